Source: an optimization exercise on an open RTL-to-GDS flow (aim: small area, a short achievable clock period and few clock cycles per item). Production flows keep margins and buffers that such runs may drop.
At most, simulation tests tie the RTL to the original design; equivalence was not proved.
Runs are listed by start time; runs that overlapped did not see each other's results, and the first one shown may already differ from the original design.
Some runs may be left out. An edit can pass the tests and still lose a function that they never use.
Only the layout flow was run in runs 2 to 4; the RTL was not checked for function there.
Power figures rest on the tool's default switching activity, not on a simulated workload.

==> design/flow/design.v <==
module sha384_core (
    input  wire         clk,
    input  wire         rst,
    input  wire         in_valid,
    output wire         in_ready,
    input  wire [63:0]  in_data,
    input  wire         in_first,
    input  wire         in_last,
    output reg          out_valid,
    output wire [383:0] out_digest
);
    localparam [63:0] IV0 = 64'hcbbb9d5dc1059ed8;
    localparam [63:0] IV1 = 64'h629a292a367cd507;
    localparam [63:0] IV2 = 64'h9159015a3070dd17;
    localparam [63:0] IV3 = 64'h152fecd8f70e5939;
    localparam [63:0] IV4 = 64'h67332667ffc00b31;
    localparam [63:0] IV5 = 64'h8eb44a8768581511;
    localparam [63:0] IV6 = 64'hdb0c2e0d64f98fa7;
    localparam [63:0] IV7 = 64'h47b5481dbefa4fa4;
    localparam S_LOAD  = 2'd0;
    localparam S_ROUND = 2'd1;
    localparam S_FINAL = 2'd2;
    reg [1:0]  state;
    reg [6:0]  t;             
    reg        last_blk;
    reg [63:0] h0, h1, h2, h3, h4, h5, h6, h7;    
    reg [63:0] a, b, c, d, e, f, g, h;            
    reg [63:0] w [0:15];                          
    reg [63:0] k_t;
    always @(*) begin
        case (t)
            7'd0: k_t = 64'h428a2f98d728ae22;
            7'd1: k_t = 64'h7137449123ef65cd;
            7'd2: k_t = 64'hb5c0fbcfec4d3b2f;
            7'd3: k_t = 64'he9b5dba58189dbbc;
            7'd4: k_t = 64'h3956c25bf348b538;
            7'd5: k_t = 64'h59f111f1b605d019;
            7'd6: k_t = 64'h923f82a4af194f9b;
            7'd7: k_t = 64'hab1c5ed5da6d8118;
            7'd8: k_t = 64'hd807aa98a3030242;
            7'd9: k_t = 64'h12835b0145706fbe;
            7'd10: k_t = 64'h243185be4ee4b28c;
            7'd11: k_t = 64'h550c7dc3d5ffb4e2;
            7'd12: k_t = 64'h72be5d74f27b896f;
            7'd13: k_t = 64'h80deb1fe3b1696b1;
            7'd14: k_t = 64'h9bdc06a725c71235;
            7'd15: k_t = 64'hc19bf174cf692694;
            7'd16: k_t = 64'he49b69c19ef14ad2;
            7'd17: k_t = 64'hefbe4786384f25e3;
            7'd18: k_t = 64'h0fc19dc68b8cd5b5;
            7'd19: k_t = 64'h240ca1cc77ac9c65;
            7'd20: k_t = 64'h2de92c6f592b0275;
            7'd21: k_t = 64'h4a7484aa6ea6e483;
            7'd22: k_t = 64'h5cb0a9dcbd41fbd4;
            7'd23: k_t = 64'h76f988da831153b5;
            7'd24: k_t = 64'h983e5152ee66dfab;
            7'd25: k_t = 64'ha831c66d2db43210;
            7'd26: k_t = 64'hb00327c898fb213f;
            7'd27: k_t = 64'hbf597fc7beef0ee4;
            7'd28: k_t = 64'hc6e00bf33da88fc2;
            7'd29: k_t = 64'hd5a79147930aa725;
            7'd30: k_t = 64'h06ca6351e003826f;
            7'd31: k_t = 64'h142929670a0e6e70;
            7'd32: k_t = 64'h27b70a8546d22ffc;
            7'd33: k_t = 64'h2e1b21385c26c926;
            7'd34: k_t = 64'h4d2c6dfc5ac42aed;
            7'd35: k_t = 64'h53380d139d95b3df;
            7'd36: k_t = 64'h650a73548baf63de;
            7'd37: k_t = 64'h766a0abb3c77b2a8;
            7'd38: k_t = 64'h81c2c92e47edaee6;
            7'd39: k_t = 64'h92722c851482353b;
            7'd40: k_t = 64'ha2bfe8a14cf10364;
            7'd41: k_t = 64'ha81a664bbc423001;
            7'd42: k_t = 64'hc24b8b70d0f89791;
            7'd43: k_t = 64'hc76c51a30654be30;
            7'd44: k_t = 64'hd192e819d6ef5218;
            7'd45: k_t = 64'hd69906245565a910;
            7'd46: k_t = 64'hf40e35855771202a;
            7'd47: k_t = 64'h106aa07032bbd1b8;
            7'd48: k_t = 64'h19a4c116b8d2d0c8;
            7'd49: k_t = 64'h1e376c085141ab53;
            7'd50: k_t = 64'h2748774cdf8eeb99;
            7'd51: k_t = 64'h34b0bcb5e19b48a8;
            7'd52: k_t = 64'h391c0cb3c5c95a63;
            7'd53: k_t = 64'h4ed8aa4ae3418acb;
            7'd54: k_t = 64'h5b9cca4f7763e373;
            7'd55: k_t = 64'h682e6ff3d6b2b8a3;
            7'd56: k_t = 64'h748f82ee5defb2fc;
            7'd57: k_t = 64'h78a5636f43172f60;
            7'd58: k_t = 64'h84c87814a1f0ab72;
            7'd59: k_t = 64'h8cc702081a6439ec;
            7'd60: k_t = 64'h90befffa23631e28;
            7'd61: k_t = 64'ha4506cebde82bde9;
            7'd62: k_t = 64'hbef9a3f7b2c67915;
            7'd63: k_t = 64'hc67178f2e372532b;
            7'd64: k_t = 64'hca273eceea26619c;
            7'd65: k_t = 64'hd186b8c721c0c207;
            7'd66: k_t = 64'heada7dd6cde0eb1e;
            7'd67: k_t = 64'hf57d4f7fee6ed178;
            7'd68: k_t = 64'h06f067aa72176fba;
            7'd69: k_t = 64'h0a637dc5a2c898a6;
            7'd70: k_t = 64'h113f9804bef90dae;
            7'd71: k_t = 64'h1b710b35131c471b;
            7'd72: k_t = 64'h28db77f523047d84;
            7'd73: k_t = 64'h32caab7b40c72493;
            7'd74: k_t = 64'h3c9ebe0a15c9bebc;
            7'd75: k_t = 64'h431d67c49c100d4c;
            7'd76: k_t = 64'h4cc5d4becb3e42b6;
            7'd77: k_t = 64'h597f299cfc657e2a;
            7'd78: k_t = 64'h5fcb6fab3ad6faec;
            7'd79: k_t = 64'h6c44198c4a475817;
            default: k_t = 64'd0;
        endcase
    end
    wire [63:0] big_s0 = {a[27:0], a[63:28]} ^ {a[33:0], a[63:34]} ^ {a[38:0], a[63:39]};
    wire [63:0] big_s1 = {e[13:0], e[63:14]} ^ {e[17:0], e[63:18]} ^ {e[40:0], e[63:41]};
    wire [63:0] ch     = (e & f) ^ (~e & g);
    wire [63:0] maj    = (a & b) ^ (a & c) ^ (b & c);
    wire [63:0] t1     = h + big_s1 + ch + k_t + w[0];
    wire [63:0] t2     = big_s0 + maj;
    wire [63:0] sm0    = {w[1][0], w[1][63:1]} ^ {w[1][7:0], w[1][63:8]} ^ (w[1] >> 7);
    wire [63:0] sm1    = {w[14][18:0], w[14][63:19]} ^ {w[14][60:0], w[14][63:61]} ^ (w[14] >> 6);
    wire [63:0] w_new  = sm1 + w[9] + sm0 + w[0];
    assign in_ready   = (state == S_LOAD);
    assign out_digest = {h0, h1, h2, h3, h4, h5};
    wire take = in_valid && in_ready;
    integer i;
    always @(posedge clk) begin
        if (rst) begin
            state     <= S_LOAD;
            t         <= 7'd0;
            last_blk  <= 1'b0;
            out_valid <= 1'b0;
        end else begin
            out_valid <= 1'b0;
            case (state)
            S_LOAD: begin
                if (take) begin
                    for (i = 0; i < 15; i = i + 1)
                        w[i] <= w[i + 1];
                    w[15] <= in_data;
                    if (t == 7'd0) begin
                        last_blk <= in_last;
                        if (in_first) begin
                            h0 <= IV0; h1 <= IV1; h2 <= IV2; h3 <= IV3;
                            h4 <= IV4; h5 <= IV5; h6 <= IV6; h7 <= IV7;
                        end
                    end
                    if (t == 7'd15) begin
                        t     <= 7'd0;
                        state <= S_ROUND;
                        a <= h0; b <= h1; c <= h2; d <= h3;
                        e <= h4; f <= h5; g <= h6; h <= h7;
                    end else begin
                        t <= t + 7'd1;
                    end
                end
            end
            S_ROUND: begin
                h <= g;
                g <= f;
                f <= e;
                e <= d + t1;
                d <= c;
                c <= b;
                b <= a;
                a <= t1 + t2;
                for (i = 0; i < 15; i = i + 1)
                    w[i] <= w[i + 1];
                w[15] <= w_new;
                if (t == 7'd79) begin
                    t     <= 7'd0;
                    state <= S_FINAL;
                end else begin
                    t <= t + 7'd1;
                end
            end
            S_FINAL: begin
                h0 <= h0 + a; h1 <= h1 + b; h2 <= h2 + c; h3 <= h3 + d;
                h4 <= h4 + e; h5 <= h5 + f; h6 <= h6 + g; h7 <= h7 + h;
                out_valid <= last_blk;
                state     <= S_LOAD;
            end
            default: state <= S_LOAD;
            endcase
        end
    end
endmodule
==> design/flow/run.sh <==
#!/bin/bash
# synth_recipe.tcl (not shown) runs the flow's synth.tcl, then flattens the netlist and writes it again
# the make line also repeats each setting of config.mk as NAME=value (left out here)
make -C /OpenROAD-flow-scripts/flow DESIGN_CONFIG=/design/flow/config.mk WORK_HOME=/design/flow/orfs CLKGATE_MAP_FILE= SYNTH_SCRIPT=/design/flow/synth_recipe.tcl finish
==> design/flow/config.mk <==
export PLATFORM = sky130hd
export DESIGN_NAME = sha384_core
export DESIGN_NICKNAME = sha384_core
export VERILOG_FILES = /design/flow/design.v
export SDC_FILE = /design/flow/constraint.sdc
export NUM_CORES = 4
export LEC_CHECK = 0
export CAP_MARGIN = 20
export CORE_MARGIN = 2
export CORE_UTILIZATION = 28
export SLEW_MARGIN = 20
export SYNTH_MEMORY_MAX_BITS = 16384
==> design/flow/constraint.sdc <==
create_clock -name core_clock -period 15.0 [get_ports {clk}]
set_input_delay 3.0000 -clock core_clock [delete_from_list [all_inputs] [get_ports {clk}]]
set_output_delay 3.0000 -clock core_clock [all_outputs]
set_load 0.01 [all_outputs]
==> out/qor.csv, run 1 <==
stage,metric,value,unit
status,outcome,no timing/DRC/antenna violations,
layout,fin area,0.155,sq mm
placement,post-DP HPWL,463,mm
cts,TritonCTS Buffers,244,
drt,vias,108000,
floorplan,die width,700,um
cts,Worst-Skew Late Latency,0.99,ns
floorplan,die height,700,um
cts,cts hold-fix bufs,0,
cts,Bufs on Longest Clock Path,4,
timing,Tmin final,10.33,ns
yosys,Yosys Warn Count,2,
worst_hold_path,worst hold path type,flop to flop,
power,Max IR drop VDD,0.112,mV
timing,Setup Skew,0.124,ns
yosys,Post-synth top cells,"nand2_1, edfxtp_1, a21oi_1",
layout,share of layout cells above drive strength 1,5.18,%
flow_run,Max Cap Violations,0,
critical_path,"Largest stage delay, worst path",0.65,ns
yosys,register area share after synthesis,46.5,%
global_route,first-pass GRT wire length,816,mm
drt,DRT Pass-1 Iters,6,
cts,CTS root buf,clkbuf_16,
yosys,Yosys top cell by area,edfxtp_1,
critical_path,Crit. End Element,flop,
timing,count of final hold-check violations,0,
critical_path,Reg2Reg Launch Point,e[19]$_DFFE_PP_,
timing,Tcrit/Tclk final,68.9,%
worst_hold_path,WHS Endpoint,w[4][29]$_DFFE_PP_,
yosys,Mapped Nets,14400,
global_route,GR Util met1,33.0,%
timing,Hold Worst Slack,0.380,ns
critical_path,slowest library cell on the worst path,o31ai_1,
cts,clock-pin slew on the worst setup and hold paths,0.06,ns
drt,Iter 0 DRT Violations,14000,
power,Pleak,58.7,nW
yosys,synth unique cells,108,
floorplan,initial core utilization,28.1,%
cts,TritonCTS clock tree,done,
global_route,initial antenna violation count,46,
floorplan,Boundary Pins,455,
timing,Worst-Margin Slew,1.28,ns
worst_hold_path,Hold Crit Start,w[5][29]$_DFFE_PP_,
global_route,total gr overflow,0,
critical_path,Setup CP Type,flop to flop,
global_route,largest net degree at the start of global routing,186,
timing,# setup viols final,0,
layout,Layout area overhead,14.4,%
critical_path,r2r setup slk,4.67,ns
global_route,GR Layer Usage met2,34.8,%
critical_path,r2r endpoint,a[62]$_DFFE_PP_,
cts,post-CTS sizing,0,
drt,vias per cell,5.40,
timing,Max-slew headroom,14.9,%
layout,Top reg by flops,w,
layout,final core occ,32.1,%
layout,nets,14600,
yosys,"top cells by area, synth","edfxtp_1, ha_1, nand2_1",
yosys,Synth Register Bits,2123,
drt,DR WL/cell,29.7,um
critical_path,critical path launch point type,flop,
placement,I/O Buffers,454,
yosys,number of synthesized flops with an enable pin,2048,
drt,antenna-violating nets left,0,
yosys,top-area cell type share of the netlist area,45.4,%
yosys,Syn Area/Cell,10.3,sq um
power,Pwr Density,125,mW/mm^2
floorplan,Die Area,0.490,sq mm
drt,DRC,0,
global_route,GR Layer Usage met3,4.60,%
critical_path,crit path buf inv count,2,
global_route,vias in the first global route,101000,
timing,RSZ-0062 raised after global routing,no,
yosys,Synth Instances,13200,
critical_path,Top delay family on crit path,compound AO/OA/AOI/OAI gates,
layout,number of flip-flops in the largest register,1024,
cts,CTS Sinks,2123,
yosys,most frequent cell after synthesis,nand2_1,
global_route,gr busiest metal,met2,
critical_path,Worst EP required,15.63,ns
cts,buffer count from post-CTS setup fixing,0,
timing,max-slew violation count,0,
global_route,Overall Global Routing Usage,23.4,%
cts,# H-tree levels,4,
yosys,ys flop type,edfxtp_1,
power,Pwr Total,19.3,mW
critical_path,"Data arrival, critical path",10.96,ns
drt,routed wire length,595,mm
yosys,"FFs w/ async S/R, synth",0,%
floorplan,row cnt,255,
worst_hold_path,worst hold path depth,0,
placement,Placed Area,0.147,sq mm
critical_path,R2R depth,33,
timing,maximum clock rate,0.0968,GHz
placement,routability cong.,1.01,
floorplan,Core ar.,0.482,sq mm
critical_path,critical-path maximum fanout,8,
yosys,Post-Synthesis Cell Area,0.136,sq mm
layout,fill count,49100,
timing,TNS Setup,0,ns
==> metrics by stage <==
step	cells	setup WS, ns
after floorplan	13200	-42.82
after global placement	19600	4.95
after detailed placement	19600	5.00
after CTS	20000	4.84
after global routing	20000	4.26
final	20000	4.67
==> worst max path at each step <==
stage,start,to,slack [ns],cells past startpoint
after global routing,e[19]$_DFFE_PP_,a[62]$_DFFE_PP_,4.26,33
after floorplan,in_valid,a[0]$_DFFE_PP_,-42.82,5
after detailed placement,e[19]$_DFFE_PP_,a[62]$_DFFE_PP_,5.00,33
after CTS,e[19]$_DFFE_PP_,a[62]$_DFFE_PP_,4.84,33
final,e[19]$_DFFE_PP_,a[62]$_DFFE_PP_,4.67,33
after global placement,e[42]$_DFFE_PP_,a[62]$_DFFE_PP_,4.95,34
==> logic make-up (layout without fill, tap and decap cells) <==
family,after synthesis,in the layout,share of synthesized area (%)
other cells,0,22,0
buf+inv,1407,1788,4.00
compound gates,3314,3314,15.5
fa+ha+maj,1212,1212,13.3
xor+xnor,1204,1204,7.80
flops,2123,2123,46.5
mux,80,80,0.649
simple gates,3862,3862,12.3
==> worst register-to-register path: cells and delay by family, from the launching register on <==
kind                     cells  cell delay (ns)
flip-flops                   1             0.59
buffers and inverters        2             0.14
adder cells (fa/ha/maj)      7             3.02
XOR/XNOR                     4             1.40
AO/OA/AOI/OAI               18             4.49
AND/OR/NAND/NOR              2             0.37
==> layout by cell type (no fill, tap or decap), types with 158 or more instances in the layout <==
master           count
nand2_1           2196
xor2_1             397
ha_1               773
clkbuf_16          247
a21oi_1            943
nor3_1             158
edfxtp_1          2048
nand3_1            178
xnor2_1            805
clkdlybuf4s50_1    454
inv_1              703
nand4_1            159
o21ai_0            777
a21o_1             528
fa_1               391
nor2_1             662
==> layer usage <==
| layer | routed length [um] | part of all wire, % |
|---|---|---|
| met1 | 259000 | 44 |
| met2 | 253000 | 42 |
| met3 | 53100 | 8.9 |
| met4 | 29900 | 5.0 |
| met5 | 141 | 0.024 |
==> where the power goes <==
part / internal (mW) / switching (mW)
Combinational: 2.28 / 4.16
Clock: 3.47 / 2.67
Sequential: 6.62 / 0.127
==> final cells by class <==
cell class	count	area, sq um	area share (%)
multi-input combinational	9672	67300	43.4
sequential	2123	63000	40.7
tap	6425	8040	5.19
clock buffer	285	6340	4.09
timing repair buffer	623	5960	3.85
inverter	709	2660	1.72
clock inverter	171	1640	1.06
antenna	22	55.1	0.0355
Testbench counts, summed over its fixed seeds: cycles 68,199, blocks 703.
==> run 2: changes to the inputs <==
--- a/design/flow/design.v
+++ b/design/flow/design.v
@@ -17,15 +17,24 @@
     localparam [63:0] IV5 = 64'h8eb44a8768581511;
     localparam [63:0] IV6 = 64'hdb0c2e0d64f98fa7;
     localparam [63:0] IV7 = 64'h47b5481dbefa4fa4;
-    localparam S_LOAD  = 2'd0;
-    localparam S_ROUND = 2'd1;
-    localparam S_FINAL = 2'd2;
-    reg [1:0]  state;
-    reg [6:0]  t;             
+    localparam [2:0] ST_INIT  = 3'd0;    
+    localparam [2:0] ST_WAIT  = 3'd1;    
+    localparam [2:0] ST_ROUND = 3'd2;    
+    localparam [2:0] ST_SPIN  = 3'd3;    
+    localparam [2:0] ST_FIN   = 3'd4;    
+    localparam [2:0] ST_ISPIN = 3'd5;    
+    reg [2:0]  st;
+    reg [3:0]  cnt;
+    reg [6:0]  t;
     reg        last_blk;
-    reg [63:0] h0, h1, h2, h3, h4, h5, h6, h7;    
-    reg [63:0] a, b, c, d, e, f, g, h;            
+    reg        fresh;        
+    reg        rdy;
+    reg [63:0] a, b, c, d, e, f, g, h;
+    reg [63:0] q0, q1, q2, q3, q4, q5, q6, q7;    
     reg [63:0] w [0:15];                          
+    assign in_ready   = rdy;
+    assign out_digest = {a, b, c, d, e, f};
+    wire take = in_valid & rdy;
     reg [63:0] k_t;
     always @(*) begin
         case (t)
@@ -112,77 +121,154 @@
             default: k_t = 64'd0;
         endcase
     end
+    wire [63:0] w_t    = w[15];
     wire [63:0] big_s0 = {a[27:0], a[63:28]} ^ {a[33:0], a[63:34]} ^ {a[38:0], a[63:39]};
     wire [63:0] big_s1 = {e[13:0], e[63:14]} ^ {e[17:0], e[63:18]} ^ {e[40:0], e[63:41]};
     wire [63:0] ch     = (e & f) ^ (~e & g);
-    wire [63:0] maj    = (a & b) ^ (a & c) ^ (b & c);
-    wire [63:0] t1     = h + big_s1 + ch + k_t + w[0];
-    wire [63:0] t2     = big_s0 + maj;
-    wire [63:0] sm0    = {w[1][0], w[1][63:1]} ^ {w[1][7:0], w[1][63:8]} ^ (w[1] >> 7);
-    wire [63:0] sm1    = {w[14][18:0], w[14][63:19]} ^ {w[14][60:0], w[14][63:61]} ^ (w[14] >> 6);
-    wire [63:0] w_new  = sm1 + w[9] + sm0 + w[0];
-    assign in_ready   = (state == S_LOAD);
-    assign out_digest = {h0, h1, h2, h3, h4, h5};
-    wire take = in_valid && in_ready;
+    wire [63:0] maj    = (a & b) | (a & c) | (b & c);
+    wire [63:0] x1s = h ^ k_t ^ w_t;
+    wire [63:0] x1c = {((h & k_t) | (h & w_t) | (k_t & w_t)), 1'b0};
+    wire [63:0] x2s = big_s1 ^ ch ^ big_s0;
+    wire [63:0] x2c = {((big_s1 & ch) | (big_s1 & big_s0) | (ch & big_s0)), 1'b0};
+    wire [63:0] x3s = maj ^ x1s ^ x1c;
+    wire [63:0] x3c = {((maj & x1s) | (maj & x1c) | (x1s & x1c)), 1'b0};
+    wire [63:0] x4s = x2s ^ x2c ^ x3s;
+    wire [63:0] x4c = {((x2s & x2c) | (x2s & x3s) | (x2c & x3s)), 1'b0};
+    wire [63:0] x5s = x4s ^ x4c ^ x3c;
+    wire [63:0] x5c = {((x4s & x4c) | (x4s & x3c) | (x4c & x3c)), 1'b0};
+    wire [63:0] a_rnd = x5s + x5c;
+    wire [63:0] y1s = x1s ^ x1c ^ d;
+    wire [63:0] y1c = {((x1s & x1c) | (x1s & d) | (x1c & d)), 1'b0};
+    wire [63:0] y2s = big_s1 ^ ch ^ y1s;
+    wire [63:0] y2c = {((big_s1 & ch) | (big_s1 & y1s) | (ch & y1s)), 1'b0};
+    wire [63:0] y3s = y2s ^ y2c ^ y1c;
+    wire [63:0] y3c = {((y2s & y2c) | (y2s & y1c) | (y2c & y1c)), 1'b0};
+    wire [63:0] e_rnd = y3s + y3c;
+    wire [63:0] sm0 = {w[1][0], w[1][63:1]} ^ {w[1][7:0], w[1][63:8]} ^ (w[1] >> 7);
+    wire [63:0] sm1 = {w[14][18:0], w[14][63:19]} ^ {w[14][60:0], w[14][63:61]} ^ (w[14] >> 6);
+    wire [63:0] z1s = sm0 ^ sm1 ^ w[9];
+    wire [63:0] z1c = {((sm0 & sm1) | (sm0 & w[9]) | (sm1 & w[9])), 1'b0};
+    wire [63:0] z2s = z1s ^ z1c ^ w[0];
+    wire [63:0] z2c = {((z1s & z1c) | (z1s & w[0]) | (z1c & w[0])), 1'b0};
+    wire [63:0] w_new = z2s + z2c;
+    wire [63:0] fin_a = d + q0;
+    wire [63:0] fin_e = h + q4;
+    reg [63:0] iv_a, iv_e;
+    always @(*) begin
+        case (cnt[1:0])
+            2'd0: begin iv_a = IV3; iv_e = IV7; end
+            2'd1: begin iv_a = IV2; iv_e = IV6; end
+            2'd2: begin iv_a = IV1; iv_e = IV5; end
+            default: begin iv_a = IV0; iv_e = IV4; end
+        endcase
+    end
+    wire op_round = (st == ST_ROUND);
+    wire op_fin   = (st == ST_FIN);
+    wire op_init  = (st == ST_INIT) || (st == ST_ISPIN && cnt[3:2] == 2'd0);
+    wire ld_in    = (op_round && t <= 7'd14) || st == ST_WAIT || st == ST_INIT ||
+                    op_fin || (st == ST_SPIN && cnt == 4'd15);
+    wire ld_sched = op_round && t >= 7'd15;
+    reg [2:0] st_n;
+    reg [3:0] cnt_n;
+    reg [6:0] t_n;
+    reg       last_n, fresh_n, ov_n;
+    always @(*) begin
+        st_n    = st;
+        cnt_n   = cnt + 4'd1;
+        t_n     = t;
+        last_n  = last_blk;
+        fresh_n = fresh;
+        ov_n    = 1'b0;
+        case (st)
+        ST_INIT: begin
+            fresh_n = 1'b1;
+            if (cnt[1:0] == 2'd3) begin
+                cnt_n = 4'd0;
+                if (take) begin
+                    st_n = ST_ROUND; t_n = 7'd0; last_n = in_last;
+                end else begin
+                    st_n = ST_WAIT;
+                end
+            end
+        end
+        ST_WAIT: begin
+            if (take) begin
+                cnt_n = 4'd0; t_n = 7'd0; last_n = in_last;
+                st_n  = (in_first && !fresh) ? ST_ISPIN : ST_ROUND;
+            end
+        end
+        ST_FIN: begin
+            fresh_n = 1'b0;
+            if (cnt[1:0] == 2'd3) begin
+                cnt_n = 4'd0;
+                if (last_blk) begin
+                    st_n = ST_INIT; ov_n = 1'b1;
+                end else if (take) begin
+                    t_n = 7'd0; last_n = in_last;
+                    st_n = in_first ? ST_ISPIN : ST_ROUND;
+                end else begin
+                    st_n = ST_WAIT;
+                end
+            end
+        end
+        ST_ROUND: begin
+            t_n = t + 7'd1;
+            cnt_n = 4'd0;
+            if (t == 7'd79) st_n = ST_FIN;
+            else if (t <= 7'd14 && !take) st_n = ST_SPIN;
+        end
+        ST_SPIN: begin
+            if (cnt == 4'd15 && take) st_n = ST_ROUND;
+        end
+        ST_ISPIN: begin
+            if (cnt == 4'd15) st_n = ST_ROUND;
+        end
+        default: begin
+            st_n = ST_INIT; cnt_n = 4'd0;
+        end
+        endcase
+    end
+    wire rdy_n = (st_n == ST_INIT  && cnt_n[1:0] == 2'd3) ||
+                 (st_n == ST_WAIT  && cnt_n[1:0] == 2'd3) ||
+                 (st_n == ST_FIN   && cnt_n[1:0] == 2'd3 && !last_n) ||
+                 (st_n == ST_ROUND && t_n <= 7'd14) ||
+                 (st_n == ST_SPIN  && cnt_n == 4'd15);
+    always @(posedge clk) begin
+        if (rst) begin
+            st        <= ST_INIT;
+            cnt       <= 4'd0;
+            rdy       <= 1'b0;
+            out_valid <= 1'b0;
+            fresh     <= 1'b0;
+            last_blk  <= 1'b0;
+            t         <= 7'd0;
+        end else begin
+            st        <= st_n;
+            cnt       <= cnt_n;
+            rdy       <= rdy_n;
+            out_valid <= ov_n;
+            fresh     <= fresh_n;
+            last_blk  <= last_n;
+            t         <= t_n;
+        end
+    end
     integer i;
     always @(posedge clk) begin
-        if (rst) begin
-            state     <= S_LOAD;
-            t         <= 7'd0;
-            last_blk  <= 1'b0;
-            out_valid <= 1'b0;
-        end else begin
-            out_valid <= 1'b0;
-            case (state)
-            S_LOAD: begin
-                if (take) begin
-                    for (i = 0; i < 15; i = i + 1)
-                        w[i] <= w[i + 1];
-                    w[15] <= in_data;
-                    if (t == 7'd0) begin
-                        last_blk <= in_last;
-                        if (in_first) begin
-                            h0 <= IV0; h1 <= IV1; h2 <= IV2; h3 <= IV3;
-                            h4 <= IV4; h5 <= IV5; h6 <= IV6; h7 <= IV7;
-                        end
-                    end
-                    if (t == 7'd15) begin
-                        t     <= 7'd0;
-                        state <= S_ROUND;
-                        a <= h0; b <= h1; c <= h2; d <= h3;
-                        e <= h4; f <= h5; g <= h6; h <= h7;
-                    end else begin
-                        t <= t + 7'd1;
-                    end
-                end
-            end
-            S_ROUND: begin
-                h <= g;
-                g <= f;
-                f <= e;
-                e <= d + t1;
-                d <= c;
-                c <= b;
-                b <= a;
-                a <= t1 + t2;
-                for (i = 0; i < 15; i = i + 1)
-                    w[i] <= w[i + 1];
-                w[15] <= w_new;
-                if (t == 7'd79) begin
-                    t     <= 7'd0;
-                    state <= S_FINAL;
-                end else begin
-                    t <= t + 7'd1;
-                end
-            end
-            S_FINAL: begin
-                h0 <= h0 + a; h1 <= h1 + b; h2 <= h2 + c; h3 <= h3 + d;
-                h4 <= h4 + e; h5 <= h5 + f; h6 <= h6 + g; h7 <= h7 + h;
-                out_valid <= last_blk;
-                state     <= S_LOAD;
-            end
-            default: state <= S_LOAD;
-            endcase
-        end
+        b <= a; c <= b; d <= c;
+        f <= e; g <= f; h <= g;
+        if (op_round)     begin a <= a_rnd; e <= e_rnd; end
+        else if (op_fin)  begin a <= fin_a; e <= fin_e; end
+        else if (op_init) begin a <= iv_a;  e <= iv_e;  end
+        else              begin a <= d;     e <= h;     end
+        q0 <= q1; q1 <= q2; q2 <= q3;
+        q4 <= q5; q5 <= q6; q6 <= q7;
+        if (op_fin)       begin q3 <= fin_a; q7 <= fin_e; end
+        else if (op_init) begin q3 <= iv_a;  q7 <= iv_e;  end
+        else              begin q3 <= q0;    q7 <= q4;    end
+        for (i = 0; i < 15; i = i + 1)
+            w[i] <= w[i + 1];
+        if (ld_in)         w[15] <= in_data;
+        else if (ld_sched) w[15] <= w_new;
+        else               w[15] <= w[0];
     end
 endmodule
==> run 2 against run 1 <==
Effect of this change: clock skew decreased by 0.0061 ns; synthesized cell count decreased by 30%; still clean on timing, DRC and antenna; critical path depth decreased by 17; area after synthesis decreased by 30%; via count decreased by 30%; design area decreased by 27%.
==> out/qor.csv, run 2 <==
stage,metric,value,unit
placement,post-DP HPWL,367,mm
flow_run,Max Cap Violations,0,
floorplan,die height,585,um
yosys,Synth Instances,9231,
yosys,most frequent cell after synthesis,dfxtp_1,
cts,TritonCTS Buffers,221,
drt,vias per cell,5.22,
cts,TritonCTS clock tree,done,
critical_path,critical path launch point type,input port,
placement,I/O Buffers,454,
critical_path,slowest library cell on the worst path,a21oi_1,
timing,TNS Setup,0,ns
critical_path,cells along the critical path,"clkdlybuf4s50_1, and3b_1, a31oi_2, nand2_1, o21ai_0, buf_4, nand2_1, inv_2, buf_4, ha_2, buf_4, nand2_1, a21oi_1, o21ai_0, a31oi_1, o22ai_1",
global_route,Overall Global Routing Usage,26.2,%
floorplan,Boundary Pins,455,
cts,CTS Sinks,2130,
global_route,GR Util met1,33.3,%
drt,DR WL/cell,31.9,um
yosys,Syn Area/Cell,10.2,sq um
timing,Max-slew headroom,18.7,%
global_route,largest net degree at the start of global routing,96,
cts,Worst-Skew Late Latency,0.98,ns
yosys,Yosys Warn Count,2,
drt,DRT Pass-1 Iters,6,
layout,Layout area overhead,19.1,%
yosys,"FFs w/ async S/R, synth",0,%
critical_path,"Data arrival, critical path",8.49,ns
floorplan,initial core utilization,28.1,%
timing,Tmin final,7.71,ns
layout,nets,10800,
critical_path,Setup CP Type,input port to flop,
yosys,"top cells by area, synth","dfxtp_1, fa_1, xnor2_1",
timing,Worst-Margin Slew,1.21,ns
yosys,Synth Register Bits,2130,
global_route,gr busiest metal,met2,
critical_path,Worst EP required,15.78,ns
global_route,total gr overflow,0,
timing,count of final hold-check violations,0,
layout,share of layout cells above drive strength 1,7.45,%
critical_path,critical-path maximum fanout,29,
timing,Setup Skew,0.118,ns
yosys,top-area cell type share of the netlist area,45.2,%
yosys,register area share after synthesis,45.2,%
floorplan,die width,585,um
placement,routability cong.,1.08,
floorplan,Die Area,0.342,sq mm
global_route,first-pass GRT wire length,615,mm
drt,DRC,0,
layout,"commonest non-fill, non-tap cells in the layout","dfxtp_1, nand2_1, a21oi_1",
global_route,GR Layer Usage met3,7.98,%
drt,Iter 0 DRT Violations,8923,
yosys,number of synthesized flops with an enable pin,0,
floorplan,Core ar.,0.336,sq mm
timing,max-slew violation count,0,
cts,clock-pin slew on the worst setup and hold paths,0.07,ns
layout,number of flip-flops in the largest register,1024,
global_route,vias in the first global route,72500,
timing,RSZ-0062 raised after global routing,no,
worst_hold_path,worst hold path type,flop to flop,
yosys,ys flop type,dfxtp_1,
cts,cts hold-fix bufs,0,
cts,post-CTS sizing,0,
status,outcome,no timing/DRC/antenna violations,
cts,# H-tree levels,4,
yosys,Post-synth top cells,"dfxtp_1, nand2_1, a21oi_1",
drt,routed wire length,460,mm
yosys,synth unique cells,103,
cts,Bufs on Longest Clock Path,4,
layout,"commonest non-fill, non-tap cell in the layout",dfxtp_1,
yosys,Mapped Nets,10300,
cts,CTS root buf,clkbuf_16,
timing,Tcrit/Tclk final,51.4,%
global_route,initial antenna violation count,45,
drt,antenna-violating nets left,0,
drt,vias,75400,
critical_path,"Largest stage delay, worst path",0.78,ns
floorplan,row cnt,213,
global_route,GR Layer Usage met2,38.4,%
yosys,Post-Synthesis Cell Area,0.0944,sq mm
critical_path,Crit. End Element,flop,
layout,Top reg by flops,w,
timing,# setup viols final,0,
yosys,Yosys top cell by area,dfxtp_1,
timing,maximum clock rate,0.130,GHz
cts,buffer count from post-CTS setup fixing,0,
## run 2: cell type report
type	instances	area [sq um]
Clock buffer	284	6150
Timing Repair Buffer	637	5930
Inverter	674	2530
Antenna cell	22	55.1
Tap cell	4515	5650
Clock inverter	124	1580
Multi-Input combinational cell	6049	48000
Fill cell	34300	224000
Sequential cell	2130	42600
## run 2: final timing paths
path | from | endpoint | slack [ns] | cells past startpoint
setup reg to reg | a[49]$_DFF_P_ | a[63]$_DFF_P_ | 7.37 | 19
setup / recovery | in_valid | k_t[22]$_DFF_P_ | 7.29 | 16
hold reg to reg | q6[32]$_DFF_P_ | q5[32]$_DFF_P_ | 0.25 | 0
hold / removal | q6[32]$_DFF_P_ | q5[32]$_DFF_P_ | 0.25 | 0
## run 2: worst max-delay path: cells and delay by family
family,cells,cell delay [ns]
buffers and inverters,5,1.87
AOI/OAI and AO/OA,6,2.07
and+or+nand+nor,4,1.20
adders and majority gates,1,0.29
## run 2: cells by family after synthesis
family          count (synthesis)  synth area share (%)
compound gates               2276                  15.1
xor+xnor                      851                  7.89
mux                            78                 0.910
simple gates                 1806                  8.53
buf+inv                      1052                  4.30
fa+ha+maj                    1038                  18.1
flops                        2130                  45.2
## run 2: metal layers
layer,vias up,part of all wire [%]
li1,32400,-
met1,37400,40
met2,4483,42
met3,1041,11
met4,16,7.6
met5,-,0.022
## run 2: per-stage QoR
stage	utilization (%)	hold WS, ns	worst slack [ns]	std cells	area [sq um]
4_1_cts	33.4	0.224	7.64	14400	112000
2_1_floorplan	-	0.310	8.64	9231	94400
6_report	33.5	0.250	7.29	14400	112000
3_5_place_dp	31.1	0.312	6.60	14000	105000
5_1_grt	33.5	0.231	7.23	14400	112000
3_3_place_gp	31.1	0.310	6.61	14000	105000
Power of run 2 is not shown: default switching activity piles up to over one toggle a cycle in this logic, so the estimate is an artifact.
==> run 3: changes to the inputs <==
==> design/flow/design.v (replaced) <==
module sha384_core (
    input  wire         clk,
    input  wire         rst,
    input  wire         in_valid,
    output wire         in_ready,
    input  wire [63:0]  in_data,
    input  wire         in_first,
    input  wire         in_last,
    output reg          out_valid,
    output wire [383:0] out_digest
);
    localparam [63:0] IV0 = 64'hcbbb9d5dc1059ed8;
    localparam [63:0] IV1 = 64'h629a292a367cd507;
    localparam [63:0] IV2 = 64'h9159015a3070dd17;
    localparam [63:0] IV3 = 64'h152fecd8f70e5939;
    localparam [63:0] IV4 = 64'h67332667ffc00b31;
    localparam [63:0] IV5 = 64'h8eb44a8768581511;
    localparam [63:0] IV6 = 64'hdb0c2e0d64f98fa7;
    localparam [63:0] IV7 = 64'h47b5481dbefa4fa4;
    localparam [2:0] ST_INIT  = 3'd0;    
    localparam [2:0] ST_WAIT  = 3'd1;    
    localparam [2:0] ST_ROUND = 3'd2;    
    localparam [2:0] ST_SPIN  = 3'd3;    
    localparam [2:0] ST_FIN   = 3'd4;    
    localparam [2:0] ST_ISPIN = 3'd5;    
    function [63:0] krom(input [6:0] i);
        case (i)
            7'd0: krom = 64'h428a2f98d728ae22;
            7'd1: krom = 64'h7137449123ef65cd;
            7'd2: krom = 64'hb5c0fbcfec4d3b2f;
            7'd3: krom = 64'he9b5dba58189dbbc;
            7'd4: krom = 64'h3956c25bf348b538;
            7'd5: krom = 64'h59f111f1b605d019;
            7'd6: krom = 64'h923f82a4af194f9b;
            7'd7: krom = 64'hab1c5ed5da6d8118;
            7'd8: krom = 64'hd807aa98a3030242;
            7'd9: krom = 64'h12835b0145706fbe;
            7'd10: krom = 64'h243185be4ee4b28c;
            7'd11: krom = 64'h550c7dc3d5ffb4e2;
            7'd12: krom = 64'h72be5d74f27b896f;
            7'd13: krom = 64'h80deb1fe3b1696b1;
            7'd14: krom = 64'h9bdc06a725c71235;
            7'd15: krom = 64'hc19bf174cf692694;
            7'd16: krom = 64'he49b69c19ef14ad2;
            7'd17: krom = 64'hefbe4786384f25e3;
            7'd18: krom = 64'h0fc19dc68b8cd5b5;
            7'd19: krom = 64'h240ca1cc77ac9c65;
            7'd20: krom = 64'h2de92c6f592b0275;
            7'd21: krom = 64'h4a7484aa6ea6e483;
            7'd22: krom = 64'h5cb0a9dcbd41fbd4;
            7'd23: krom = 64'h76f988da831153b5;
            7'd24: krom = 64'h983e5152ee66dfab;
            7'd25: krom = 64'ha831c66d2db43210;
            7'd26: krom = 64'hb00327c898fb213f;
            7'd27: krom = 64'hbf597fc7beef0ee4;
            7'd28: krom = 64'hc6e00bf33da88fc2;
            7'd29: krom = 64'hd5a79147930aa725;
            7'd30: krom = 64'h06ca6351e003826f;
            7'd31: krom = 64'h142929670a0e6e70;
            7'd32: krom = 64'h27b70a8546d22ffc;
            7'd33: krom = 64'h2e1b21385c26c926;
            7'd34: krom = 64'h4d2c6dfc5ac42aed;
            7'd35: krom = 64'h53380d139d95b3df;
            7'd36: krom = 64'h650a73548baf63de;
            7'd37: krom = 64'h766a0abb3c77b2a8;
            7'd38: krom = 64'h81c2c92e47edaee6;
            7'd39: krom = 64'h92722c851482353b;
            7'd40: krom = 64'ha2bfe8a14cf10364;
            7'd41: krom = 64'ha81a664bbc423001;
            7'd42: krom = 64'hc24b8b70d0f89791;
            7'd43: krom = 64'hc76c51a30654be30;
            7'd44: krom = 64'hd192e819d6ef5218;
            7'd45: krom = 64'hd69906245565a910;
            7'd46: krom = 64'hf40e35855771202a;
            7'd47: krom = 64'h106aa07032bbd1b8;
            7'd48: krom = 64'h19a4c116b8d2d0c8;
            7'd49: krom = 64'h1e376c085141ab53;
            7'd50: krom = 64'h2748774cdf8eeb99;
            7'd51: krom = 64'h34b0bcb5e19b48a8;
            7'd52: krom = 64'h391c0cb3c5c95a63;
            7'd53: krom = 64'h4ed8aa4ae3418acb;
            7'd54: krom = 64'h5b9cca4f7763e373;
            7'd55: krom = 64'h682e6ff3d6b2b8a3;
            7'd56: krom = 64'h748f82ee5defb2fc;
            7'd57: krom = 64'h78a5636f43172f60;
            7'd58: krom = 64'h84c87814a1f0ab72;
            7'd59: krom = 64'h8cc702081a6439ec;
            7'd60: krom = 64'h90befffa23631e28;
            7'd61: krom = 64'ha4506cebde82bde9;
            7'd62: krom = 64'hbef9a3f7b2c67915;
            7'd63: krom = 64'hc67178f2e372532b;
            7'd64: krom = 64'hca273eceea26619c;
            7'd65: krom = 64'hd186b8c721c0c207;
            7'd66: krom = 64'heada7dd6cde0eb1e;
            7'd67: krom = 64'hf57d4f7fee6ed178;
            7'd68: krom = 64'h06f067aa72176fba;
            7'd69: krom = 64'h0a637dc5a2c898a6;
            7'd70: krom = 64'h113f9804bef90dae;
            7'd71: krom = 64'h1b710b35131c471b;
            7'd72: krom = 64'h28db77f523047d84;
            7'd73: krom = 64'h32caab7b40c72493;
            7'd74: krom = 64'h3c9ebe0a15c9bebc;
            7'd75: krom = 64'h431d67c49c100d4c;
            7'd76: krom = 64'h4cc5d4becb3e42b6;
            7'd77: krom = 64'h597f299cfc657e2a;
            7'd78: krom = 64'h5fcb6fab3ad6faec;
            7'd79: krom = 64'h6c44198c4a475817;
            default: krom = 64'd0;
        endcase
    endfunction
    function [63:0] add_bk(input [63:0] x, input [63:0] y);
        reg [63:0] gg, pp;
        integer i, l;
        begin
            gg = x & y;
            pp = x ^ y;
            for (l = 1; l < 64; l = l * 2)
                for (i = 2 * l - 1; i < 64; i = i + 2 * l) begin
                    gg[i] = gg[i] | (pp[i] & gg[i - l]);
                    pp[i] = pp[i] & pp[i - l];
                end
            for (l = 16; l >= 1; l = l / 2)
                for (i = 3 * l - 1; i < 64; i = i + 2 * l) begin
                    gg[i] = gg[i] | (pp[i] & gg[i - l]);
                    pp[i] = pp[i] & pp[i - l];
                end
            add_bk = (x ^ y) ^ {gg[62:0], 1'b0};
        end
    endfunction
    reg [2:0]  st;
    reg [3:0]  cnt;
    reg [6:0]  t;            
    reg        got0;         
    reg        ufirst;       
    reg        last_pend;    
    reg        last_blk;     
    reg        fresh;        
    reg        qiv;          
    reg        rdy;
    reg [63:0] a, b, c, d, e, f, g, h;
    reg [63:0] q0, q1, q2, q3, q4, q5, q6, q7;    
    reg [63:0] w [0:15];                          
    reg [63:0] p;                                 
    reg [63:0] kn;
    assign in_ready   = rdy;
    assign out_digest = {q3, q2, q1, q0, q7, q6};
    wire take = in_valid & rdy;
    wire [63:0] big_s0 = {a[27:0], a[63:28]} ^ {a[33:0], a[63:34]} ^ {a[38:0], a[63:39]};
    wire [63:0] big_s1 = {e[13:0], e[63:14]} ^ {e[17:0], e[63:18]} ^ {e[40:0], e[63:41]};
    wire [63:0] ch     = (e & f) | (~e & g);
    wire [63:0] maj    = (a & b) | (a & c) | (b & c);
    wire [63:0] x1s = p ^ ch ^ maj;
    wire [63:0] x1c = {((p & ch) | (p & maj) | (ch & maj)), 1'b0};
    wire [63:0] x2s = x1s ^ big_s1 ^ big_s0;
    wire [63:0] x2c = {((x1s & big_s1) | (x1s & big_s0) | (big_s1 & big_s0)), 1'b0};
    wire [63:0] x3s = x2s ^ x2c ^ x1c;
    wire [63:0] x3c = {((x2s & x2c) | (x2s & x1c) | (x2c & x1c)), 1'b0};
    wire [63:0] a_rnd = x3s + x3c;
    wire [63:0] y1s = d ^ p ^ ch;
    wire [63:0] y1c = {((d & p) | (d & ch) | (p & ch)), 1'b0};
    wire [63:0] y2s = y1s ^ y1c ^ big_s1;
    wire [63:0] y2c = {((y1s & y1c) | (y1s & big_s1) | (y1c & big_s1)), 1'b0};
    wire [63:0] e_rnd = y2s + y2c;
    wire [63:0] w15 = w[15];
    wire [63:0] v1s = g ^ kn ^ w15;
    wire [63:0] v1c = {((g & kn) | (g & w15) | (kn & w15)), 1'b0};
    wire [63:0] p_n = add_bk(v1s, v1c);
    wire [63:0] sm0 = {w[1][0], w[1][63:1]} ^ {w[1][7:0], w[1][63:8]} ^ (w[1] >> 7);
    wire [63:0] sm1 = {w[14][18:0], w[14][63:19]} ^ {w[14][60:0], w[14][63:61]} ^ (w[14] >> 6);
    wire [63:0] z1s = sm0 ^ sm1 ^ w[9];
    wire [63:0] z1c = {((sm0 & sm1) | (sm0 & w[9]) | (sm1 & w[9])), 1'b0};
    wire [63:0] z2s = z1s ^ z1c ^ w[0];
    wire [63:0] z2c = {((z1s & z1c) | (z1s & w[0]) | (z1c & w[0])), 1'b0};
    wire        fin_now = (st == ST_FIN);
    wire [63:0] w_sum = add_bk(fin_now ? h : z2s, fin_now ? q4 : z2c);
    wire [63:0] w_new = w_sum;
    wire [63:0] fin_a = add_bk(d, q0);
    wire [63:0] fin_e = w_sum;
    wire op_round = (st == ST_ROUND);
    wire op_fin   = (st == ST_FIN);
    wire op_init  = (st == ST_INIT) || (st == ST_ISPIN && cnt[3:2] == 2'd0);
    wire q_iv     = op_init || (op_round && qiv && t[6:2] == 5'd0);
    wire a_iv     = op_init || (op_fin && last_blk);
    wire a_fin    = op_fin && !last_blk;
    wire slot1    = ((st == ST_INIT || st == ST_FIN) && cnt[1:0] == 2'd3) ||
                    (st == ST_WAIT && cnt[1:0] == 2'd3) ||
                    ((st == ST_SPIN || st == ST_ISPIN) && cnt == 4'd15);
    wire ld_in    = st == ST_INIT || st == ST_WAIT || op_fin ||
                    (op_round && t <= 7'd13) ||
                    ((st == ST_SPIN || st == ST_ISPIN) && cnt == 4'd15);
    wire ld_sched = op_round && t >= 7'd14;
    wire [1:0] iv_i = op_round ? t[1:0] : cnt[1:0];
    reg [63:0] iv_a, iv_e;
    always @(*) begin
        case (iv_i)
            2'd0: begin iv_a = IV3; iv_e = IV7; end
            2'd1: begin iv_a = IV2; iv_e = IV6; end
            2'd2: begin iv_a = IV1; iv_e = IV5; end
            default: begin iv_a = IV0; iv_e = IV4; end
        endcase
    end
    wire [6:0] kidx = op_round ? t + 7'd2 : slot1 ? t + 7'd1 : t;
    reg [2:0] st_n;
    reg [3:0] cnt_n;
    reg [6:0] t_n;
    reg       got0_n, ufirst_n, lp_n, lb_n, fresh_n, qiv_n, ov_n;
    always @(*) begin
        st_n     = st;
        cnt_n    = cnt + 4'd1;
        t_n      = t;
        got0_n   = 1'b0;
        ufirst_n = ufirst;
        lp_n     = last_pend;
        lb_n     = last_blk;
        fresh_n  = fresh;
        qiv_n    = qiv;
        ov_n     = 1'b0;
        case (st)
        ST_INIT, ST_WAIT, ST_FIN: begin
            if (cnt[1:0] == 2'd2) begin
                got0_n = take;
                if (take) begin
                    lp_n     = in_last;
                    ufirst_n = in_first && !(st == ST_INIT || fresh ||
                                             (st == ST_FIN && last_blk));
                end
            end
            if (cnt[1:0] == 2'd3) begin
                cnt_n = 4'd0;
                if (st == ST_INIT) begin
                    fresh_n = 1'b1;
                end
                if (st == ST_FIN) begin
                    ov_n    = last_blk;
                    fresh_n = last_blk;
                    qiv_n   = last_blk;
                end
                if (got0 && ufirst)  st_n = ST_ISPIN;
                else if (take)       st_n = ST_ROUND;
                else if (got0)       st_n = ST_SPIN;
                else                 st_n = ST_WAIT;
            end
        end
        ST_ROUND: begin
            cnt_n = 4'd0;
            t_n   = (t == 7'd79) ? 7'd0 : t + 7'd1;
            if (t == 7'd0) begin
                lb_n    = last_pend;
                fresh_n = 1'b0;
            end
            if (t == 7'd3) qiv_n = 1'b0;
            if (t == 7'd79)                 st_n = ST_FIN;
            else if (t <= 7'd13 && !take)   st_n = ST_SPIN;
        end
        ST_SPIN: begin
            if (cnt == 4'd15 && take) st_n = ST_ROUND;
        end
        ST_ISPIN: begin
            ufirst_n = 1'b0;
            qiv_n    = 1'b0;
            if (cnt == 4'd15) st_n = take ? ST_ROUND : ST_SPIN;
        end
        default: begin
            st_n = ST_INIT; cnt_n = 4'd0;
        end
        endcase
    end
    wire slot0_n = (st_n == ST_INIT || st_n == ST_WAIT || st_n == ST_FIN) &&
                   cnt_n[1:0] == 2'd2;
    wire slot1_n = (st_n == ST_INIT || st_n == ST_WAIT || st_n == ST_FIN) &&
                   cnt_n[1:0] == 2'd3 && got0_n && !ufirst_n;
    wire rdy_n   = slot0_n || slot1_n ||
                   (st_n == ST_ROUND && t_n <= 7'd13) ||
                   ((st_n == ST_SPIN || st_n == ST_ISPIN) && cnt_n == 4'd15);
    always @(posedge clk) begin
        if (rst) begin
            st        <= ST_INIT;
            cnt       <= 4'd0;
            t         <= 7'd0;
            rdy       <= 1'b0;
            out_valid <= 1'b0;
            got0      <= 1'b0;
            ufirst    <= 1'b0;
            last_pend <= 1'b0;
            last_blk  <= 1'b0;
            fresh     <= 1'b1;
            qiv       <= 1'b0;
        end else begin
            st        <= st_n;
            cnt       <= cnt_n;
            t         <= t_n;
            rdy       <= rdy_n;
            out_valid <= ov_n;
            got0      <= got0_n;
            ufirst    <= ufirst_n;
            last_pend <= lp_n;
            last_blk  <= lb_n;
            fresh     <= fresh_n;
            qiv       <= qiv_n;
        end
    end
    integer i;
    always @(posedge clk) begin
        kn <= krom(kidx);
        p  <= p_n;
        b <= a; c <= b; d <= c;
        f <= e; g <= f; h <= g;
        if (op_round)   begin a <= a_rnd; e <= e_rnd; end
        else if (a_fin) begin a <= fin_a; e <= fin_e; end
        else if (a_iv)  begin a <= iv_a;  e <= iv_e;  end
        else            begin a <= d;     e <= h;     end
        q0 <= q1; q1 <= q2; q2 <= q3;
        q4 <= q5; q5 <= q6; q6 <= q7;
        if (op_fin)     begin q3 <= fin_a; q7 <= fin_e; end
        else if (q_iv)  begin q3 <= iv_a;  q7 <= iv_e;  end
        else            begin q3 <= q0;    q7 <= q4;    end
        for (i = 0; i < 15; i = i + 1)
            w[i] <= w[i + 1];
        if (ld_in)         w[15] <= in_data;
        else if (ld_sched) w[15] <= w_new;
        else               w[15] <= w[0];
    end
endmodule
==> design/flow/flow/run.sh (new file) <==
#!/bin/bash
# Standard synthesis and layout; timing repair aims at a margin of
# MARGIN ns over the design's clock period, so the design is sized for
# a shorter period than the design's constraint alone would ask.
set -euo pipefail
MARGIN=$(cat flow/margin.txt)
bash standard.sh synth > synth.log 2>&1
bash standard.sh SETUP_SLACK_MARGIN=$MARGIN finish > layout.log 2>&1
==> design/flow/flow/margin.txt (new file) <==
10.5
==> design/flow/standard.sh (new file) <==
#!/bin/bash
# synth_recipe.tcl (not shown) runs the flow's synth.tcl, then flattens the netlist and writes it again
# the make line also repeats each setting of config.mk as NAME=value (left out here)
make -C /OpenROAD-flow-scripts/flow DESIGN_CONFIG=/design/flow/config.mk WORK_HOME=/design/flow/orfs CLKGATE_MAP_FILE= SYNTH_SCRIPT=/design/flow/synth_recipe.tcl "${@:-finish}"
--- a/design/flow/config.mk
+++ b/design/flow/config.mk
@@ -5,8 +5,9 @@
 export SDC_FILE = /design/flow/constraint.sdc
 export NUM_CORES = 4
 export LEC_CHECK = 0
+export ABC_AREA = 1
 export CAP_MARGIN = 20
 export CORE_MARGIN = 2
-export CORE_UTILIZATION = 28
+export CORE_UTILIZATION = 45
 export SLEW_MARGIN = 20
 export SYNTH_MEMORY_MAX_BITS = 16384
removed: design/flow/run.sh
==> run 3 against run 2 <==
Effect of this change: wire length grew 11%; clock skew is essentially flat; synthesized cell count grew 9.7%; sequential cell count grew 68; count of clock-buffer cells in the layout shrank 6.
==> out/qor.csv, run 3 <==
stage,metric,value,unit
layout,Layout area overhead,24.7,%
critical_path,Worst EP required,15.71,ns
flow_run,Max Cap Violations,0,
timing,PnR worst setup slack,9.88,ns
yosys,adder-cell share of the synthesized area,17.4,%
critical_path,"Data arrival, critical path",5.83,ns
timing,Max-slew headroom,12.2,%
cts,cts hold-fix bufs,0,
drt,DRC,0,
placement,routability cong.,1.16,
worst_hold_path,worst hold path type,flop to flop,
timing,Worst-Margin Slew,1.32,ns
drt,DRT Pass-1 Iters,10,
critical_path,slowest library cell on the worst path,o211ai_1,
floorplan,Die Area,0.213,sq mm
yosys,"top cells by area, synth","dfxtp_1, fa_1, nand2_1",
layout,"commonest non-fill, non-tap cells in the layout","dfxtp_1, nand2_1, inv_1",
yosys,Post-synth top cells,"dfxtp_1, nand2_1, inv_1",
global_route,first-pass GRT wire length,669,mm
yosys,Yosys Warn Count,2,
global_route,total gr overflow,0,
yosys,number of synthesized flops with an enable pin,0,
placement,I/O Buffers,454,
yosys,Syn Area/Cell,9.28,sq um
critical_path,cells along the critical path,"xnor2_1, xor2_1, inv_1, fa_1, fa_1, nand2_1, o21ai_0, ha_2, a21oi_2, nor2_1, nor2_1, nand3_2, a21oi_4, nand2_8, nand2_4, nand2_4, nand3_2, nand2_2, fa_2, o211ai_1, nand2_1",
yosys,Post-Synthesis Cell Area,0.0940,sq mm
critical_path,Setup CP Type,flop to flop,
critical_path,r2r setup slk,9.88,ns
floorplan,die width,461,um
layout,share of layout cells above drive strength 1,22.2,%
floorplan,row cnt,167,
yosys,most frequent cell after synthesis,dfxtp_1,
cts,# H-tree levels,4,
layout,"commonest non-fill, non-tap cell in the layout",dfxtp_1,
global_route,Overall Global Routing Usage,46.7,%
global_route,initial antenna violation count,54,
drt,antenna-violating nets left,0,
timing,count of final hold-check violations,0,
global_route,vias in the first global route,78400,
critical_path,R2R depth,21,
layout,Top reg by flops,w,
layout,multi-input logic area,0.0491,sq mm
drt,Iter 0 DRT Violations,11800,
critical_path,critical path launch point type,flop,
floorplan,die height,461,um
drt,DR WL/cell,36.7,um
yosys,simple logic cell fraction of the synthesized area,14.2,%
layout,nets,11900,
yosys,Yosys top cell by area,dfxtp_1,
worst_hold_path,worst hold path depth,0,
yosys,mux share of post-synthesis cell area,0,%
yosys,ys flop type,dfxtp_1,
floorplan,Boundary Pins,455,
layout,fill count,18000,
placement,post-DP HPWL,413,mm
drt,vias per cell,5.91,
drt,vias,82200,
cts,TritonCTS clock tree,done,
critical_path,"Largest stage delay, worst path",0.67,ns
floorplan,initial core utilization,45.3,%
yosys,Synth Register Bits,2198,
timing,maximum clock rate,0.195,GHz
timing,Tmin final,5.12,ns
placement,pre-CTS WS,8.87,ns
cts,CTS root buf,clkbuf_16,
timing,RSZ-0062 raised after global routing,yes,
timing,TNS Setup,0,ns
timing,Setup Skew,0.117,ns
status,outcome,no timing/DRC/antenna violations,
timing,# setup viols final,0,
yosys,post-synthesis compound-gate area fraction,8.84,%
yosys,XOR/XNOR share of the synthesized area,5.87,%
yosys,largest family of logic cells by synthesized area,adder cells,
layout,final core occ,56.6,%
yosys,synth unique cells,57,
critical_path,critical-path maximum fanout,4,
floorplan,Core ar.,0.207,sq mm
yosys,register area share after synthesis,46.8,%
yosys,Synth Instances,10100,
yosys,"FFs w/ async S/R, synth",0,%
cts,clock-pin slew on the worst setup and hold paths,0.07,ns
yosys,Mapped Nets,11100,
drt,routed wire length,510,mm
layout,number of flip-flops in the largest register,1024,
cts,Bufs on Longest Clock Path,3,
layout,area of all sequential standard cells,0.0450,sq mm
timing,max-slew violation count,0,
critical_path,Crit. End Element,flop,
cts,TritonCTS Buffers,213,
cts,Worst-Skew Late Latency,0.95,ns
cts,CTS Sinks,2198,
timing,Hold Worst Slack,0.292,ns
timing,Tcrit/Tclk final,34.1,%
yosys,top-area cell type share of the netlist area,46.8,%
global_route,largest net degree at the start of global routing,120,
==> run 3: critical path: cells and delay by family, from the launching register on <==
family                   cells  cell delay (ns)
buffers and inverters        1             0.11
AO/OA/AOI/OAI                4             1.21
XOR/XNOR                     2             0.50
AND/OR/NAND/NOR             10             0.92
adder cells (fa/ha/maj)      4             1.82
flip-flops                   1             0.40
==> run 3: per-stage QoR <==
stage,cell area [sq um],cells
final,117000,13900
after global routing,117000,13900
after CTS,113000,13800
after detailed placement,102000,13300
after global placement,102000,13300
after floorplan,94000,10100
==> run 3: final timing paths <==
path / from / to
setup reg to reg: w[14][42]$_DFF_P_ / e[58]$_DFF_P_
hold reg to reg: w[2][15]$_DFF_P_ / w[1][15]$_DFF_P_
hold / removal: w[2][15]$_DFF_P_ / w[1][15]$_DFF_P_
setup / recovery: w[14][42]$_DFF_P_ / e[58]$_DFF_P_
==> run 3: metal layers <==
metal / GRT usage (%) / vias to the layer above / wire length [um]
met1: 60.8 / 40500 / 196000
met2: 63.6 / 6390 / 199000
met3: 20.2 / 1611 / 75800
li1: - / 33600 / -
met4: 27.6 / 58 / 38700
met5: 1.72 / - / 1210
==> run 3: logic make-up after synthesis <==
kind of cell    after synthesis
fa+ha+maj                   945
compound gates             1470
buf+inv                    1672
flops                      2198
simple gates               3215
xor+xnor                    630
==> run 3: repair_timing <==
| item | 4_1_cts | 5_1_grt |
|---|---|---|
| pin swaps | 101 | 224 |
| hold endpoints to repair | 0 | 0 |
| endpoints found under the setup margin | 668 | 302 |
| setup buffers | 100 | 130 |
| gates cloned | 1 | 1 |
| gates resized for setup | 2534 | 780 |
==> run 3: final cells by class <==
| class | instances | area share, % |
|---|---|---|
| Antenna cell | 29 | 0.0619 |
| Clock inverter | 121 | 1.40 |
| Multi-Input combinational cell | 6261 | 41.9 |
| Clock buffer | 278 | 5.05 |
| Sequential cell | 2198 | 38.4 |
| Tap cell | 2788 | 2.98 |
| Inverter | 1450 | 4.69 |
| Timing Repair Buffer | 796 | 5.55 |
Power of run 3 is left out for the same reason.
==> run 4: changes to the inputs <==
--- a/design/flow/design.v
+++ b/design/flow/design.v
@@ -127,6 +127,22 @@
             add_bk = (x ^ y) ^ {gg[62:0], 1'b0};
         end
     endfunction
+    function [63:0] add_sk(input [63:0] x, input [63:0] y);
+        reg [63:0] gg, pp;
+        integer i, l, j;
+        begin
+            gg = x & y;
+            pp = x ^ y;
+            for (l = 1; l < 64; l = l * 2)
+                for (i = 0; i < 64; i = i + 1)
+                    if (((i / l) % 2) == 1) begin
+                        j = (i / l) * l - 1;
+                        gg[i] = gg[i] | (pp[i] & gg[j]);
+                        pp[i] = pp[i] & pp[j];
+                    end
+            add_sk = (x ^ y) ^ {gg[62:0], 1'b0};
+        end
+    endfunction
     reg [2:0]  st;
     reg [3:0]  cnt;
     reg [6:0]  t;            
@@ -172,7 +188,7 @@
     wire [63:0] z2s = z1s ^ z1c ^ w[0];
     wire [63:0] z2c = {((z1s & z1c) | (z1s & w[0]) | (z1c & w[0])), 1'b0};
     wire        fin_now = (st == ST_FIN);
-    wire [63:0] w_sum = add_bk(fin_now ? h : z2s, fin_now ? q4 : z2c);
+    wire [63:0] w_sum = add_sk(fin_now ? h : z2s, fin_now ? q4 : z2c);
     wire [63:0] w_new = w_sum;
     wire [63:0] fin_a = add_bk(d, q0);
     wire [63:0] fin_e = w_sum;
==> design/flow/flow/run.sh (replaced) <==
#!/bin/bash
# Standard synthesis and layout, with these changes to how the layout is made:
#  * timing repair aims at a setup margin of MARGIN ns over the design's
#    clock period (flow/margin.txt), so gates are sized for a shorter period;
#  * clock tree synthesis uses smaller clock buffers and no dummy loads;
#  * ports are buffered with buf_2 cells.
# The constraints (constraint.sdc) are the standard flow's, unchanged.
set -euo pipefail
MARGIN=$(cat flow/margin.txt)
CTS="-sink_clustering_enable -repair_clock_nets -dont_use_dummy_load -buf_list $(cat flow/ctsbuf.txt)"
bash standard.sh synth > synth.log 2>&1
bash standard.sh SETUP_SLACK_MARGIN=$MARGIN "CTS_ARGS=$CTS" "BUFFER_PORTS_ARGS=-buffer_cell sky130_fd_sc_hd__buf_2" finish > layout.log 2>&1
==> design/flow/flow/ctsbuf.txt (new file) <==
sky130_fd_sc_hd__clkbuf_4 sky130_fd_sc_hd__clkbuf_8
==> run 4 against run 3 <==
Effect of this change: the flow now stops in clock tree synthesis; synthesized cell count increased by 0.25%; area after synthesis decreased by 0.14%.
==> out/qor.csv, run 4 <==
stage,metric,value,unit
status,outcome,stopped before the end,
status,Failed at,clock tree synthesis,
status,Error,[ERROR STA-0564] clock_tree_synthesis positional arguments not supported.,
floorplan,Boundary Pins,455,
yosys,"FFs w/ async S/R, synth",0,%
yosys,register area share after synthesis,46.9,%
yosys,Post-synth top cells,"dfxtp_1, nand2_1, inv_1",
yosys,Yosys top cell by area,dfxtp_1,
floorplan,initial core utilization,45.3,%
yosys,Syn Area/Cell,9.24,sq um
yosys,Synth Instances,10200,
yosys,ys flop type,dfxtp_1,
yosys,most frequent cell after synthesis,dfxtp_1,
floorplan,row cnt,167,
yosys,top-area cell type share of the netlist area,46.9,%
placement,DP Cell Count,13200,
yosys,synth unique cells,61,
yosys,Yosys Warn Count,2,
yosys,Synth Register Bits,2198,
placement,Placed Area,0.0993,sq mm
yosys,Mapped Nets,11100,
placement,I/O Buffers,454,
placement,post-DP HPWL,413,mm
yosys,Post-Synthesis Cell Area,0.0939,sq mm
yosys,"top cells by area, synth","dfxtp_1, fa_1, nand2_1",
floorplan,die width,461,um
floorplan,die height,461,um
placement,routability cong.,1.16,
yosys,number of synthesized flops with an enable pin,0,
==> run 4: stage by stage <==
| step | setup WS (ns) | utilization [%] |
|---|---|---|
| floorplan | 10.81 | - |
| global placement | 8.63 | 47.9 |
| detailed placement | 8.83 | 47.9 |
==> run 4: cell families after synthesis <==
kind of cell | synth area share [%]
AOI/OAI and AO/OA | 7.74
xor gates and xnor gates | 5.76
adders and majority gates | 17.5
buffers and inverters | 5.72
DFF | 46.9
muxes | 0.468
and+or+nand+nor | 15.9
==> run 4: how the worst max path moves through the flow <==
stage	depth (start not counted)	end	startpoint
after detailed placement	20	e[48]$_DFF_P_	st[1]$_SDFF_PP0_
after global placement	19	e[48]$_DFF_P_	st[1]$_SDFF_PP0_
after floorplan	25	e[33]$_DFF_P_	w[14][23]$_DFF_P_
==> run 5: changes to the inputs <==
--- a/design/flow/design.v
+++ b/design/flow/design.v
@@ -163,8 +163,8 @@
     wire take = in_valid & rdy;
     wire [63:0] big_s0 = {a[27:0], a[63:28]} ^ {a[33:0], a[63:34]} ^ {a[38:0], a[63:39]};
     wire [63:0] big_s1 = {e[13:0], e[63:14]} ^ {e[17:0], e[63:18]} ^ {e[40:0], e[63:41]};
-    wire [63:0] ch     = (e & f) | (~e & g);
-    wire [63:0] maj    = (a & b) | (a & c) | (b & c);
+    wire [63:0] ch     = g ^ (e & (f ^ g));
+    wire [63:0] maj    = (a & (b | c)) | (b & c);
     wire [63:0] x1s = p ^ ch ^ maj;
     wire [63:0] x1c = {((p & ch) | (p & maj) | (ch & maj)), 1'b0};
     wire [63:0] x2s = x1s ^ big_s1 ^ big_s0;
@@ -187,11 +187,9 @@
     wire [63:0] z1c = {((sm0 & sm1) | (sm0 & w[9]) | (sm1 & w[9])), 1'b0};
     wire [63:0] z2s = z1s ^ z1c ^ w[0];
     wire [63:0] z2c = {((z1s & z1c) | (z1s & w[0]) | (z1c & w[0])), 1'b0};
-    wire        fin_now = (st == ST_FIN);
-    wire [63:0] w_sum = add_sk(fin_now ? h : z2s, fin_now ? q4 : z2c);
-    wire [63:0] w_new = w_sum;
+    wire [63:0] w_new = add_sk(z2s, z2c);
     wire [63:0] fin_a = add_bk(d, q0);
-    wire [63:0] fin_e = w_sum;
+    wire [63:0] fin_e = add_bk(h, q4);
     wire op_round = (st == ST_ROUND);
     wire op_fin   = (st == ST_FIN);
     wire op_init  = (st == ST_INIT) || (st == ST_ISPIN && cnt[3:2] == 2'd0);
--- a/design/flow/flow/run.sh
+++ b/design/flow/flow/run.sh
@@ -7,6 +7,6 @@
 # The constraints (constraint.sdc) are the standard flow's, unchanged.
 set -euo pipefail
 MARGIN=$(cat flow/margin.txt)
-CTS="-sink_clustering_enable -repair_clock_nets -dont_use_dummy_load -buf_list $(cat flow/ctsbuf.txt)"
+CTS="-sink_clustering_enable -repair_clock_nets -dont_use_dummy_load -buf_list {$(cat flow/ctsbuf.txt)}"
 bash standard.sh synth > synth.log 2>&1
 bash standard.sh SETUP_SLACK_MARGIN=$MARGIN "CTS_ARGS=$CTS" "BUFFER_PORTS_ARGS=-buffer_cell sky130_fd_sc_hd__buf_2" finish > layout.log 2>&1
--- a/design/flow/config.mk
+++ b/design/flow/config.mk
@@ -8,6 +8,6 @@
 export ABC_AREA = 1
 export CAP_MARGIN = 20
 export CORE_MARGIN = 2
-export CORE_UTILIZATION = 45
+export CORE_UTILIZATION = 40
 export SLEW_MARGIN = 20
 export SYNTH_MEMORY_MAX_BITS = 16384
==> run 5 against run 4 <==
Effect of this change: area after synthesis increased by 0.74%; now clean on timing, DRC and antenna; synthesized cell count fell by 1.9%.
==> out/qor.csv, run 5 <==
stage,metric,value,unit
floorplan,initial core utilization,40.2,%
floorplan,Core ar.,0.235,sq mm
layout,nets,11900,
critical_path,critical-path maximum fanout,5,
yosys,Synth Instances,9963,
layout,"commonest non-fill, non-tap cell in the layout",nand2_1,
critical_path,R2R depth,12,
layout,Layout area overhead,19.2,%
timing,Max-slew headroom,22.1,%
global_route,first-pass GRT wire length,639,mm
timing,count of final hold-check violations,0,
placement,post-DP HPWL,393,mm
yosys,ys flop type,dfxtp_1,
drt,antenna-violating nets left,0,
floorplan,die width,490,um
floorplan,row cnt,178,
critical_path,Worst EP required,15.89,ns
timing,Worst-Margin Slew,1.16,ns
timing,Tcrit/Tclk final,30.6,%
layout,fin cells,14000,
yosys,"top cells by area, synth","dfxtp_1, fa_1, nand2_1",
cts,CTS Sinks,2198,
status,outcome,no timing/DRC/antenna violations,
cts,cts hold-fix bufs,0,
floorplan,Die Area,0.240,sq mm
timing,Setup Skew,0.159,ns
floorplan,die height,490,um
layout,number of flip-flops in the largest register,1024,
yosys,Mapped Nets,11000,
cts,clock-pin slew on the worst setup and hold paths,0.06,ns
layout,Top reg by flops,w,
yosys,Yosys top cell by area,dfxtp_1,
yosys,Syn Area/Cell,9.49,sq um
cts,Worst-Skew Late Latency,1.14,ns
cts,# H-tree levels,5,
critical_path,Setup CP Type,flop to flop,
yosys,most frequent cell after synthesis,dfxtp_1,
global_route,initial antenna violation count,41,
yosys,Synth Register Bits,2198,
worst_hold_path,Hold Crit Start,w[10][42]$_DFF_P_,
drt,wire length on met2,208,mm
drt,vias,76900,
timing,# setup viols final,0,
timing,max-slew violation count,0,
critical_path,r2r setup slk,10.41,ns
drt,vias per cell,5.49,
critical_path,"Data arrival, critical path",5.48,ns
placement,DP Cell Count,13400,
timing,maximum clock rate,0.218,GHz
placement,I/O Buffers,454,
global_route,total gr overflow,0,
drt,Iter 0 DRT Violations,8386,
drt,Metal-1 WL,191,mm
yosys,synth unique cells,62,
timing,TNS Setup,0,ns
yosys,register area share after synthesis,46.5,%
drt,max layer used,met5,
worst_hold_path,WHS Endpoint,w[9][42]$_DFF_P_,
worst_hold_path,worst hold path type,flop to flop,
yosys,number of synthesized flops with an enable pin,0,
critical_path,Crit. End Element,flop,
yosys,top-area cell type share of the netlist area,46.5,%
worst_hold_path,worst hold path depth,0,
critical_path,Setup crit start,g[22]$_DFF_P_,
yosys,Post-synth top cells,"dfxtp_1, nand2_1, inv_1",
cts,TritonCTS Buffers,370,
drt,met3 WL post-DR,45.3,mm
floorplan,Boundary Pins,455,
cts,CTS root buf,clkbuf_8,
layout,"commonest non-fill, non-tap cells in the layout","nand2_1, dfxtp_1, inv_1",
drt,DR WL/cell,34.1,um
yosys,Post-Synthesis Cell Area,0.0946,sq mm
yosys,"FFs w/ async S/R, synth",0,%
drt,DRC,0,
global_route,largest net degree at the start of global routing,129,
cts,Bufs on Longest Clock Path,4,
critical_path,Reg2Reg Launch Point,g[22]$_DFF_P_,
drt,DRT Pass-1 Iters,6,
cts,TritonCTS clock tree,done,
timing,Tmin final,4.59,ns
drt,routed wire length,478,mm
critical_path,r2r endpoint,e[33]$_DFF_P_,
layout,share of layout cells above drive strength 1,20.2,%
placement,routability cong.,1.08,
yosys,Yosys Warn Count,2,
critical_path,critical path launch point type,flop,
global_route,Overall Global Routing Usage,38.8,%
global_route,vias in the first global route,76500,
timing,RSZ-0062 raised after global routing,yes,
timing,Hold Worst Slack,0.256,ns
flow_run,Max Cap Violations,0,
-- run 5: changes by cell type after synthesis, sizes merged, moves of 20 or more --
cell / before / now
a21oi: 447 / 490
buf: 88 / 108
clkbuf: 133 / 91
fa: 576 / 607
ha: 344 / 405
nand2: 2119 / 1786
nor2: 630 / 698
o21ai: 549 / 467
-- run 5: worst max path at each step --
stage | to | slack [ns]
floorplan | a[63]$_DFF_P_ | 11.05
global placement | a[50]$_DFF_P_ | 9.13
detailed placement | a[50]$_DFF_P_ | 9.22
CTS | in_ready | 10.36
finish | e[33]$_DFF_P_ | 10.41
global route | a[60]$_DFF_P_ | 10.29
-- run 5: logic make-up (layout without fill, tap and decap cells) --
group | count (synthesis) | after routing | share of synthesized area, %
and+or+nand+nor | 3333 | 3335 | 14.7
xor gates and xnor gates | 635 | 635 | 5.88
AOI/OAI and AO/OA | 1329 | 1329 | 8.01
adders and majority gates | 1074 | 1074 | 18.9
other | 0 | 26 | 0
DFF | 2198 | 2198 | 46.5
muxes | 36 | 36 | 0.429
buffers and inverters | 1358 | 2239 | 5.58
-- run 5: worst max-delay path, stage by stage (launching register included) --
cell	delay, ns
dfxtp_1	0.57
mux2_2	0.33
fa_1	0.49
fa_1	0.70
ha_1	0.36
a21oi_1	0.24
o21ai_0	0.25
a21oi_2	0.39
nand3_2	0.31
nand2_1	0.13
nand2_1	0.10
o21ai_0	0.42
nand2_1	0.15
-- run 5: metrics by stage --
stage / setup WS, ns / area [sq um] / util [%]
6_report: 10.41 / 113000 / 47.9
5_1_grt: 10.29 / 113000 / 47.9
4_1_cts: 10.36 / 111000 / 47.2
3_5_place_dp: 9.22 / 101000 / 42.8
3_3_place_gp: 9.13 / 101000 / 42.8
2_1_floorplan: 11.05 / 94600 / -
-- run 5: layer usage --
metal  up-vias  track usage [%]
li1      33600                -
met3      1022             11.1
met4        16             22.6
met2      4147             58.7
met5         -                0
met1     38200             49.3
-- run 5: layout make-up --
cell class	instances	area (sq um)
multi-input cells	6409	47500
repair buffers	709	6670
flip-flops and latches	2198	45000
clock buffers	370	5090
well taps	3150	3940
diodes	26	65.1
repair inverters	1	5.00
fillers	22000	123000
inverters	1159	4390
-- run 5: timing repair --
item                        CTS  global route
resized for setup          1282           359
setup buffers               123            51
setup endpoints to repair   573           531
pin swaps                    13            16
cloned                        2             1
Testbench counts for the RTL of run 5, summed over its fixed seeds: cycles 59,084, blocks 703.
Power of run 5 is left out for the same reason.
==> run 6: changes to the inputs <==
==> design/flow/flow/margin.txt (replaced) <==
11.0
--- a/design/flow/config.mk
+++ b/design/flow/config.mk
@@ -9,5 +9,6 @@
 export CAP_MARGIN = 20
 export CORE_MARGIN = 2
 export CORE_UTILIZATION = 40
+export PLACE_DENSITY = 0.7
 export SLEW_MARGIN = 20
 export SYNTH_MEMORY_MAX_BITS = 16384
==> run 6 against run 5 <==
Effect of this change: still clean; via count increased by 3.8%; register-to-register slack gained 0.34 ns; design area rose by 6.0%; synthesized cell count unchanged; non-clock buffer count grew 244; critical path type is now flop to output port.
==> out/qor.csv, run 6 <==
stage,metric,value,unit
timing,# setup viols final,0,
floorplan,initial core utilization,40.2,%
yosys,number of synthesized flops with an enable pin,0,
layout,nets,12200,
critical_path,cells along the critical path,buf_6,
cts,CTS Sinks,2198,
cts,CTS root buf,clkbuf_8,
timing,maximum clock rate,0.214,GHz
timing,Tcrit/Tclk final,31.1,%
yosys,top-area cell type share of the netlist area,46.5,%
flow_run,Max Cap Violations,0,
layout,number of flip-flops in the largest register,1024,
drt,DRT Pass-1 Iters,9,
critical_path,critical-path maximum fanout,2,
cts,Bufs on Longest Clock Path,4,
layout,fill count,21200,
yosys,synth unique cells,62,
timing,Setup Skew,0.157,ns
cts,Worst-Skew Late Latency,1.15,ns
drt,Iter 0 DRT Violations,10500,
global_route,initial antenna violation count,52,
layout,multi-input logic area,0.0518,sq mm
global_route,largest net degree at the start of global routing,76,
timing,count of final hold-check violations,0,
global_route,total gr overflow,0,
yosys,ys flop type,dfxtp_1,
drt,antenna-violating nets left,0,
layout,Layout area overhead,26.3,%
critical_path,Crit. End Element,output port,
yosys,Synth Register Bits,2198,
yosys,Syn Area/Cell,9.49,sq um
timing,Max-slew headroom,17.9,%
floorplan,Boundary Pins,455,
placement,routability cong.,1.11,
critical_path,Worst EP required,12.00,ns
layout,"commonest non-fill, non-tap cell in the layout",nand2_1,
floorplan,die height,490,um
global_route,first-pass GRT wire length,588,mm
cts,clock-pin slew on the worst setup and hold paths,0.08,ns
yosys,"FFs w/ async S/R, synth",0,%
floorplan,die width,490,um
drt,routed wire length,440,mm
timing,Tmin final,4.67,ns
critical_path,Top delay family on crit path,flip-flops,
floorplan,row cnt,178,
drt,DRC,0,
critical_path,critical path launch point type,flop,
yosys,"top cells by area, synth","dfxtp_1, fa_1, nand2_1",
floorplan,Core ar.,0.235,sq mm
yosys,Mapped Nets,11000,
global_route,vias in the first global route,75700,
layout,area of all sequential standard cells,0.0454,sq mm
placement,post-DP HPWL,343,mm
yosys,Synth Instances,9963,
cts,TritonCTS Buffers,355,
floorplan,Die Area,0.240,sq mm
cts,# H-tree levels,5,
critical_path,slowest library cell on the worst path,dfxtp_4,
layout,Top reg by flops,w,
yosys,Yosys Warn Count,2,
yosys,register area share after synthesis,46.5,%
placement,I/O Buffers,454,
layout,share of layout cells above drive strength 1,29.4,%
yosys,Post-Synthesis Cell Area,0.0946,sq mm
cts,TritonCTS clock tree,done,
critical_path,"Data arrival, critical path",1.67,ns
critical_path,Setup CP Type,flop to output port,
status,outcome,no timing/DRC/antenna violations,
drt,vias per cell,5.60,
timing,Hold Worst Slack,0.260,ns
yosys,Post-synth top cells,"dfxtp_1, nand2_1, inv_1",
drt,vias,79900,
critical_path,"Largest stage delay, worst path",0.40,ns
timing,max-slew violation count,0,
layout,"commonest non-fill, non-tap cells in the layout","nand2_1, dfxtp_1, inv_1",
worst_hold_path,worst hold path type,flop to flop,
timing,TNS Setup,0,ns
critical_path,crit path buf inv count,1,
yosys,Yosys top cell by area,dfxtp_1,
timing,Worst-Margin Slew,1.23,ns
timing,RSZ-0062 raised after global routing,yes,
global_route,Overall Global Routing Usage,34.8,%
yosys,most frequent cell after synthesis,dfxtp_1,
drt,DR WL/cell,30.9,um
-- run 6: stage by stage --
| stage | cell area, sq um | std cells | setup slack, ns | utilization [%] |
|---|---|---|---|---|
| floorplan | 94600 | 9963 | 11.05 | - |
| global placement | 100000 | 13400 | 9.64 | 42.7 |
| detailed placement | 100000 | 13400 | 9.57 | 42.7 |
| CTS | 114000 | 14000 | 10.32 | 48.6 |
| global route | 119000 | 14200 | 10.30 | 50.8 |
| finish | 119000 | 14300 | 10.33 | 50.8 |
-- run 6: layout make-up --
| class | count | area share (%) |
|---|---|---|
| multi-input combinational | 6408 | 43.4 |
| tap | 3150 | 3.30 |
| sequential | 2198 | 38.0 |
| clock buffer | 355 | 4.09 |
| timing repair buffer | 953 | 7.46 |
| inverter | 1159 | 3.72 |
| antenna | 27 | 0.0566 |
-- run 6: cell families after synthesis --
group / after synthesis / synth area share, %
AND/OR/NAND/NOR: 3333 / 14.7
flip-flops: 2198 / 46.5
buffers and inverters: 1358 / 5.58
AO/OA/AOI/OAI: 1329 / 8.01
adder cells (fa/ha/maj): 1074 / 18.9
XOR/XNOR: 635 / 5.88
multiplexers: 36 / 0.429
-- run 6: final timing paths --
path	startpoint	endpoint	slack (ns)	cells after the start
setup / recovery	q1[25]$_DFF_P_	out_digest[217]	10.33	1
hold / removal	w[13][5]$_DFF_P_	w[12][5]$_DFF_P_	0.26	0
setup reg to reg	q0[0]$_DFF_P_	a[63]$_DFF_P_	10.75	24
hold reg to reg	w[13][5]$_DFF_P_	w[12][5]$_DFF_P_	0.26	0
-- run 6: routing by layer --
layer  track usage, %  vias up  wire length, um  part of all wire, %
met1             45.9    38900           172000                   39
li1                 -    34000                -                    -
met3             10.7     1427            55300                   13
met2             50.2     5455           180000                   41
met5                0        -              120                0.027
met4             20.2       16            32300                  7.3
-- run 6: what timing repair did --
action | in CTS | in global routing
gates cloned | 2 | 0
hold buffers | 0 | 0
endpoints found under the setup margin | 630 | 568
setup buffers | 220 | 204
pin swaps | 149 | 351
gates resized for setup | 2084 | 939
Power of run 6 is left out for the same reason.
==> run 7: changes to the inputs <==
--- a/design/flow/flow/run.sh
+++ b/design/flow/flow/run.sh
@@ -2,7 +2,7 @@
 # Standard synthesis and layout, with these changes to how the layout is made:
 #  * timing repair aims at a setup margin of MARGIN ns over the design's
 #    clock period (flow/margin.txt), so gates are sized for a shorter period;
-#  * clock tree synthesis uses smaller clock buffers and no dummy loads;
+#  * clock tree synthesis uses the buffers in flow/ctsbuf.txt and no dummy loads;
 #  * ports are buffered with buf_2 cells.
 # The constraints (constraint.sdc) are the standard flow's, unchanged.
 set -euo pipefail
==> design/flow/flow/ctsbuf.txt (replaced) <==
sky130_fd_sc_hd__clkbuf_16
==> design/flow/flow/margin.txt (replaced) <==
10.6
--- a/design/flow/config.mk
+++ b/design/flow/config.mk
@@ -9,6 +9,5 @@
 export CAP_MARGIN = 20
 export CORE_MARGIN = 2
 export CORE_UTILIZATION = 40
-export PLACE_DENSITY = 0.7
 export SLEW_MARGIN = 20
 export SYNTH_MEMORY_MAX_BITS = 16384
==> run 7 against run 6 <==
Effect of this change: die area unchanged; synthesized cell count unchanged; via count decreased by 4.8%; first-iteration DRC count decreased by 21%; wire length increased by 7.3%; critical endpoint is now kn[10]$_DFF_P_; highest routed layer unchanged; maximum frequency increased by 4.7%; still clean on timing, DRC and antenna.
==> out/qor.csv, run 7 <==
stage,metric,value,unit
status,outcome,no timing/DRC/antenna violations,
critical_path,r2r setup slk,10.54,ns
floorplan,die height,490,um
yosys,number of synthesized flops with an enable pin,0,
drt,Iter 0 DRT Violations,8348,
layout,"commonest non-fill, non-tap cells in the layout","dfxtp_1, nand2_1, inv_1",
layout,Top reg by flops,w,
cts,TritonCTS clock tree,done,
placement,I/O Buffers,454,
critical_path,critical-path maximum fanout,19,
worst_hold_path,worst hold path type,flop to flop,
critical_path,R2R depth,14,
drt,DR WL/cell,34.1,um
placement,DP Cell Count,13400,
floorplan,Core ar.,0.235,sq mm
yosys,top-area cell type share of the netlist area,46.5,%
yosys,"top cells by area, synth","dfxtp_1, fa_1, nand2_1",
yosys,Mapped Nets,11000,
drt,DRC,0,
global_route,vias in the first global route,74800,
timing,RSZ-0062 raised after global routing,yes,
layout,fill count,22300,
timing,max-slew violation count,0,
timing,Tmin final,4.46,ns
layout,fin cells,13800,
global_route,largest net degree at the start of global routing,129,
cts,clock-pin slew on the worst setup and hold paths,0.06,ns
drt,routed wire length,472,mm
critical_path,critical path launch point type,flop,
worst_hold_path,worst hold path depth,0,
critical_path,cells along the critical path,"inv_1, nand3_4, buf_4, inv_4, nand2_1, buf_4, a21boi_4, nand2_1, nand3_1, nand2_1, nand3_1, nand2_1, nand2_1, nand2_1",
yosys,Synth Instances,9963,
worst_hold_path,WHS Endpoint,w[6][49]$_DFF_P_,
timing,# setup viols final,0,
layout,nets,11700,
yosys,Synth Register Bits,2198,
layout,number of flip-flops in the largest register,1024,
yosys,most frequent cell after synthesis,dfxtp_1,
layout,Layout area overhead,17.8,%
critical_path,Setup CP Type,flop to flop,
placement,post-DP HPWL,393,mm
global_route,total gr overflow,0,
timing,count of final hold-check violations,0,
timing,Setup Skew,0.130,ns
critical_path,r2r endpoint,kn[10]$_DFF_P_,
cts,Bufs on Longest Clock Path,3,
cts,TritonCTS Buffers,221,
drt,vias,76000,
floorplan,row cnt,178,
global_route,first-pass GRT wire length,631,mm
floorplan,initial core utilization,40.2,%
timing,Worst-Margin Slew,1.14,ns
cts,CTS root buf,clkbuf_16,
yosys,ys flop type,dfxtp_1,
critical_path,Crit. End Element,flop,
yosys,Post-synth top cells,"dfxtp_1, nand2_1, inv_1",
yosys,synth unique cells,62,
yosys,"FFs w/ async S/R, synth",0,%
yosys,register area share after synthesis,46.5,%
cts,# H-tree levels,4,
timing,maximum clock rate,0.224,GHz
worst_hold_path,Hold Crit Start,w[7][49]$_DFF_P_,
timing,TNS Setup,0,ns
critical_path,Reg2Reg Launch Point,st[0]$_SDFF_PP0_,
global_route,initial antenna violation count,35,
drt,DRT Pass-1 Iters,8,
cts,CTS Sinks,2198,
placement,routability cong.,1.08,
floorplan,Die Area,0.240,sq mm
critical_path,slowest library cell on the worst path,nand2_1,
yosys,Yosys top cell by area,dfxtp_1,
cts,Worst-Skew Late Latency,0.91,ns
yosys,Post-Synthesis Cell Area,0.0946,sq mm
critical_path,most frequent CP cell,nand2_1,
timing,Tcrit/Tclk final,29.7,%
critical_path,"Data arrival, critical path",5.14,ns
critical_path,Worst EP required,15.68,ns
drt,vias per cell,5.50,
yosys,Yosys Warn Count,2,
flow_run,Max Cap Violations,0,
layout,share of layout cells above drive strength 1,18.3,%
drt,antenna-violating nets left,0,
timing,Max-slew headroom,24.1,%
floorplan,Boundary Pins,455,
global_route,Overall Global Routing Usage,38.3,%
layout,final core occ,47.4,%
floorplan,die width,490,um
layout,"commonest non-fill, non-tap cell in the layout",dfxtp_1,
yosys,Syn Area/Cell,9.49,sq um
critical_path,"Largest stage delay, worst path",0.80,ns
## run 7: worst max-delay path by stage
stage | start | endpoint | slack, ns
after floorplan | e[3]$_DFF_P_ | a[63]$_DFF_P_ | 11.05
after global placement | e[9]$_DFF_P_ | a[50]$_DFF_P_ | 9.13
after detailed placement | e[9]$_DFF_P_ | a[50]$_DFF_P_ | 9.22
after CTS | a[43]$_DFF_P_ | a[50]$_DFF_P_ | 10.56
after global routing | e[15]$_DFF_P_ | a[61]$_DFF_P_ | 10.49
final | st[0]$_SDFF_PP0_ | kn[10]$_DFF_P_ | 10.54
## run 7: through the flow
| step | hold slack [ns] | setup slack (ns) | cell area, sq um |
|---|---|---|---|
| 2_1_floorplan | 0.310 | 11.05 | 94600 |
| 3_3_place_gp | 0.310 | 9.13 | 101000 |
| 3_5_place_dp | 0.312 | 9.22 | 101000 |
| 4_1_cts | 0.233 | 10.56 | 109000 |
| 5_1_grt | 0.247 | 10.49 | 111000 |
| 6_report | 0.252 | 10.54 | 111000 |
## run 7: what timing repair did
action | 4_1_cts | 5_1_grt
pin swaps | 26 | 80
gates cloned | 3 | 1
gates resized for setup | 881 | 467
hold buffers | 0 | 0
setup buffers | 76 | 56
endpoints found under the setup margin | 401 | 153
## run 7: area by class of cell
type                    count  area [sq um]  share of cell area [%]
multi-input cells        6409         48300                    43.3
flip-flops and latches   2198         44800                    40.2
clock buffers             221          5530                    4.96
inverters                1159          4410                    3.96
repair buffers            670          4390                    3.94
well taps                3150          3940                    3.54
diodes                     24          60.1                  0.0539
repair inverters            1          5.00                 0.00449
## run 7: layer usage
layer  wire, um  part of all wire (%)  track usage [%]  vias to the layer above
met5         43                0.0091                0                        -
met4      33400                   7.1             21.8                        6
met3      44400                   9.4             10.1                      899
met2     203000                    43             57.9                     3960
met1     191000                    40             49.6                    37900
li1           -                     -                -                    33200
## run 7: worst max-delay path: cells and delay by family, from the launching register on
| family | cells | cell delay (ns) |
|---|---|---|
| buffers and inverters | 4 | 0.83 |
| DFF | 1 | 0.42 |
| and+or+nand+nor | 9 | 2.36 |
| AOI/OAI and AO/OA | 1 | 0.67 |
## run 7: kinds of logic (layout without fill, tap and decap cells)
kind of cell             after synthesis  after routing  share of synthesized area (%)
AO/OA/AOI/OAI                       1329           1329                           8.01
XOR/XNOR                             635            635                           5.88
adder cells (fa/ha/maj)             1074           1074                           18.9
buffers and inverters               1358           2051                           5.58
flip-flops                          2198           2198                           46.5
multiplexers                          36             36                          0.429
other                                  0             24                              0
AND/OR/NAND/NOR                     3333           3335                           14.7
Power of run 7 is left out for the same reason.
==> run 8: changes to the inputs <==
==> design/flow/flow/margin.txt (replaced) <==
10.3
==> run 8 against run 7 <==
Effect of this change: die area unchanged; maximum frequency down 10%; register-to-register slack worse by 0.52 ns; clock skew up 0.0040 ns; critical path depth down 2; synthesized cell count unchanged; area after synthesis unchanged; still clean; global-route usage down 0.19 points; count of clock-buffer cells in the layout unchanged.
==> out/qor.csv, run 8 <==
stage,metric,value,unit
yosys,Syn Area/Cell,9.49,sq um
yosys,simple logic cell fraction of the synthesized area,14.7,%
global_route,largest net degree at the start of global routing,129,
floorplan,Boundary Pins,455,
timing,Worst-Margin Slew,1.18,ns
yosys,number of synthesized flops with an enable pin,0,
yosys,adder-cell share of the synthesized area,18.9,%
floorplan,die width,490,um
yosys,"FFs w/ async S/R, synth",0,%
yosys,Post-synth top cells,"dfxtp_1, nand2_1, inv_1",
timing,Max-slew headroom,20.4,%
global_route,initial antenna violation count,39,
drt,routed wire length,469,mm
cts,CTS root buf,clkbuf_16,
cts,TritonCTS Buffers,221,
yosys,synth unique cells,62,
critical_path,cells along the critical path,"nor2_1, buf_4, inv_2, nor2_4, clkinv_2, nor2_4, inv_2, buf_4, nand2_1, inv_1, a32oi_1, o21a_1",
floorplan,row cnt,178,
cts,Bufs on Longest Clock Path,3,
timing,# setup viols final,0,
cts,# H-tree levels,4,
critical_path,critical-path maximum fanout,29,
critical_path,critical path launch point type,flop,
timing,TNS Setup,0,ns
cts,TritonCTS clock tree,done,
timing,PnR worst setup slack,10.02,ns
placement,post-DP HPWL,393,mm
placement,pre-CTS WS,9.22,ns
critical_path,"Data arrival, critical path",5.75,ns
yosys,most frequent cell after synthesis,dfxtp_1,
worst_hold_path,worst hold path type,flop to flop,
floorplan,initial core utilization,40.2,%
critical_path,R2R depth,12,
drt,DRT Pass-1 Iters,7,
floorplan,die height,490,um
yosys,Mapped Nets,11000,
cts,cts hold-fix bufs,0,
yosys,mux share of post-synthesis cell area,0.429,%
layout,final core occ,45.8,%
drt,Iter 0 DRT Violations,8383,
yosys,Yosys top cell by area,dfxtp_1,
timing,maximum clock rate,0.201,GHz
cts,Worst-Skew Late Latency,0.91,ns
yosys,post-synthesis compound-gate area fraction,8.01,%
drt,DRC,0,
floorplan,Core ar.,0.235,sq mm
layout,Layout area overhead,13.8,%
status,outcome,no timing/DRC/antenna violations,
critical_path,Setup CP Type,flop to flop,
placement,routability cong.,1.08,
layout,"commonest non-fill, non-tap cells in the layout","dfxtp_1, nand2_1, inv_1",
placement,I/O Buffers,454,
layout,"commonest non-fill, non-tap cell in the layout",dfxtp_1,
yosys,XOR/XNOR share of the synthesized area,5.88,%
layout,share of layout cells above drive strength 1,11.8,%
critical_path,Worst EP required,15.77,ns
yosys,Synth Register Bits,2198,
yosys,largest family of logic cells by synthesized area,adder cells,
drt,vias,75400,
critical_path,slowest library cell on the worst path,a32oi_1,
layout,Top reg by flops,w,
worst_hold_path,worst hold path depth,0,
yosys,Yosys Warn Count,2,
global_route,Overall Global Routing Usage,38.2,%
timing,max-slew violation count,0,
global_route,first-pass GRT wire length,627,mm
yosys,"top cells by area, synth","dfxtp_1, fa_1, nand2_1",
layout,number of flip-flops in the largest register,1024,
yosys,top-area cell type share of the netlist area,46.5,%
global_route,total gr overflow,0,
global_route,vias in the first global route,74100,
flow_run,Max Cap Violations,0,
critical_path,WP depth,12,
critical_path,crit path buf inv count,6,
yosys,register area share after synthesis,46.5,%
drt,antenna-violating nets left,0,
critical_path,Top delay family on crit path,buffers and inverters,
timing,RSZ-0062 raised after global routing,yes,
critical_path,"Largest stage delay, worst path",0.95,ns
drt,vias per cell,5.50,
cts,CTS Sinks,2198,
layout,nets,11600,
critical_path,Crit. End Element,flop,
timing,count of final hold-check violations,0,
yosys,Post-Synthesis Cell Area,0.0946,sq mm
timing,Tmin final,4.98,ns
drt,DR WL/cell,34.2,um
timing,Tcrit/Tclk final,33.2,%
yosys,Synth Instances,9963,
floorplan,Die Area,0.240,sq mm
timing,Setup Skew,0.134,ns
cts,clock-pin slew on the worst setup and hold paths,0.06,ns
layout,fill count,22700,
yosys,ys flop type,dfxtp_1,
==> run 8: layout make-up <==
class,count,area (sq um),share of cell area (%)
diodes,25,62.6,0.0581
clock buffers,221,5530,5.14
inverters,1159,4370,4.06
multi-input cells,6409,46500,43.2
flip-flops and latches,2198,44200,41.0
well taps,3150,3940,3.66
repair buffers,551,3040,2.83
==> run 8: kinds of logic (layout without fill, tap and decap cells) <==
kind of cell	after synthesis	count (layout)
flops	2198	2198
compound gates	1329	1329
mux	36	36
xor+xnor	635	635
buf+inv	1358	1931
other cells	0	25
fa+ha+maj	1074	1074
simple gates	3333	3335
==> run 8: path summary, 6_finish.rpt <==
check                                      start                to  slack [ns]
worst min register to register  w[7][49]$_DFF_P_  w[6][49]$_DFF_P_        0.25
worst max-delay path            st[1]$_SDFF_PP0_     e[41]$_DFF_P_       10.02
worst max register to register  st[1]$_SDFF_PP0_     e[41]$_DFF_P_       10.02
worst min-delay path            w[7][49]$_DFF_P_  w[6][49]$_DFF_P_        0.25
==> run 8: through the flow <==
stage                     instances  hold slack, ns  cell area, sq um
after floorplan                9963           0.310             94600
final                         13700           0.250            108000
after CTS                     13700           0.233            107000
after global routing          13700           0.247            108000
after detailed placement      13400           0.312            101000
after global placement        13400           0.310            101000
==> run 8: layer usage <==
layer  global-route usage, %  share of wire (%)
met5                       0              0.022
met4                    21.4                6.8
met3                    10.1                9.1
met2                    57.7                 43
met1                    49.4                 41
==> run 8: repair_timing <==
item / CTS / global route
cloned: 2 / 0
gates resized for setup: 212 / 206
endpoints found under the setup margin: 150 / 97
setup buffers: 12 / 4
pin swaps: 8 / 9
Power of run 8 is left out for the same reason.
==> run 9: changes to the inputs <==
==> design/flow/flow/run.sh (replaced) <==
#!/bin/bash
# Standard synthesis and layout, with these changes to how the layout is made:
#  * timing repair aims at a setup margin of MARGIN ns over the design's
#    clock period (flow/margin.txt), so gates are sized for a shorter period;
#  * clock tree synthesis uses the buffers in flow/ctsbuf.txt, clusters of up
#    to 20 sinks within 200 um per leaf buffer and no dummy loads;
#  * ports are buffered with buf_2 cells.
# The constraints (constraint.sdc) are the standard flow's, unchanged.
set -euo pipefail
MARGIN=$(cat flow/margin.txt)
CTS="-sink_clustering_enable -sink_clustering_size 20 -sink_clustering_max_diameter 200 -repair_clock_nets -dont_use_dummy_load -buf_list {$(cat flow/ctsbuf.txt)}"
bash standard.sh synth > synth.log 2>&1
bash standard.sh SETUP_SLACK_MARGIN=$MARGIN "CTS_ARGS=$CTS" "BUFFER_PORTS_ARGS=-buffer_cell sky130_fd_sc_hd__buf_2" finish > layout.log 2>&1
==> design/flow/flow/margin.txt (replaced) <==
10.6
==> run 9 against run 8 <==
Effect of this change: global-route usage is 0.13 points lower; area after synthesis stayed put; design area up 0.17%; critical endpoint is now e[33]$_DFF_P_; non-clock buffer count grew 67.
==> out/qor.csv, run 9 <==
stage,metric,value,unit
critical_path,slowest library cell on the worst path,fa_1,
yosys,"FFs w/ async S/R, synth",0,%
drt,Iter 0 DRT Violations,8478,
floorplan,die width,490,um
yosys,Yosys Warn Count,2,
critical_path,most frequent CP cell,nand2_1,
cts,Worst-Skew Late Latency,0.88,ns
critical_path,critical path launch point type,flop,
drt,Metal-1 WL,190,mm
yosys,Synth Instances,9963,
layout,Layout area overhead,14.0,%
flow_run,Max Cap Violations,0,
critical_path,Setup crit start,e[22]$_DFF_P_,
drt,vias,75300,
yosys,"top cells by area, synth","dfxtp_1, fa_1, nand2_1",
yosys,Syn Area/Cell,9.49,sq um
global_route,initial antenna violation count,44,
drt,max layer used,met5,
layout,Top reg by flops,w,
floorplan,die height,490,um
critical_path,Setup CP Type,flop to flop,
global_route,largest net degree at the start of global routing,129,
timing,RSZ-0062 raised after global routing,yes,
global_route,total gr overflow,0,
layout,"commonest non-fill, non-tap cells in the layout","dfxtp_1, nand2_1, inv_1",
drt,DRC,0,
timing,Tmin final,4.45,ns
critical_path,"Data arrival, critical path",5.12,ns
cts,clock-pin slew on the worst setup and hold paths,0.11,ns
timing,Max-slew headroom,25.5,%
cts,# H-tree levels,3,
critical_path,critical-path maximum fanout,5,
floorplan,Boundary Pins,455,
cts,CTS root buf,clkbuf_16,
critical_path,Worst EP required,15.67,ns
layout,share of layout cells above drive strength 1,16.0,%
layout,number of flip-flops in the largest register,1024,
floorplan,initial core utilization,40.2,%
timing,maximum clock rate,0.225,GHz
timing,Worst-Margin Slew,1.12,ns
global_route,Overall Global Routing Usage,38.0,%
cts,TritonCTS clock tree,done,
drt,antenna-violating nets left,0,
yosys,synth unique cells,62,
worst_hold_path,Hold Crit Start,w[13][47]$_DFF_P_,
cts,TritonCTS Buffers,120,
critical_path,Reg2Reg Launch Point,e[22]$_DFF_P_,
timing,max-slew violation count,0,
layout,fin cells,13700,
floorplan,Core ar.,0.235,sq mm
cts,CTS Sinks,2198,
timing,# setup viols final,0,
yosys,register area share after synthesis,46.5,%
drt,met3 WL post-DR,43.5,mm
layout,nets,11600,
timing,count of final hold-check violations,0,
timing,TNS Setup,0,ns
yosys,Yosys top cell by area,dfxtp_1,
placement,post-DP HPWL,393,mm
critical_path,"Largest stage delay, worst path",0.70,ns
yosys,most frequent cell after synthesis,dfxtp_1,
placement,routability cong.,1.08,
yosys,Synth Register Bits,2198,
yosys,Post-Synthesis Cell Area,0.0946,sq mm
critical_path,cells along the critical path,"mux2_2, fa_1, fa_1, ha_1, a21oi_1, o21ai_0, a21oi_2, nand3_2, nand2_1, nand2_1, o21ai_0, nand2_1",
cts,Bufs on Longest Clock Path,3,
yosys,top-area cell type share of the netlist area,46.5,%
floorplan,Die Area,0.240,sq mm
drt,routed wire length,469,mm
floorplan,row cnt,178,
yosys,ys flop type,dfxtp_1,
yosys,number of synthesized flops with an enable pin,0,
placement,DP Cell Count,13400,
timing,Setup Skew,0.135,ns
drt,DRT Pass-1 Iters,7,
yosys,Post-synth top cells,"dfxtp_1, nand2_1, inv_1",
global_route,first-pass GRT wire length,625,mm
placement,I/O Buffers,454,
yosys,Mapped Nets,11000,
global_route,vias in the first global route,73400,
drt,DR WL/cell,34.3,um
drt,vias per cell,5.51,
status,outcome,no timing/DRC/antenna violations,
timing,Tcrit/Tclk final,29.7,%
drt,wire length on met2,201,mm
layout,"commonest non-fill, non-tap cell in the layout",dfxtp_1,
worst_hold_path,worst hold path type,flop to flop,
critical_path,Crit. End Element,flop,
==> run 9: cell counts after synthesis <==
Identical to the previous run, type by type.
==> run 9: area by class of cell <==
cell class / instances / area (sq um)
repair buffers: 618 / 3680
well taps: 3150 / 3940
diodes: 19 / 47.5
clock buffers: 120 / 3000
multi-input cells: 6409 / 48100
inverters: 1159 / 4410
repair inverters: 1 / 5.00
fillers: 22700 / 127000
flip-flops and latches: 2198 / 44600
==> run 9: logic make-up (layout without fill, tap and decap cells) <==
logic type / Yosys count / in the layout / synth area share [%]
simple gates: 3333 / 3335 / 14.7
other cells: 0 / 19 / 0
mux: 36 / 36 / 0.429
fa+ha+maj: 1074 / 1074 / 18.9
compound gates: 1329 / 1329 / 8.01
buf+inv: 1358 / 1898 / 5.58
flops: 2198 / 2198 / 46.5
xor+xnor: 635 / 635 / 5.88
==> run 9: final timing paths <==
path                                     endpoint  slack [ns]  cells past startpoint
worst max register to register      e[33]$_DFF_P_       10.55                     12
worst max-delay path                e[33]$_DFF_P_       10.55                     12
worst min register to register  w[12][47]$_DFF_P_        0.26                      0
worst min-delay path            w[12][47]$_DFF_P_        0.26                      0
==> run 9: what timing repair did <==
item / in CTS / in global routing
setup endpoints to repair: 289 / 161
resized for setup: 649 / 447
hold buffers: 0 / 0
pin swaps: 22 / 67
cloned: 3 / 1
setup buffers: 31 / 51
==> run 9: critical path: cells and delay by family, from the launching register on <==
kind / cells / cell delay (ns)
compound gates: 4 / 1.27
mux: 1 / 0.42
fa+ha+maj: 3 / 1.56
simple gates: 4 / 0.67
flops: 1 / 0.41
==> run 9: stage by stage <==
stage                     cell area [sq um]  setup WS (ns)  utilization (%)  hold slack (ns)
final                                108000          10.55             45.8            0.256
after global routing                 108000          10.46             45.8            0.253
after CTS                            106000          10.55             45.0            0.245
after detailed placement             101000           9.22             42.8            0.312
after global placement               101000           9.13             42.8            0.310
after floorplan                       94600          11.05                -            0.310
==> run 9: per-layer routing <==
layer | up-vias | GRT usage, %
li1 | 32900 | -
met1 | 37800 | 49.3
met2 | 3753 | 57.6
met3 | 871 | 9.85
met4 | 14 | 21.3
met5 | - | 0
Power of run 9 is left out for the same reason.
==> run 10: changes to the inputs <==
--- a/design/flow/design.v
+++ b/design/flow/design.v
@@ -190,20 +190,9 @@
     wire [63:0] w_new = add_sk(z2s, z2c);
     wire [63:0] fin_a = add_bk(d, q0);
     wire [63:0] fin_e = add_bk(h, q4);
-    wire op_round = (st == ST_ROUND);
-    wire op_fin   = (st == ST_FIN);
-    wire op_init  = (st == ST_INIT) || (st == ST_ISPIN && cnt[3:2] == 2'd0);
-    wire q_iv     = op_init || (op_round && qiv && t[6:2] == 5'd0);
-    wire a_iv     = op_init || (op_fin && last_blk);
-    wire a_fin    = op_fin && !last_blk;
-    wire slot1    = ((st == ST_INIT || st == ST_FIN) && cnt[1:0] == 2'd3) ||
-                    (st == ST_WAIT && cnt[1:0] == 2'd3) ||
-                    ((st == ST_SPIN || st == ST_ISPIN) && cnt == 4'd15);
-    wire ld_in    = st == ST_INIT || st == ST_WAIT || op_fin ||
-                    (op_round && t <= 7'd13) ||
-                    ((st == ST_SPIN || st == ST_ISPIN) && cnt == 4'd15);
-    wire ld_sched = op_round && t >= 7'd14;
-    wire [1:0] iv_i = op_round ? t[1:0] : cnt[1:0];
+    reg        op_round, op_fin, op_init, q_iv, a_iv, a_fin, ld_in, ld_sched;
+    reg [1:0]  iv_i;
+    reg [6:0]  kidx;         
     reg [63:0] iv_a, iv_e;
     always @(*) begin
         case (iv_i)
@@ -213,7 +202,6 @@
             default: begin iv_a = IV0; iv_e = IV4; end
         endcase
     end
-    wire [6:0] kidx = op_round ? t + 7'd2 : slot1 ? t + 7'd1 : t;
     reg [2:0] st_n;
     reg [3:0] cnt_n;
     reg [6:0] t_n;
@@ -283,6 +271,15 @@
                    cnt_n[1:0] == 2'd2;
     wire slot1_n = (st_n == ST_INIT || st_n == ST_WAIT || st_n == ST_FIN) &&
                    cnt_n[1:0] == 2'd3 && got0_n && !ufirst_n;
+    wire round_n  = (st_n == ST_ROUND);
+    wire fin_n    = (st_n == ST_FIN);
+    wire init_n   = (st_n == ST_INIT) || (st_n == ST_ISPIN && cnt_n[3:2] == 2'd0);
+    wire pre_n    = ((st_n == ST_INIT || st_n == ST_WAIT || st_n == ST_FIN) &&
+                     cnt_n[1:0] == 2'd3) ||
+                    ((st_n == ST_SPIN || st_n == ST_ISPIN) && cnt_n == 4'd15);
+    wire ld_in_n  = st_n == ST_INIT || st_n == ST_WAIT || fin_n ||
+                    (round_n && t_n <= 7'd13) ||
+                    ((st_n == ST_SPIN || st_n == ST_ISPIN) && cnt_n == 4'd15);
     wire rdy_n   = slot0_n || slot1_n ||
                    (st_n == ST_ROUND && t_n <= 7'd13) ||
                    ((st_n == ST_SPIN || st_n == ST_ISPIN) && cnt_n == 4'd15);
@@ -313,6 +310,31 @@
             qiv       <= qiv_n;
         end
     end
+    always @(posedge clk) begin
+        if (rst) begin
+            op_round <= 1'b0;
+            op_fin   <= 1'b0;
+            op_init  <= 1'b1;
+            q_iv     <= 1'b1;
+            a_iv     <= 1'b1;
+            a_fin    <= 1'b0;
+            ld_in    <= 1'b1;
+            ld_sched <= 1'b0;
+            iv_i     <= 2'd0;
+            kidx     <= 7'd0;
+        end else begin
+            op_round <= round_n;
+            op_fin   <= fin_n;
+            op_init  <= init_n;
+            q_iv     <= init_n || (round_n && qiv_n && t_n[6:2] == 5'd0);
+            a_iv     <= init_n || (fin_n && lb_n);
+            a_fin    <= fin_n && !lb_n;
+            ld_in    <= ld_in_n;
+            ld_sched <= round_n && t_n >= 7'd14;
+            iv_i     <= round_n ? t_n[1:0] : cnt_n[1:0];
+            kidx     <= round_n ? t_n + 7'd2 : pre_n ? t_n + 7'd1 : t_n;
+        end
+    end
     integer i;
     always @(posedge clk) begin
         kn <= krom(kidx);
==> design/flow/flow/margin.txt (replaced) <==
10.75
--- a/design/flow/config.mk
+++ b/design/flow/config.mk
@@ -9,5 +9,6 @@
 export CAP_MARGIN = 20
 export CORE_MARGIN = 2
 export CORE_UTILIZATION = 40
+export PLACE_DENSITY = 0.75
 export SLEW_MARGIN = 20
 export SYNTH_MEMORY_MAX_BITS = 16384
==> run 10 against run 9 <==
Effect of this change: highest routed layer unchanged; wire length down 8.1%; global-route usage down 3.7 points; die area up 0.73%; hold slack better by 0.0098 ns; cell count up 1.6%.
==> out/qor.csv, run 10 <==
stage,metric,value,unit
status,outcome,no timing/DRC/antenna violations,
global_route,first-pass GRT wire length,582,mm
yosys,"top cells by area, synth","dfxtp_1, fa_1, nand2_1",
floorplan,initial core utilization,40.1,%
yosys,number of synthesized flops with an enable pin,0,
drt,Metal-1 WL,161,mm
layout,Top reg by flops,w,
yosys,Post-Synthesis Cell Area,0.0953,sq mm
cts,Worst-Skew Late Latency,0.91,ns
yosys,Synth Instances,10000,
timing,Setup Skew,0.140,ns
critical_path,"Largest stage delay, worst path",0.92,ns
layout,Layout area overhead,19.2,%
critical_path,"Data arrival, critical path",5.14,ns
timing,Worst-Margin Slew,1.33,ns
timing,Max-slew headroom,11.1,%
timing,Tmin final,4.43,ns
timing,# setup viols final,0,
yosys,Yosys top cell by area,dfxtp_1,
cts,TritonCTS Buffers,120,
yosys,Yosys Warn Count,2,
layout,multi-input logic area,0.0493,sq mm
placement,pre-CTS WS,9.77,ns
drt,routed wire length,431,mm
yosys,Synth Register Bits,2214,
floorplan,Boundary Pins,455,
yosys,Post-synth top cells,"dfxtp_1, nand2_1, inv_1",
yosys,top-area cell type share of the netlist area,46.5,%
global_route,largest net degree at the start of global routing,73,
critical_path,Crit. End Element,flop,
floorplan,Core ar.,0.237,sq mm
layout,fin area,0.113,sq mm
placement,Placed Area,0.101,sq mm
cts,CTS root buf,clkbuf_16,
timing,max-slew violation count,0,
yosys,synth unique cells,70,
placement,post-DP HPWL,344,mm
layout,"commonest non-fill, non-tap cells in the layout","nand2_1, dfxtp_1, inv_1",
critical_path,Worst EP required,15.71,ns
drt,vias,78800,
timing,maximum clock rate,0.225,GHz
layout,fill count,21600,
yosys,register area share after synthesis,46.5,%
cts,# H-tree levels,3,
yosys,Mapped Nets,11100,
timing,PnR worst setup slack,10.57,ns
layout,area of all sequential standard cells,0.0455,sq mm
global_route,initial antenna violation count,37,
drt,Iter 0 DRT Violations,11400,
critical_path,Setup CP Type,flop to flop,
critical_path,critical-path maximum fanout,19,
timing,TNS Setup,0,ns
timing,Tcrit/Tclk final,29.6,%
flow_run,Max Cap Violations,0,
floorplan,die height,492,um
yosys,ys flop type,dfxtp_1,
global_route,total gr overflow,0,
yosys,Syn Area/Cell,9.51,sq um
yosys,"FFs w/ async S/R, synth",0,%
global_route,Overall Global Routing Usage,34.3,%
worst_hold_path,worst hold path type,flop to flop,
cts,clock-pin slew on the worst setup and hold paths,0.10,ns
drt,max layer used,met5,
critical_path,slowest library cell on the worst path,o21ai_0,
cts,Bufs on Longest Clock Path,3,
critical_path,cells along the critical path,"buf_4, inv_1, ha_1, nor2_1, nor2_1, inv_1, o21ai_0, nor2_1, a31oi_1, nor2_1, o31ai_1",
drt,DRC,0,
cts,CTS Sinks,2214,
global_route,vias in the first global route,75100,
floorplan,row cnt,179,
drt,antenna-violating nets left,0,
floorplan,die width,492,um
drt,met3 WL post-DR,58.9,mm
drt,vias per cell,5.67,
timing,count of final hold-check violations,0,
layout,number of flip-flops in the largest register,1024,
yosys,most frequent cell after synthesis,dfxtp_1,
floorplan,Die Area,0.242,sq mm
layout,"commonest non-fill, non-tap cell in the layout",nand2_1,
layout,nets,11800,
cts,cts hold-fix bufs,0,
drt,wire length on met2,176,mm
layout,share of layout cells above drive strength 1,21.1,%
cts,TritonCTS clock tree,done,
placement,I/O Buffers,454,
placement,routability cong.,1.12,
critical_path,most frequent CP cell,nor2_1,
timing,RSZ-0062 raised after global routing,yes,
drt,DRT Pass-1 Iters,10,
critical_path,critical path launch point type,flop,
drt,DR WL/cell,31.0,um
[run 10: per-layer routing]
layer | vias to the layer above | GRT usage, %
met1 | 38000 | 43.5
met5 | - | 0
li1 | 33500 | -
met3 | 1543 | 12.7
met2 | 5731 | 49.4
met4 | 26 | 20.9
[run 10: worst max-delay path: cells and delay by family (launching register included)]
| kind | cells | cell delay [ns] |
|---|---|---|
| compound gates | 3 | 1.51 |
| fa+ha+maj | 1 | 0.61 |
| buf+inv | 3 | 1.17 |
| simple gates | 4 | 0.67 |
| flops | 1 | 0.31 |
[run 10: cell type report]
cell class              instances  area share [%]
multi-input cells            6427            43.4
flip-flops and latches       2214            40.1
repair buffers                780            6.40
inverters                    1167            3.87
well taps                    3167            3.49
clock buffers                 120            2.65
diodes                         21          0.0463
[run 10: final timing paths]
path	cells past startpoint	end	start	slack [ns]
max	11	kn[11]$_DFF_P_	kidx[0]$_SDFF_PP0_	10.57
min	0	w[9][3]$_DFF_P_	w[10][3]$_DFF_P_	0.27
max reg2reg	11	kn[11]$_DFF_P_	kidx[0]$_SDFF_PP0_	10.57
min reg2reg	0	w[9][3]$_DFF_P_	w[10][3]$_DFF_P_	0.27
[run 10: repair_timing]
item	in CTS	in global routing
setup buffers	146	113
cloned	1	0
pin swaps	34	107
setup endpoints to repair	515	484
gates resized for setup	1505	585
[run 10: logic make-up after synthesis]
logic type / Yosys count / share of synthesized area [%]
simple gates: 3194 / 13.8
mux: 43 / 0.508
fa+ha+maj: 1075 / 18.7
flops: 2214 / 46.5
xor+xnor: 643 / 5.91
compound gates: 1472 / 9.02
buf+inv: 1374 / 5.50
[run 10: per-stage QoR]
step                hold slack (ns)  utilization, %  cells
CTS                           0.258            46.5  13800
detailed placement            0.312            42.6  13500
finish                        0.266            47.8  13900
floorplan                     0.310               -  10000
global placement              0.309            42.6  13500
global route                  0.254            47.8  13900
Testbench counts for the RTL of run 10, summed over its fixed seeds: cycles 59,084, blocks 703.
Power of run 10 is left out for the same reason.

separate check: timing with driven ports:
The results above use ideal ports. As a check the final layouts listed here were re-extracted and re-timed, cells and wires unchanged.
Step 1 sets driving cells, clkbuf_16 on the clock port and buf_2 on the other inputs (assumed; they add their load-dependent delay and slew).
Step 2, shift: input delay + t, output delay - t, t = (earliest + latest rising clock arrival at the registers) / 2. This alone moves slack from input paths to output paths.
a / b / c = ideal / step 1 / step 2; a / b = the first two.
| run | shift t [ns] | slack for setup (ns) | hold slack, ns | slew at the worst register clock pin (ns) |
|---|---|---|---|---|
| run 1 | 1.034 | 4.668 / 4.668 / 4.668 | 0.380 / 0.380 / 0.380 | 0.08 / 0.08 |
| run 2 | 1.024 | 7.289 / 7.304 / 6.280 | 0.250 / 0.250 / 0.250 | 0.08 / 0.08 |
| run 3 | 0.974 | 9.883 / 9.883 / 9.883 | 0.292 / 0.292 / 0.292 | 0.08 / 0.08 |
| run 5 | 1.160 | 10.406 / 10.315 / 10.406 | 0.256 / 0.256 / 0.256 | 0.07 / 0.07 |
| run 6 | 1.161 | 10.328 / 10.233 / 10.482 | 0.260 / 0.260 / 0.260 | 0.08 / 0.08 |
| run 7 | 0.954 | 10.539 / 10.524 / 10.535 | 0.252 / 0.252 / 0.252 | 0.07 / 0.07 |
| run 8 | 0.953 | 10.017 / 10.017 / 10.017 | 0.250 / 0.250 / 0.250 | 0.07 / 0.07 |
| run 9 | 0.917 | 10.547 / 10.540 / 10.524 | 0.256 / 0.256 / 0.256 | 0.11 / 0.11 |
| run 10 | 0.923 | 10.565 / 10.521 / 10.125 | 0.266 / 0.266 / 0.266 | 0.11 / 0.11 |
After both steps every run listed still meets setup and hold. For run 2, which loses most, drivers alone change the setup slack by +0.015 ns; drivers and shift together by -1.009 ns.
